This design comes from an exercise in tuning for small area, a short achievable clock period and few clock cycles per item on the open sky130 flow, not from production work.
Function was checked by simulation only, so behaviour that the tests miss may differ from the original.
Order is by start time. A run may have started before the one above it ended, and the first run may already hold edits.
Not every run is shown, and edits may drop behaviour that the tests do not exercise.
No activity file was given, so power comes from the tool's default toggle rates.

### design/flow/config.mk
export PLATFORM = sky130hd
export DESIGN_NAME = benes_solver
export DESIGN_NICKNAME = benes_solver
export VERILOG_FILES = /design/flow/design.v
export SDC_FILE = /design/flow/constraint.sdc
export NUM_CORES = 4
export LEC_CHECK = 0
export CAP_MARGIN = 20
export CORE_MARGIN = 2
export CORE_UTILIZATION = 40
export SLEW_MARGIN = 20
### design/flow/constraint.sdc
create_clock -name core_clock -period 10.0 [get_ports {clk}]
set_input_delay 2.0000 -clock core_clock [delete_from_list [all_inputs] [get_ports {clk}]]
set_output_delay 2.0000 -clock core_clock [all_outputs]
set_load 0.01 [all_outputs]
### design/flow/design.v
module benes_solver #(
    parameter K = 6
) (
    input  wire                           clk,
    input  wire                           rst,
    input  wire                           start,
    input  wire [(1<<K)*K-1:0]            perm_in,
    output wire                           ready,
    output reg                            done,
    output wire [(2*K-1)*(1<<(K-1))-1:0]  states
);
    localparam N  = 1 << K;
    localparam H  = N / 2;
    localparam NC = 2 * K - 1;
    localparam S_IDLE = 3'd0;
    localparam S_INV  = 3'd1;    
    localparam S_SEED = 3'd2;    
    localparam S_WALK = 3'd3;    
    localparam S_SCAT = 3'd4;    
    localparam S_LAST = 3'd5;    
    reg [2:0]   state;
    reg [K-1:0] level;           
    reg [K-1:0] idx;             
    reg [K-1:0] wp;              
    reg [K-1:0] cur [0:N-1];     
    reg [K-1:0] nxt [0:N-1];     
    reg [K-1:0] inv [0:N-1];     
    reg [N-1:0] side;            
    reg [N-1:0] asg;             
    reg [NC*H-1:0] st;
    assign ready  = (state == S_IDLE);
    assign states = st;
    wire [K-1:0] mask = {K{1'b1}} >> level;           
    wire [K-1:0] hmsk = mask >> 1;                    
    wire [K-1:0] wbase = wp & ~mask;
    wire [K-1:0] wq    = cur[wp] ^ {{(K-1){1'b0}}, 1'b1};    
    wire [K-1:0] wp2   = wbase | inv[wbase | wq];            
    wire [K-1:0] wnext = wp2 ^ {{(K-1){1'b0}}, 1'b1};        
    wire [K-1:0] sbase = idx & ~mask;
    wire [K-1:0] sloc  = idx & mask;
    wire [K-1:0] spos  = sbase | (side[idx] ? ((mask >> 1) + 1'b1) : {K{1'b0}})
                               | ((sloc >> 1) & hmsk);
    wire [K-1:0] sout  = sbase | inv[idx];                    
    integer j;
    always @(posedge clk) begin
        if (rst) begin
            state <= S_IDLE;
            done  <= 1'b0;
            level <= {K{1'b0}};
            idx   <= {K{1'b0}};
            wp    <= {K{1'b0}};
        end else begin
            done <= 1'b0;
            case (state)
            S_IDLE: begin
                if (start) begin
                    for (j = 0; j < N; j = j + 1)
                        cur[j] <= perm_in[j*K +: K];
                    level <= {K{1'b0}};
                    idx   <= {K{1'b0}};
                    state <= S_INV;
                end
            end
            S_INV: begin
                inv[(idx & ~mask) | cur[idx]] <= idx & mask;
                idx <= idx + 1'b1;
                if (idx == N - 1) begin
                    asg   <= {N{1'b0}};
                    state <= S_SEED;
                end
            end
            S_SEED: begin
                if (!asg[idx]) begin
                    wp    <= idx;
                    state <= S_WALK;
                end else begin
                    idx <= idx + 1'b1;
                    if (idx == N - 1)
                        state <= S_SCAT;
                end
            end
            S_WALK: begin
                if (asg[wp]) begin
                    idx <= idx + 1'b1;
                    state <= (idx == N - 1) ? S_SCAT : S_SEED;
                end else begin
                    asg[wp]   <= 1'b1;
                    side[wp]  <= 1'b0;
                    asg[wp2]  <= 1'b1;
                    side[wp2] <= 1'b1;
                    wp <= wnext;
                end
            end
            S_SCAT: begin
                nxt[spos] <= cur[idx] >> 1;
                if (!idx[0]) begin
                    st[level*H + (idx >> 1)]              <= side[idx];
                    st[(NC-1-level)*H + (idx >> 1)]       <= side[sout];
                end
                idx <= idx + 1'b1;
                if (idx == N - 1) begin
                    state <= S_LAST;
                end
            end
            S_LAST: begin
                for (j = 0; j < N; j = j + 1)
                    cur[j] <= nxt[j];
                if (level == K - 2) begin
                    for (j = 0; j < H; j = j + 1)
                        st[(K-1)*H + j] <= nxt[2*j][0];
                    state <= S_IDLE;
                    done  <= 1'b1;
                end else begin
                    level <= level + 1'b1;
                    state <= S_INV;
                end
            end
            default: state <= S_IDLE;
            endcase
        end
    end
endmodule
### design/flow/run.sh
#!/bin/bash
# synth_recipe.tcl (not shown) runs the flow's synth.tcl, then flattens the netlist and writes it again
# the make line also repeats each setting of config.mk as NAME=value (left out here)
make -C /OpenROAD-flow-scripts/flow DESIGN_CONFIG=/design/flow/config.mk WORK_HOME=/design/flow/orfs CLKGATE_MAP_FILE= SYNTH_SCRIPT=/design/flow/synth_recipe.tcl finish
==> results of run 1 <==
-- flip-flops by register name, indices dropped and copies added (netlist names), named ones only --
name,count
state,3
cur,384
asg,64
wp,6
level,6
st,352
nxt,320
idx,6
done,1
side,64
inv,384
-- critical path: stages (launching register included) --
cell and delay, ns:
dfxtp_1 0.32, inv_1 0.20, ha_1 0.31, nor2b_1 0.36, nand2_1 0.47, inv_1 0.52, o21ai_1 0.38, nand2_1 0.50
nand4_1 0.15, nor4_1 0.60, a41oi_1 0.28, buf_4 0.28, nor2_1 0.62, a22oi_1 0.21, a21oi_1 0.42, o32a_2 0.56
inv_1 0.18, ha_1 0.32, xnor2_1 0.67, nand2_1 0.49, or3b_1 0.53, a21oi_1 0.14
-- layout make-up --
class | count | area [sq um]
Fill cell | 19000 | 108000
Multi-Input combinational cell | 5473 | 34400
Inverter | 56 | 218
Timing Repair Buffer | 1046 | 9900
Antenna cell | 24 | 60.1
Tap cell | 2805 | 3510
Clock inverter | 96 | 1060
Clock buffer | 214 | 4570
Sequential cell | 1596 | 47700
-- per-layer routing --
layer	share of wire, %	wire length, um
met2	42	210000
met1	37	183000
met4	8.6	42800
met5	0.034	169
met3	12	60100
-- placed cells by master (no fill, tap or decap), types with 38 or more instances in the layout --
cell / n
clkinv_1: 38
a31oi_1: 295
o22ai_1: 74
nand2_1: 1495
a221oi_1: 46
a21oi_1: 488
nand3_1: 253
edfxtp_1: 1568
clkdlybuf4s50_1: 740
o21ai_0: 486
a22o_1: 87
and2_1: 89
mux2_2: 86
a211oi_1: 46
o31ai_1: 178
a22oi_1: 133
clkbuf_16: 176
a32oi_1: 38
and3_1: 93
ha_1: 45
nor3_1: 105
mux2i_1: 100
buf_4: 291
nor2_1: 476
nand4_1: 81
inv_1: 45
mux4_2: 210
-- through the flow --
step / setup slack (ns) / utilization [%]
2_1_floorplan: 1.06 / -
3_3_place_gp: 1.80 / 45.6
3_5_place_dp: 1.65 / 45.6
4_1_cts: 1.61 / 48.3
5_1_grt: 1.16 / 48.4
6_report: 1.27 / 48.4
-- logic make-up after synthesis --
logic type,Yosys count,share of synthesized area (%)
AOI/OAI and AO/OA,2103,15.9
DFF,1596,56.5
xor gates and xnor gates,40,0.424
adders and majority gates,51,0.756
muxes,399,7.98
buffers and inverters,691,3.35
and+or+nand+nor,2880,15.1
-- worst paths after layout --
kind                            startpoint  slack, ns    endpoint
worst max-delay path              level[4]       1.27     asg[51]
worst max register to register    level[4]       1.27     asg[51]
worst min-delay path            nxt[13][2]       0.50  cur[13][2]
worst min register to register  nxt[13][2]       0.50  cur[13][2]
-- power by group through the flow --
stage / registers (W) / clock network, W / logic [W]
CTS: 0.00769 / 0.00656 / 0.00126
global placement: 0.00784 / 0 / 0.00126
global route: 0.00769 / 0.00681 / 0.00134
detailed placement: 0.00783 / 0 / 0.00126
floorplan: 0.00767 / 0 / 0.000619
finish: 0.00771 / 0.00654 / 0.00131
==> impl_metrics.csv, run 1 <==
group,metric,value,unit
clock_network,cts_buffer_depth,3,
clock_network,root_buffer,"clkbuf_16",
setup_path,crit_fanout,14,
clock_network,clkLatencyLatePin,0.87,ns
floorplanning,die_h,463,um
logic_synthesis,ys_ff_latch,1596,
clock_network,cts_hold_buf,0,
clock_network,cts_tree,"built",
setup_path,cp-end-kind,"register",
worst_hold_path,hold_class,"reg2reg",
power,p_sw,0.00396,W
logic_synthesis,synth_area_leaders,"edfxtp_1, nand2_1, mux4_2, a21oi_1, o21ai_0",
finish,final_cell_count_no_fill,11300,
setup_path,worstSetupPathType,"reg2reg",
outcome,outcome,"finished clean",
run,drv_cap,0,
route,route.detailed.drc,0,
logic_synthesis,synth_warnings,2,
global_routing,grtUsageMet3,13.4,%
global_routing,busiest_layer,"met2",
logic_synthesis,synth.largest_area_cell,"edfxtp_1",
floorplanning,start_util,40.3,%
sta,layout_min_cycle_time,8.73,ns
power,vdd_drop_max,0.183,mV
route,first_iter_violations,13900,
power,switching_share,25.5,%
global_routing,antenna_found_initial,53,
global_routing,grt_pass1_vias,70300,
place,place_congestion,1.10,
sta,worstMarginPinSlew,1.28,ns
clock_network,h-tree-depth,4,
logic_synthesis,synthCells,7760,
finish,final_layout_size_suffix_gt1_share,11.8,%
sta,max_slew_margin,14.6,%
global_routing,grt_use_met2,65.3,%
route,ant_nets,0,
global_routing,use_met1,57.3,%
setup_path,reg2reg_depth,21,
power,leakage,33.9,nW
global_routing,grt_pass1_wl,652000,um
clock_network,path_clk_slew,0.06,ns
global_routing,grt_max_degree,183,
floorplanning,rows,168,
logic_synthesis,synthFlopType,"edfxtp_1",
setup_path,critPathRequiredTime,10.70,ns
floorplanning,die_x,463,um
sta,rsz0062_at_grt,"false",
power,power,0.0156,W
floorplanning,fp.coreArea,0.210,sq mm
route,vias,76700,
setup_path,cp-start-kind,"register",
clock_network,cts.sinks,1596,
sta,maxSlewViolCount,0,
global_routing,grt-ovfl-total,0,
place,numPlacedInstances,11000,
logic_synthesis,synth_edf_count,1568,
power,powerDensity,153,mW/mm^2
route,routed_wl,496000,um
floorplanning,die_area,0.215,sq mm
finish,final_cell_area,0.101,sq mm
route,routed_via_density,6.78,
sta,fin_worst_skew,0.0428,ns
floorplanning,io_pins,741,
logic_synthesis,seq_area_frac_synth,56.5,%
sta,tns,0,ns
global_routing,track_usage,44.9,%
place,place_area,0.0956,sq mm
sta,hold_violations,0,
worst_hold_path,hold_depth,2,
place,port_buffers,740,
clock_network,post-cts-setup-buffer-count,0,
sta,fmax,115,MHz
clock_network,ctsResizeCount,0,
logic_synthesis,synth_top_area_share,55.8,%
power,p_int,0.0116,W
power,p_seq_share,49.6,%
sta,setup_viol,0,
sta,post-route-period-util,87.3,%
setup_path,arrival,9.43,ns
power,p_comb_share,8.4,%
sta,holdWs,0.505,ns
finish,fin_nets,8784,
clock_network,cts_inserted_buffers,173,
route,wl_per_cell,43.8,um
logic_synthesis,synthArstFlopShare,0,%
power,p_clk_share,42.0,%
logic_synthesis,synth_cell_type_count,102,
place,dp_hpwl,375000,um
logic_synthesis,synth_area,0.0844,sq mm
finish,syn2layout_area_growth,20.2,%
logic_synthesis,synth.most_common_cell,"edfxtp_1",
route,drt-pass1-iter-count,7,
logic_synthesis,syn_avg_cell_area,10.9,sq um
logic_synthesis,ys_top_cells_by_count,"edfxtp_1, nand2_1, nor2_1",
Testbench counts, summed over its fixed seeds: cycles 225,805, solves 192.
==> run 2, diff against run 1 <==
==> design/flow/design.v (replaced) <==
module benes_solver #(
    parameter K = 6
) (
    input  wire                           clk,
    input  wire                           rst,
    input  wire                           start,
    input  wire [(1<<K)*K-1:0]            perm_in,
    output wire                           ready,
    output reg                            done,
    output wire [(2*K-1)*(1<<(K-1))-1:0]  states
);
    localparam N  = 64;
    localparam H  = 32;
    localparam NC = 11;
    reg  [5:0]      u [0:N-1];
    reg  [N-1:0]    p;           
    reg  [N-1:0]    asg;         
    reg  [5:2]      th;          
    reg  [4:0]      cnt;         
    reg             busy;
    reg             rdy;
    reg  [NC*H-1:0] st;
    assign ready  = rdy;
    assign states = st;
    wire [5:0] cm = {th, 2'b11};                         
    wire [4:0] lv = {~th[2], th[2] & ~th[3], th[3] & ~th[4], th[4] & ~th[5], th[5]};  
    wire last = &(cnt | ~{th, 1'b1});                    
    wire [N*6-1:0] t6;
    wire [32*6-1:0] t5;
    wire [16*6-1:0] t4;
    wire [8*6-1:0]  t3;
    wire [4*6-1:0]  t2;
    wire [2*6-1:0]  t1;
    wire [6-1:0]    t0;
    genvar g;
    generate
        for (g = 0; g < N; g = g + 1) begin : g_leaf
            assign t6[g*6 +: 6] = u[g] & {6{p[g]}};
        end
        for (g = 0; g < 32; g = g + 1) begin : g_t5
            assign t5[g*6 +: 6] = t6[(2*g)*6 +: 6] | t6[(2*g+1)*6 +: 6];
        end
        for (g = 0; g < 16; g = g + 1) begin : g_t4
            assign t4[g*6 +: 6] = t5[(2*g)*6 +: 6] | t5[(2*g+1)*6 +: 6];
        end
        for (g = 0; g < 8; g = g + 1) begin : g_t3
            assign t3[g*6 +: 6] = t4[(2*g)*6 +: 6] | t4[(2*g+1)*6 +: 6];
        end
        for (g = 0; g < 4; g = g + 1) begin : g_t2
            assign t2[g*6 +: 6] = t3[(2*g)*6 +: 6] | t3[(2*g+1)*6 +: 6];
        end
        for (g = 0; g < 2; g = g + 1) begin : g_t1
            assign t1[g*6 +: 6] = t2[(2*g)*6 +: 6] | t2[(2*g+1)*6 +: 6];
        end
    endgenerate
    assign t0 = t1[0 +: 6] | t1[6 +: 6];
    wire [16*6-1:0] tb;
    generate
        for (g = 0; g < 16; g = g + 1) begin : g_tb
            assign tb[g*6 +: 6] = ({6{lv[0]}} & t0)
                                | ({6{lv[1]}} & t1[(g>>3)*6 +: 6])
                                | ({6{lv[2]}} & t2[(g>>2)*6 +: 6])
                                | ({6{lv[3]}} & t3[(g>>1)*6 +: 6])
                                | ({6{lv[4]}} & t4[g*6 +: 6]);
        end
    endgenerate
    wire [N-1:0] m;
    generate
        for (g = 0; g < N; g = g + 1) begin : g_cam
            wire [5:0] tv = tb[(g>>2)*6 +: 6] ^ 6'd1;
            assign m[g] = &(~cm | ~(u[g] ^ tv));
        end
    endgenerate
    wire [N-1:0] c;                  
    generate
        for (g = 0; g < N; g = g + 1) begin : g_c
            assign c[g] = m[g ^ 1];
        end
    endgenerate
    wire [N-1:0] z6 = c & asg;
    wire [31:0]  z5;
    wire [15:0]  z4;
    wire [7:0]   z3;
    wire [3:0]   z2;
    wire [1:0]   z1;
    wire         z0;
    generate
        for (g = 0; g < 32; g = g + 1) begin : g_z5
            assign z5[g] = z6[2*g] | z6[2*g+1];
        end
        for (g = 0; g < 16; g = g + 1) begin : g_z4
            assign z4[g] = z5[2*g] | z5[2*g+1];
        end
        for (g = 0; g < 8; g = g + 1) begin : g_z3
            assign z3[g] = z4[2*g] | z4[2*g+1];
        end
        for (g = 0; g < 4; g = g + 1) begin : g_z2
            assign z2[g] = z3[2*g] | z3[2*g+1];
        end
        for (g = 0; g < 2; g = g + 1) begin : g_z1
            assign z1[g] = z2[2*g] | z2[2*g+1];
        end
    endgenerate
    assign z0 = z1[0] | z1[1];
    wire [15:0] zb;
    generate
        for (g = 0; g < 16; g = g + 1) begin : g_zb
            assign zb[g] = (lv[0] & z0) | (lv[1] & z1[g>>3]) | (lv[2] & z2[g>>2])
                         | (lv[3] & z3[g>>1]) | (lv[4] & z4[g]);
        end
    endgenerate
    wire [N-1:0] y = ~(asg | m);
    wire [7*N-1:0] a;
    assign a[0 +: N] = y;
    genvar s;
    generate
        for (s = 0; s < 6; s = s + 1) begin : g_pfx
            for (g = 0; g < N; g = g + 1) begin : g_b
                if (g & (1 << s)) begin : g_hi
                    assign a[(s+1)*N + g] = a[s*N + g] | (cm[s] & a[s*N + (g & ~((1 << s) - 1)) - 1]);
                end else begin : g_lo
                    assign a[(s+1)*N + g] = a[s*N + g];
                end
            end
        end
    endgenerate
    wire [N-1:0] f;
    generate
        for (g = 0; g < N; g = g + 1) begin : g_ff
            if (g == 0) begin : g_z
                assign f[g] = y[g];
            end else begin : g_nz
                localparam [5:0] GB = g;
                wire bstart = ~|(cm & GB);
                assign f[g] = y[g] & (bstart | ~a[6*N + g - 1]);
            end
        end
    endgenerate
    wire [N-1:0] pn;
    generate
        for (g = 0; g < N; g = g + 1) begin : g_pn
            assign pn[g] = zb[g>>2] ? f[g] : c[g];
        end
    endgenerate
    wire [H-1:0] in_en, in_v, out_en, out_v;
    generate
        for (g = 0; g < H; g = g + 1) begin : g_row
            wire [5:0] rv = tb[(g>>1)*6 +: 6];
            wire [4:0] rr = g;
            assign in_en[g]  = p[2*g] | p[2*g+1];
            assign in_v[g]   = p[2*g+1];
            assign out_en[g] = &(~cm[5:1] | ~(rv[5:1] ^ rr));
            assign out_v[g]  = rv[0];
        end
    endgenerate
    function [4:0] spec;
        input integer d;
        input integer r;
        integer k;
        begin
            spec = r;
            for (k = 0; k < 5; k = k + 1)
                if (k < d) spec[5-d+k] = r[4-k];
        end
    endfunction
    function [4:0] rev5;
        input integer r;
        integer k;
        begin
            for (k = 0; k < 5; k = k + 1)
                rev5[k] = r[4-k];
        end
    endfunction
    wire [H-1:0] sw;
    generate
        for (g = 0; g < H; g = g + 1) begin : g_sw
            wire [4:0] old;
            assign old[0] = st[0*H + spec(0, g)];
            assign old[1] = st[1*H + spec(1, g)];
            assign old[2] = st[2*H + spec(2, g)];
            assign old[3] = st[3*H + spec(3, g)];
            assign old[4] = st[4*H + spec(4, g)];
            assign sw[g] = in_en[g] ? in_v[g] : |(old & lv);
        end
    endgenerate
    wire [5:0] un [0:N-1];
    generate
        for (g = 0; g < H; g = g + 1) begin : g_mv
            wire [5:0] e0 = sw[g] ? u[2*g+1] : u[2*g];
            wire [5:0] e1 = sw[g] ? u[2*g]   : u[2*g+1];
            assign un[g]    = {e0[0], e0[5:1]};
            assign un[g+32] = {e1[0], e1[5:1]};
        end
    endgenerate
    wire accept = start & rdy;
    integer j, dd;
    always @(posedge clk) begin
        if (rst) begin
            busy <= 1'b0;
            rdy  <= 1'b0;
            done <= 1'b0;
        end else begin
            done <= busy & last & lv[4];
            if (accept) begin
                busy <= 1'b1;
                rdy  <= 1'b0;
            end else if (busy & last & lv[4]) begin
                busy <= 1'b0;
                rdy  <= 1'b1;
            end else if (busy) begin
                rdy  <= lv[4] & (cnt == 5'd0);
            end else begin
                rdy  <= 1'b1;
            end
        end
    end
    always @(posedge clk) begin
        if (accept) begin
            for (j = 0; j < N; j = j + 1)
                u[j] <= perm_in[j*6 +: 6];
            p   <= {{(N-1){1'b0}}, 1'b1};
            asg <= {{(N-1){1'b0}}, 1'b1};
            th  <= 4'b1111;
            cnt <= 5'd0;
        end else if (last) begin
            for (j = 0; j < N; j = j + 1)
                u[j][4:0] <= un[j][4:0];
            for (j = 0; j < N; j = j + 1) begin
                p[j]   <= ((j[5:0] & {1'b0, th[5:3], 2'b11}) == 6'd0);
                asg[j] <= ((j[5:0] & {1'b0, th[5:3], 2'b11}) == 6'd0);
            end
            th  <= {1'b0, th[5:3]};
            cnt <= 5'd0;
        end else begin
            p   <= pn;
            asg <= asg | m | pn;
            cnt <= cnt + 1'b1;
        end
    end
    always @(posedge clk) begin
        for (dd = 0; dd < 5; dd = dd + 1)
            for (j = 0; j < H; j = j + 1) begin
                if (lv[dd] & in_en[spec(dd, j)])
                    st[dd*H + j] <= in_v[spec(dd, j)];
                if (lv[dd] & out_en[spec(dd, j)])
                    st[(NC-1-dd)*H + j] <= out_v[spec(dd, j)];
            end
        if (lv[4] & last)
            for (j = 0; j < H; j = j + 1)
                st[5*H + j] <= un[rev5(j) * 2][0];
    end
endmodule
==> impl_metrics.csv, run 2 <==
group,metric,value,unit
outcome,outcome,"finished clean",
setup_path,critPathRequiredTime,10.56,ns
sta,tns,0,ns
global_routing,grt_pass1_vias,43200,
logic_synthesis,ys_ff_latch,876,
finish,n_fill_cell,11300,
clock_network,cts_inserted_buffers,99,
floorplanning,die_x,356,um
logic_synthesis,ys_top_cells_by_count,"edfxtp_1, nor2_1, nand2_1",
route,ant_nets,0,
floorplanning,io_pins,741,
clock_network,post-cts-setup-buffer-count,0,
global_routing,antenna_found_initial,13,
clock_network,h-tree-depth,3,
global_routing,track_usage,42.8,%
sta,max_slew_margin,16.2,%
place,place_area,0.0588,sq mm
finish,fin_nets,5932,
floorplanning,die_area,0.127,sq mm
sta,fmax,127,MHz
sta,layout_min_cycle_time,7.86,ns
setup_path,path_cells,"a22o_1 > a221oi_1 > and4_1 > a21oi_4 > a2111oi_4 > xnor2_1 > nand4_1 > o22ai_1 > a211o_1 > nor4_2 > a41oi_4 > nor4_2 > o21ai_0 > o21ai_0 > a21oi_1",
worst_hold_path,hp-start,"busy",
sta,fin_worst_skew,0.0277,ns
logic_synthesis,synth_area,0.0495,sq mm
setup_path,reg2reg_depth,15,
place,place_congestion,1.09,
route,drt-pass1-iter-count,10,
clock_network,cts_buffer_depth,3,
setup_path,setup.worst_path.start,"p[53]",
clock_network,cts.sinks,876,
setup_path,worstSetupPathType,"reg2reg",
setup_path,crit_path_top_delay_cell,"a2111oi_4",
logic_synthesis,synth_cell_type_count,113,
finish,final_cell_area,0.0622,sq mm
setup_path,slowest_delay,1.14,ns
finish,final_common_cell,"clkdlybuf4s50_1",
setup_path,cp-start-kind,"register",
setup_path,arrival,8.41,ns
logic_synthesis,synth_area_leaders,"edfxtp_1, mux2i_1, dfxtp_1, nor2_1, o21ai_0",
route,routed_via_density,6.59,
logic_synthesis,synthFlopType,"edfxtp_1",
logic_synthesis,synth.most_common_cell,"edfxtp_1",
finish,final_layout_size_suffix_gt1_share,8.68,%
route,first_iter_violations,8046,
clock_network,cts_hold_buf,0,
finish,syn2layout_area_growth,25.5,%
logic_synthesis,synth_edf_count,736,
route,wl_per_cell,38.7,um
clock_network,path_clk_slew,0.06,ns
logic_synthesis,syn_avg_cell_area,10.1,sq um
setup_path,reg2reg_to,"asg[31]",
clock_network,ctsResizeCount,0,
worst_hold_path,hold_class,"reg2reg",
logic_synthesis,synth_warnings,2,
logic_synthesis,synthArstFlopShare,0,%
setup_path,worstReg2RegStart,"p[53]",
logic_synthesis,synthCells,4903,
global_routing,grt_pass1_wl,372000,um
global_routing,grt-ovfl-total,0,
setup_path,cp-end-kind,"register",
setup_path,critPathTopFamily,"compound AO/OA/AOI/OAI gates",
setup_path,cp_num_buf_inv,0,
clock_network,clkLatencyLatePin,0.71,ns
place,dp_hpwl,219000,um
finish,largest_reg_flops,384,
floorplanning,start_util,40.2,%
sta,maxSlewViolCount,0,
global_routing,grt_max_degree,201,
logic_synthesis,synth.largest_area_cell,"edfxtp_1",
logic_synthesis,synth_top_area_share,44.6,%
floorplanning,die_h,356,um
setup_path,crit_fanout,23,
sta,hold_violations,0,
clock_network,cts_tree,"built",
sta,setup_viol,0,
clock_network,root_buffer,"clkbuf_16",
run,drv_cap,0,
setup_path,cp-endpoint,"asg[31]",
setup_path,cp_num_cells,15,
place,port_buffers,740,
sta,rsz0062_at_grt,"false",
finish,top_register,"u",
sta,worstMarginPinSlew,1.26,ns
floorplanning,fp.coreArea,0.123,sq mm
setup_path,rrSetupSlack,2.14,ns
sta,post-route-period-util,78.6,%
route,vias,47900,
floorplanning,rows,129,
route,routed_wl,281000,um
route,route.detailed.drc,0,
logic_synthesis,seq_area_frac_synth,50.3,%
finish,mostFrequentLayoutCells,"clkdlybuf4s50_1, edfxtp_1, nor2_1, nand2_1, o21ai_0",
[run 2: metal layers]
layer  track usage (%)  up-vias  share of wire, %
met5             0.415        -             0.084
met3              15.3      635                14
li1                  -    19700                 -
met4              19.7       20               5.4
met2              58.1     3863                39
met1              60.3    23600                41
[run 2: worst min-delay path by stage]
stage / slack, ns / endpoint / depth (start not counted)
detailed placement: 0.48 / done / 1
global route: 0.50 / done / 1
global placement: 0.47 / done / 1
finish: 0.49 / done / 1
floorplan: 0.45 / p[43] / 2
CTS: 0.49 / done / 1
[run 2: final cells by class]
type	instances	area, sq um	share of cell area, %
Clock inverter	59	642	1.03
Multi-Input combinational cell	3615	23100	37.2
Inverter	72	288	0.463
Tap cell	1637	2050	3.29
Timing Repair Buffer	879	8510	13.7
Clock buffer	122	2630	4.24
Sequential cell	876	24900	40.1
Antenna cell	7	17.5	0.0282
[run 2: cells by family (layout without fill, tap and decap cells)]
group | after synthesis | after routing | share of synthesized area [%]
other | 0 | 7 | 0
AOI/OAI and AO/OA | 1313 | 1313 | 18.6
muxes | 351 | 351 | 7.20
buffers and inverters | 412 | 1132 | 3.52
and+or+nand+nor | 1692 | 1692 | 15.9
adders and majority gates | 2 | 2 | 0.0505
DFF | 876 | 876 | 50.3
xor gates and xnor gates | 257 | 257 | 4.54
[run 2: metrics by stage]
step                setup slack [ns]  util [%]  hold slack [ns]  instances
floorplan                       2.22         -            0.446       4903
global placement                2.24      47.7            0.468       7075
detailed placement              2.76      47.7            0.480       7077
CTS                             2.72      50.4            0.489       7258
global route                    2.12      50.4            0.505       7260
finish                          2.14      50.4            0.486       7267
Testbench counts for the RTL of run 2, summed over its fixed seeds: cycles 11,912, solves 192.
Power of run 2 is not shown: the default activity estimate is doubtful for this run.
==> run 3, diff against run 2 <==
==> design/flow/design.v (replaced) <==
module benes_solver #(
    parameter K = 6
) (
    input  wire                           clk,
    input  wire                           rst,
    input  wire                           start,
    input  wire [(1<<K)*K-1:0]            perm_in,
    output wire                           ready,
    output reg                            done,
    output wire [(2*K-1)*(1<<(K-1))-1:0]  states
);
    localparam N  = 64;
    localparam H  = 32;
    localparam NC = 11;
    reg  [5:0]      u [0:N-1];
    reg  [N-1:0]    pf;          
    reg  [N-1:0]    pb;          
    reg  [N-1:0]    asg;         
    reg  [5:2]      th;          
    reg             c4;          
    reg             busy;
    reg             rdy;
    reg  [NC*H-1:0] st;
    assign ready  = rdy;
    assign states = st;
    wire [5:0] cm = {th, 2'b11};                         
    wire [4:0] lv = {~th[2], th[2] & ~th[3], th[3] & ~th[4], th[4] & ~th[5], th[5]};  
    genvar g;
    wire [N*7-1:0]  lf, lb;
    generate
        for (g = 0; g < N; g = g + 1) begin : g_leaf
            assign lf[g*7 +: 7] = {pf[g], u[g] & {6{pf[g]}}};
            assign lb[g*7 +: 7] = {pb[g], u[g] & {6{pb[g]}}};
        end
    endgenerate
    wire [16*7-1:0] tf, tk;
    benes_solver_bcast #(.W(7)) u_bf (.lv(lv), .leaf(lf), .bc(tf));
    benes_solver_bcast #(.W(7)) u_bb (.lv(lv), .leaf(lb), .bc(tk));
    wire [N-1:0] mf, mb;
    generate
        for (g = 0; g < N; g = g + 1) begin : g_cam
            wire [5:0] vf = tf[(g>>2)*7 +: 6] ^ 6'd1;
            wire [5:0] vb = tk[(g>>2)*7 +: 6] ^ 6'd1;
            assign mf[g] = &(~cm | ~(u[g] ^ vf));
            assign mb[g] = &(~cm | ~(u[g] ^ vb));
        end
    endgenerate
    wire [N-1:0] cf, cb;             
    generate
        for (g = 0; g < N; g = g + 1) begin : g_c
            assign cf[g] = mf[g ^ 1];
            assign cb[g] = mb[g ^ 1];
        end
    endgenerate
    wire [N-1:0] am = asg | mf | mb;
    wire [N-1:0] zl = cf & am;
    wire [15:0]  zb;
    benes_solver_bcast #(.W(1)) u_bz (.lv(lv), .leaf(zl), .bc(zb));
    wire [N-1:0]   y = ~am;
    wire [7*N-1:0] a;
    assign a[0 +: N] = y;
    genvar s;
    generate
        for (s = 0; s < 6; s = s + 1) begin : g_pfx
            for (g = 0; g < N; g = g + 1) begin : g_b
                if (g & (1 << s)) begin : g_hi
                    assign a[(s+1)*N + g] = a[s*N + g] | (cm[s] & a[s*N + (g & ~((1 << s) - 1)) - 1]);
                end else begin : g_lo
                    assign a[(s+1)*N + g] = a[s*N + g];
                end
            end
        end
    endgenerate
    wire [N-1:0] f;
    generate
        for (g = 0; g < N; g = g + 1) begin : g_ff
            if (g == 0) begin : g_z
                assign f[g] = y[g];
            end else begin : g_nz
                localparam [5:0] GB = g;
                wire bstart = ~|(cm & GB);
                assign f[g] = y[g] & (bstart | ~a[6*N + g - 1]);
            end
        end
    endgenerate
    wire [N-1:0] pfn, pbn;
    generate
        for (g = 0; g < N; g = g + 1) begin : g_pn
            assign pfn[g] = zb[g>>2] ? f[g]     : cf[g];
            assign pbn[g] = zb[g>>2] ? f[g ^ 1] : cb[g];
        end
    endgenerate
    wire all_asg = &am;
    wire last    = lv[4] ? c4 : all_asg;
    wire [N-1:0] nf = mf & ~asg;     
    wire [N-1:0] nb = mb & ~asg;     
    wire [H-1:0] in_en, in_v, out_en, out_v;
    generate
        for (g = 0; g < H; g = g + 1) begin : g_row
            wire [6:0] rf = tf[(g>>1)*7 +: 7];
            wire [6:0] rb = tk[(g>>1)*7 +: 7];
            wire [4:0] rr = g;
            wire ef = rf[6] & &(~cm[5:1] | ~(rf[5:1] ^ rr));
            wire eb = rb[6] & &(~cm[5:1] | ~(rb[5:1] ^ rr));
            assign in_en[g]  = pf[2*g] | pf[2*g+1] | pb[2*g] | pb[2*g+1]
                             | nf[2*g] | nf[2*g+1] | nb[2*g] | nb[2*g+1];
            assign in_v[g]   = pf[2*g+1] | pb[2*g] | nf[2*g] | nb[2*g+1];
            assign out_en[g] = ef | eb;
            assign out_v[g]  = (ef & rf[0]) | (eb & ~rb[0]);
        end
    endgenerate
    function [4:0] spec;
        input integer d;
        input integer r;
        integer k;
        begin
            spec = r;
            for (k = 0; k < 5; k = k + 1)
                if (k < d) spec[5-d+k] = r[4-k];
        end
    endfunction
    function [4:0] rev5;
        input integer r;
        integer k;
        begin
            for (k = 0; k < 5; k = k + 1)
                rev5[k] = r[4-k];
        end
    endfunction
    wire [H-1:0] sw;
    generate
        for (g = 0; g < H; g = g + 1) begin : g_sw
            wire [4:0] old;
            assign old[0] = st[0*H + spec(0, g)];
            assign old[1] = st[1*H + spec(1, g)];
            assign old[2] = st[2*H + spec(2, g)];
            assign old[3] = st[3*H + spec(3, g)];
            assign old[4] = st[4*H + spec(4, g)];
            assign sw[g] = in_en[g] ? in_v[g] : |(old & lv);
        end
    endgenerate
    wire [5:0] un [0:N-1];
    generate
        for (g = 0; g < H; g = g + 1) begin : g_mv
            wire [5:0] e0 = sw[g] ? u[2*g+1] : u[2*g];
            wire [5:0] e1 = sw[g] ? u[2*g]   : u[2*g+1];
            assign un[g]    = {e0[0], e0[5:1]};
            assign un[g+32] = {e1[0], e1[5:1]};
        end
    endgenerate
    wire accept = start & rdy;
    wire fin    = busy & lv[4] & c4;
    integer j, dd;
    always @(posedge clk) begin
        if (rst) begin
            busy <= 1'b0;
            rdy  <= 1'b0;
            done <= 1'b0;
        end else begin
            done <= fin;
            if (accept) begin
                busy <= 1'b1;
                rdy  <= 1'b0;
            end else if (fin) begin
                busy <= 1'b0;
                rdy  <= 1'b1;
            end else if (busy) begin
                rdy  <= lv[4] & ~c4;
            end else begin
                rdy  <= 1'b1;
            end
        end
    end
    always @(posedge clk) begin
        if (accept) begin
            for (j = 0; j < N; j = j + 1)
                u[j] <= perm_in[j*6 +: 6];
            pf  <= {{(N-2){1'b0}}, 2'b01};
            pb  <= {{(N-2){1'b0}}, 2'b10};
            asg <= {{(N-2){1'b0}}, 2'b11};
            th  <= 4'b1111;
            c4  <= 1'b0;
        end else if (last) begin
            for (j = 0; j < N; j = j + 1)
                u[j][4:0] <= un[j][4:0];
            for (j = 0; j < N; j = j + 1) begin
                pf[j]  <= ((j[5:0] & {1'b0, th[5:3], 2'b11}) == 6'd0);
                pb[j]  <= ((j[5:0] & {1'b0, th[5:3], 2'b11}) == 6'd1);
                asg[j] <= ((j[5:1] & {1'b0, th[5:3], 1'b1}) == 5'd0);
            end
            th  <= {1'b0, th[5:3]};
            c4  <= 1'b0;
        end else begin
            pf  <= pfn;
            pb  <= pbn;
            asg <= am | pfn | pbn;
            c4  <= lv[4];
        end
    end
    always @(posedge clk) begin
        for (dd = 0; dd < 5; dd = dd + 1)
            for (j = 0; j < H; j = j + 1) begin
                if (lv[dd] & in_en[spec(dd, j)])
                    st[dd*H + j] <= in_v[spec(dd, j)];
                if (lv[dd] & out_en[spec(dd, j)])
                    st[(NC-1-dd)*H + j] <= out_v[spec(dd, j)];
            end
        if (lv[4] & c4)
            for (j = 0; j < H; j = j + 1)
                st[5*H + j] <= un[rev5(j) * 2][0];
    end
endmodule
module benes_solver_bcast #(
    parameter W = 1
) (
    input  wire [4:0]      lv,
    input  wire [64*W-1:0] leaf,
    output wire [16*W-1:0] bc
);
    wire [32*W-1:0] t5;
    wire [16*W-1:0] t4;
    wire [8*W-1:0]  t3;
    wire [4*W-1:0]  t2;
    wire [2*W-1:0]  t1;
    wire [W-1:0]    t0;
    genvar g;
    generate
        for (g = 0; g < 32; g = g + 1) begin : g_t5
            assign t5[g*W +: W] = leaf[(2*g)*W +: W] | leaf[(2*g+1)*W +: W];
        end
        for (g = 0; g < 16; g = g + 1) begin : g_t4
            assign t4[g*W +: W] = t5[(2*g)*W +: W] | t5[(2*g+1)*W +: W];
        end
        for (g = 0; g < 8; g = g + 1) begin : g_t3
            assign t3[g*W +: W] = t4[(2*g)*W +: W] | t4[(2*g+1)*W +: W];
        end
        for (g = 0; g < 4; g = g + 1) begin : g_t2
            assign t2[g*W +: W] = t3[(2*g)*W +: W] | t3[(2*g+1)*W +: W];
        end
        for (g = 0; g < 2; g = g + 1) begin : g_t1
            assign t1[g*W +: W] = t2[(2*g)*W +: W] | t2[(2*g+1)*W +: W];
        end
        assign t0 = t1[0 +: W] | t1[W +: W];
        for (g = 0; g < 16; g = g + 1) begin : g_bc
            assign bc[g*W +: W] = ({W{lv[0]}} & t0)
                                | ({W{lv[1]}} & t1[(g>>3)*W +: W])
                                | ({W{lv[2]}} & t2[(g>>2)*W +: W])
                                | ({W{lv[3]}} & t3[(g>>1)*W +: W])
                                | ({W{lv[4]}} & t4[g*W +: W]);
        end
    endgenerate
endmodule
--- a/design/flow/config.mk
+++ b/design/flow/config.mk
@@ -7,5 +7,6 @@
 export LEC_CHECK = 0
 export CAP_MARGIN = 20
 export CORE_MARGIN = 2
-export CORE_UTILIZATION = 40
+export CORE_UTILIZATION = 60
+export SETUP_SLACK_MARGIN = 5
 export SLEW_MARGIN = 20
==> impl_metrics.csv, run 3 <==
group,metric,value,unit
outcome,outcome,"did not finish",
outcome,haltStage,"global routing (5_1_grt)",
outcome,stop_error,"[ERROR GRT-0116] Global routing finished with congestion. Check the congestion regions in the DRC Viewer.",
place,place_congestion,1.29,
logic_synthesis,synthFlopType,"edfxtp_1",
clock_network,cts_buffer_depth,3,
clock_network,root_buffer,"clkbuf_16",
floorplanning,die_h,330,um
floorplanning,io_pins,741,
logic_synthesis,synth.largest_area_cell,"edfxtp_1",
place,port_buffers,740,
global_routing,grt_max_degree,206,
logic_synthesis,synthCells,7209,
logic_synthesis,synth_warnings,2,
clock_network,cts_hold_buf,0,
logic_synthesis,synth_edf_count,736,
place,dp_hpwl,283000,um
logic_synthesis,synth_area_leaders,"edfxtp_1, dfxtp_1, mux2i_1, xnor2_1, nor2_1",
logic_synthesis,synth_cell_type_count,116,
global_routing,track_usage,90.2,%
clock_network,cts_inserted_buffers,96,
logic_synthesis,synth.most_common_cell,"nor2_1",
global_routing,grt_pass1_vias,91400,
floorplanning,die_x,330,um
logic_synthesis,syn_avg_cell_area,8.87,sq um
clock_network,h-tree-depth,3,
logic_synthesis,synth_top_area_share,34.6,%
global_routing,grt-ovfl-total,825,
global_routing,grt_pass1_wl,716000,um
logic_synthesis,synthArstFlopShare,0,%
floorplanning,rows,119,
floorplanning,start_util,60.6,%
clock_network,cts.sinks,936,
logic_synthesis,seq_area_frac_synth,40.8,%
logic_synthesis,ys_top_cells_by_count,"nor2_1, nand2_1, edfxtp_1",
logic_synthesis,ys_ff_latch,936,
logic_synthesis,synth_area,0.0639,sq mm
-- run 3: cell types whose count changed after synthesis, moves of 75 or more --
cell,previous run,this run
a21oi_1,191,335
a22oi_1,140,353
clkbuf_1,197,631
nand2_1,515,740
nor2_1,667,754
nor4_1,31,106
o21ai_0,395,528
xnor2_1,133,341
xor2_1,124,251
-- run 3: metal layers --
| metal | GRT usage [%] | overflow |
|---|---|---|
| met4 | 87.8 | 278 |
| met5 | 65.3 | 22 |
| met3 | 84.8 | 127 |
| met2 | 97.3 | 273 |
| met1 | 90.9 | 125 |
-- run 3: through the flow --
stage / cell area (sq um) / std cells / hold WS (ns) / setup slack [ns] / utilization (%)
detailed placement: 72600 / 8803 / 0.464 / 1.80 / 68.8
CTS: 86800 / 9748 / 0.511 / 4.41 / 82.3
floorplan: 64400 / 7209 / 0.425 / 4.28 / -
global placement: 72500 / 8802 / 0.439 / 1.36 / 68.8
-- run 3: worst max path at each step --
| stage | from | to | slack (ns) | cells past startpoint |
|---|---|---|---|---|
| 2_1_floorplan | u[24][2] | u[0][0] | 4.28 | 18 |
| 3_3_place_gp | u[29][2] | pf[52] | 1.36 | 15 |
| 3_5_place_dp | pf[6] | pb[53] | 1.80 | 17 |
| 4_1_cts | u[8][2] | pb[26] | 4.41 | 17 |
-- run 3: timing repair --
item / in CTS
pin swaps: 203
setup buffers: 744
setup endpoints to repair: 1117
gates cloned: 26
endpoints found under the hold margin: 0
gates resized for setup: 954
-- run 3: cells by family after synthesis --
family | share of synthesized area [%]
simple gates | 16.3
compound gates | 23.8
flops | 40.8
buf+inv | 5.40
xor+xnor | 8.11
mux | 5.57
Testbench counts for the RTL of run 3, summed over its fixed seeds: cycles 6,868, solves 192.
==> run 4, diff against run 3 <==
--- a/design/flow/design.v
+++ b/design/flow/design.v
@@ -12,7 +12,7 @@
     localparam N  = 64;
     localparam H  = 32;
     localparam NC = 11;
-    reg  [5:0]      u [0:N-1];
+    reg  [5:0]      u [0:N-1];   
     reg  [N-1:0]    pf;          
     reg  [N-1:0]    pb;          
     reg  [N-1:0]    asg;         
@@ -20,9 +20,9 @@
     reg             c4;          
     reg             busy;
     reg             rdy;
-    reg  [NC*H-1:0] st;
+    reg  [H-1:0]    wi;          
+    reg  [H-1:0]    wo;          
     assign ready  = rdy;
-    assign states = st;
     wire [5:0] cm = {th, 2'b11};                         
     wire [4:0] lv = {~th[2], th[2] & ~th[3], th[3] & ~th[4], th[4] & ~th[5], th[5]};  
     genvar g;
@@ -56,38 +56,48 @@
     wire [N-1:0] zl = cf & am;
     wire [15:0]  zb;
     benes_solver_bcast #(.W(1)) u_bz (.lv(lv), .leaf(zl), .bc(zb));
-    wire [N-1:0]   y = ~am;
-    wire [7*N-1:0] a;
-    assign a[0 +: N] = y;
+    wire [H-1:0]   y;
+    generate
+        for (g = 0; g < H; g = g + 1) begin : g_y
+            assign y[g] = ~am[2*g];
+        end
+    endgenerate
+    wire [6*H-1:0] a;
+    assign a[0 +: H] = y;
     genvar s;
     generate
-        for (s = 0; s < 6; s = s + 1) begin : g_pfx
-            for (g = 0; g < N; g = g + 1) begin : g_b
+        for (s = 0; s < 5; s = s + 1) begin : g_pfx
+            for (g = 0; g < H; g = g + 1) begin : g_b
                 if (g & (1 << s)) begin : g_hi
-                    assign a[(s+1)*N + g] = a[s*N + g] | (cm[s] & a[s*N + (g & ~((1 << s) - 1)) - 1]);
+                    assign a[(s+1)*H + g] = a[s*H + g] | (cm[s+1] & a[s*H + (g & ~((1 << s) - 1)) - 1]);
                 end else begin : g_lo
-                    assign a[(s+1)*N + g] = a[s*N + g];
+                    assign a[(s+1)*H + g] = a[s*H + g];
                 end
             end
         end
     endgenerate
-    wire [N-1:0] f;
-    generate
-        for (g = 0; g < N; g = g + 1) begin : g_ff
+    wire [H-1:0] f;
+    generate
+        for (g = 0; g < H; g = g + 1) begin : g_ff
             if (g == 0) begin : g_z
                 assign f[g] = y[g];
             end else begin : g_nz
-                localparam [5:0] GB = g;
-                wire bstart = ~|(cm & GB);
-                assign f[g] = y[g] & (bstart | ~a[6*N + g - 1]);
+                localparam [4:0] GB = g;
+                wire bstart = ~|(cm[5:1] & GB);
+                assign f[g] = y[g] & (bstart | ~a[5*H + g - 1]);
             end
         end
     endgenerate
     wire [N-1:0] pfn, pbn;
     generate
         for (g = 0; g < N; g = g + 1) begin : g_pn
-            assign pfn[g] = zb[g>>2] ? f[g]     : cf[g];
-            assign pbn[g] = zb[g>>2] ? f[g ^ 1] : cb[g];
+            if (g & 1) begin : g_odd
+                assign pfn[g] = ~zb[g>>2] & cf[g];
+                assign pbn[g] = zb[g>>2] ? f[g>>1] : cb[g];
+            end else begin : g_even
+                assign pfn[g] = zb[g>>2] ? f[g>>1] : cf[g];
+                assign pbn[g] = ~zb[g>>2] & cb[g];
+            end
         end
     endgenerate
     wire all_asg = &am;
@@ -95,13 +105,20 @@
     wire [N-1:0] nf = mf & ~asg;     
     wire [N-1:0] nb = mb & ~asg;     
     wire [H-1:0] in_en, in_v, out_en, out_v;
-    generate
+    wire [15:0]  hf, hb;             
+    generate
+        for (g = 0; g < 16; g = g + 1) begin : g_grp
+            wire [6:0] rf = tf[g*7 +: 7];
+            wire [6:0] rb = tk[g*7 +: 7];
+            wire [3:0] rg = g;
+            assign hf[g] = rf[6] & &(~cm[5:2] | ~(rf[5:2] ^ rg));
+            assign hb[g] = rb[6] & &(~cm[5:2] | ~(rb[5:2] ^ rg));
+        end
         for (g = 0; g < H; g = g + 1) begin : g_row
             wire [6:0] rf = tf[(g>>1)*7 +: 7];
             wire [6:0] rb = tk[(g>>1)*7 +: 7];
-            wire [4:0] rr = g;
-            wire ef = rf[6] & &(~cm[5:1] | ~(rf[5:1] ^ rr));
-            wire eb = rb[6] & &(~cm[5:1] | ~(rb[5:1] ^ rr));
+            wire ef = hf[g>>1] & (rf[1] == g[0]);
+            wire eb = hb[g>>1] & (rb[1] == g[0]);
             assign in_en[g]  = pf[2*g] | pf[2*g+1] | pb[2*g] | pb[2*g+1]
                              | nf[2*g] | nf[2*g+1] | nb[2*g] | nb[2*g+1];
             assign in_v[g]   = pf[2*g+1] | pb[2*g] | nf[2*g] | nb[2*g+1];
@@ -127,16 +144,11 @@
                 rev5[k] = r[4-k];
         end
     endfunction
-    wire [H-1:0] sw;
+    wire [H-1:0] sw, so;
     generate
         for (g = 0; g < H; g = g + 1) begin : g_sw
-            wire [4:0] old;
-            assign old[0] = st[0*H + spec(0, g)];
-            assign old[1] = st[1*H + spec(1, g)];
-            assign old[2] = st[2*H + spec(2, g)];
-            assign old[3] = st[3*H + spec(3, g)];
-            assign old[4] = st[4*H + spec(4, g)];
-            assign sw[g] = in_en[g] ? in_v[g] : |(old & lv);
+            assign sw[g] = in_en[g]  ? in_v[g]  : wi[g];
+            assign so[g] = out_en[g] ? out_v[g] : wo[g];
         end
     endgenerate
     wire [5:0] un [0:N-1];
@@ -148,9 +160,27 @@
             assign un[g+32] = {e1[0], e1[5:1]};
         end
     endgenerate
+    wire [H-1:0] s5;
+    generate
+        for (g = 0; g < H; g = g + 1) begin : g_s5
+            assign s5[g] = un[rev5(g) * 2][0];
+        end
+    endgenerate
+    genvar dg;
+    generate
+        for (dg = 0; dg < 5; dg = dg + 1) begin : g_ocol
+            for (g = 0; g < H; g = g + 1) begin : g_orow
+                assign states[dg*H + spec(dg, g)]        = u[2*g][5-dg];
+                assign states[(NC-1-dg)*H + spec(dg, g)] = u[2*g+1][5-dg];
+            end
+        end
+        for (g = 0; g < H; g = g + 1) begin : g_o5
+            assign states[5*H + g] = u[2*g][0];
+        end
+    endgenerate
     wire accept = start & rdy;
     wire fin    = busy & lv[4] & c4;
-    integer j, dd;
+    integer j;
     always @(posedge clk) begin
         if (rst) begin
             busy <= 1'b0;
@@ -165,7 +195,7 @@
                 busy <= 1'b0;
                 rdy  <= 1'b1;
             end else if (busy) begin
-                rdy  <= lv[4] & ~c4;
+                rdy  <= 1'b0;
             end else begin
                 rdy  <= 1'b1;
             end
@@ -173,16 +203,12 @@
     end
     always @(posedge clk) begin
         if (accept) begin
-            for (j = 0; j < N; j = j + 1)
-                u[j] <= perm_in[j*6 +: 6];
             pf  <= {{(N-2){1'b0}}, 2'b01};
             pb  <= {{(N-2){1'b0}}, 2'b10};
             asg <= {{(N-2){1'b0}}, 2'b11};
             th  <= 4'b1111;
             c4  <= 1'b0;
         end else if (last) begin
-            for (j = 0; j < N; j = j + 1)
-                u[j][4:0] <= un[j][4:0];
             for (j = 0; j < N; j = j + 1) begin
                 pf[j]  <= ((j[5:0] & {1'b0, th[5:3], 2'b11}) == 6'd0);
                 pb[j]  <= ((j[5:0] & {1'b0, th[5:3], 2'b11}) == 6'd1);
@@ -197,17 +223,35 @@
             c4  <= lv[4];
         end
     end
+    wire lend = last & busy;
+    generate
+        for (g = 0; g < N; g = g + 1) begin : g_u
+            always @(posedge clk) begin
+                if (accept)
+                    u[g] <= perm_in[g*6 +: 6];
+                else if (lend) begin
+                    if (lv[0]) u[g][5] <= (g & 1) ? so[g>>1] : sw[g>>1];
+                    if (lv[1]) u[g][4] <= (g & 1) ? so[g>>1] : sw[g>>1];
+                    else if (cm[5]) u[g][4] <= un[g][4];
+                    if (lv[2]) u[g][3] <= (g & 1) ? so[g>>1] : sw[g>>1];
+                    else if (cm[4]) u[g][3] <= un[g][3];
+                    if (lv[3]) u[g][2] <= (g & 1) ? so[g>>1] : sw[g>>1];
+                    else if (cm[3]) u[g][2] <= un[g][2];
+                    if (lv[4]) u[g][1] <= (g & 1) ? so[g>>1] : sw[g>>1];
+                    else if (cm[2]) u[g][1] <= un[g][1];
+                    if (lv[4]) u[g][0] <= s5[g>>1];
+                    else u[g][0] <= un[g][0];
+                end
+            end
+        end
+    endgenerate
     always @(posedge clk) begin
-        for (dd = 0; dd < 5; dd = dd + 1)
-            for (j = 0; j < H; j = j + 1) begin
-                if (lv[dd] & in_en[spec(dd, j)])
-                    st[dd*H + j] <= in_v[spec(dd, j)];
-                if (lv[dd] & out_en[spec(dd, j)])
-                    st[(NC-1-dd)*H + j] <= out_v[spec(dd, j)];
-            end
-        if (lv[4] & c4)
-            for (j = 0; j < H; j = j + 1)
-                st[5*H + j] <= un[rev5(j) * 2][0];
+        for (j = 0; j < H; j = j + 1) begin
+            if (in_en[j])
+                wi[j] <= in_v[j];
+            if (out_en[j])
+                wo[j] <= out_v[j];
+        end
     end
 endmodule
 module benes_solver_bcast #(
--- a/design/flow/config.mk
+++ b/design/flow/config.mk
@@ -7,6 +7,7 @@
 export LEC_CHECK = 0
 export CAP_MARGIN = 20
 export CORE_MARGIN = 2
-export CORE_UTILIZATION = 60
-export SETUP_SLACK_MARGIN = 5
+export CORE_UTILIZATION = 40
+export CTS_BUF_LIST = sky130_fd_sc_hd__clkbuf_4 sky130_fd_sc_hd__clkbuf_8
+export SETUP_SLACK_MARGIN = 3
 export SLEW_MARGIN = 20
==> impl_metrics.csv, run 4 <==
group,metric,value,unit
outcome,outcome,"finished clean",
sta,tns,0,ns
clock_network,cts.sinks,648,
logic_synthesis,syn_avg_cell_area,7.93,sq um
floorplanning,die_h,383,um
setup_path,cp-start-kind,"register",
logic_synthesis,synth.largest_area_cell,"edfxtp_1",
clock_network,h-tree-depth,4,
global_routing,antenna_found_initial,40,
global_routing,grt_pass1_wl,575000,um
logic_synthesis,synth_area_leaders,"edfxtp_1, dfxtp_1, mux2i_1, nand2_1, xnor2_1",
clock_network,cts_buffer_depth,3,
place,dp_hpwl,328000,um
clock_network,cts_hold_buf,0,
logic_synthesis,synth_cell_type_count,128,
sta,timing.final.ws_setup,2.69,ns
sta,max_slew_margin,4.83,%
sta,fin_worst_skew,0.0743,ns
place,dp_slack,1.61,ns
setup_path,worstSetupPathType,"reg2reg",
logic_synthesis,synth_area,0.0573,sq mm
place,place_congestion,1.15,
finish,top_register,"u",
global_routing,track_usage,57.6,%
finish,final_cell_count_no_fill,9679,
setup_path,setup.worst_path.start,"pf[62]",
worst_hold_path,hold_class,"reg2reg",
setup_path,crit_fanout,13,
run,drv_cap,0,
floorplanning,rows,138,
floorplanning,die_x,383,um
logic_synthesis,synth.most_common_cell,"nand2_1",
global_routing,grt_pass1_vias,63900,
sta,rsz0062_at_grt,"false",
sta,worstMarginPinSlew,1.43,ns
setup_path,reg2reg_depth,19,
clock_network,path_clk_slew,0.06,ns
clock_network,cts_tree,"built",
logic_synthesis,synth_warnings,2,
floorplanning,die_area,0.146,sq mm
logic_synthesis,synth_edf_count,384,
logic_synthesis,seq_area_frac_synth,29.3,%
setup_path,rrSetupSlack,2.69,ns
logic_synthesis,synth_top_area_share,20.1,%
sta,fmax,137,MHz
clock_network,clkLatencyLatePin,0.94,ns
logic_synthesis,synthCells,7224,
clock_network,cts_inserted_buffers,131,
sta,hold_violations,0,
sta,setup_viol,0,
logic_synthesis,ys_ff_latch,648,
finish,syn2layout_area_growth,24.2,%
worst_hold_path,hp-start,"asg[19]",
global_routing,grt_max_degree,181,
route,vias,70700,
setup_path,critPathRequiredTime,10.84,ns
worst_hold_path,hold_depth,2,
finish,final_layout_size_suffix_gt1_share,14.8,%
clock_network,root_buffer,"clkbuf_8",
place,numPlacedInstances,9278,
route,route.detailed.drc,0,
worst_hold_path,hold_path_end,"asg[19]",
route,routed_via_density,7.31,
route,first_iter_violations,13700,
logic_synthesis,synthArstFlopShare,0,%
setup_path,arrival,8.14,ns
finish,final_common_cell,"nand2_1",
logic_synthesis,synthFlopType,"edfxtp_1",
finish,fin_nets,8053,
sta,maxSlewViolCount,0,
route,wl_per_cell,45.6,um
route,ant_nets,0,
sta,holdWs,0.559,ns
place,port_buffers,740,
global_routing,grt-ovfl-total,0,
route,drt-pass1-iter-count,9,
finish,largest_reg_flops,384,
sta,post-route-period-util,73.1,%
logic_synthesis,ys_top_cells_by_count,"nand2_1, nor2_1, clkbuf_1",
floorplanning,start_util,40.4,%
setup_path,cp-end-kind,"register",
sta,layout_min_cycle_time,7.31,ns
floorplanning,fp.coreArea,0.142,sq mm
finish,mostFrequentLayoutCells,"nand2_1, clkdlybuf4s50_1, nor2_1, o21ai_0, a21oi_1",
setup_path,worstReg2RegStart,"pf[62]",
finish,n_fill_cell,13700,
setup_path,reg2reg_to,"pf[11]",
floorplanning,io_pins,741,
route,routed_wl,441000,um
[run 4: changes by cell type after synthesis, sizes merged, moves of 25 or more]
| cell | before | now |
|---|---|---|
| buf | 137 | 355 |
| clkbuf | 634 | 585 |
| a22oi | 354 | 281 |
| dfxtp | 200 | 264 |
| o21ai | 545 | 573 |
| nor2 | 756 | 644 |
| mux2i | 307 | 338 |
| nand2 | 740 | 789 |
| or2 | 48 | 23 |
| and3 | 27 | 52 |
| a21oi | 338 | 493 |
| edfxtp | 736 | 384 |
[run 4: how the worst max path moves through the flow]
stage / endpoint / slack, ns / depth (start not counted)
2_1_floorplan: u[0][2] / 2.13 / 18
3_3_place_gp: u[37][5] / 1.57 / 16
3_5_place_dp: u[37][5] / 1.61 / 16
4_1_cts: asg[52] / 3.00 / 18
5_1_grt: asg[52] / 3.00 / 17
6_report: pf[11] / 2.69 / 19
[run 4: critical path, stage by stage (launching register included)]
cell and delay (ns):
dfxtp_1 0.64, a22oi_1 0.48, nand2_1 0.22, nor4_2 0.32
buf_4 0.29, nand2_2 0.36, nor2_2 0.48, mux2i_1 1.06
a2111oi_0 0.20, o211ai_1 0.28, o21ba_2 0.23, a2111oi_2 0.32
buf_4 0.24, and4bb_2 0.39, nand4_4 0.12, buf_4 0.22
a221oi_1 0.64, buf_4 0.31, nand2_1 0.17, nor3_1 0.24
[run 4: area by class of cell]
type                       count  area, sq um  area share (%)
inverter                     123          467           0.656
timing repair buffer        1248        11800            16.5
clock inverter                53          480           0.675
antenna                       19         47.5          0.0668
sequential                   648        16800            23.7
tap                         1890         2360            3.32
clock buffer                 184         2280            3.21
multi-input combinational   5514        36900            51.9
[run 4: routing by layer]
metal  global-route usage (%)  up-vias  share of wire (%)
li1                         -    27400                  -
met1                     70.0    34000                 35
met2                     76.2     7428                 37
met3                     30.9     1853                 18
met4                     40.6       46                9.3
met5                     2.08        -               0.24
[run 4: cells by family after synthesis]
group,Yosys count,synth area share [%]
simple gates,2250,19.0
flops,648,29.3
xor+xnor,579,8.86
buf+inv,1063,8.45
compound gates,2286,27.2
mux,398,7.08
[run 4: metrics by stage]
step	area (sq um)	utilization, %
floorplan	57300	-
global placement	66100	46.5
detailed placement	66100	46.6
CTS	70000	49.3
global route	71100	50.1
finish	71200	50.1
[run 4: timing repair]
item,4_1_cts,5_1_grt
pin swaps,16,17
resized for setup,76,86
cloned,1,0
setup endpoints to repair,597,583
setup buffers,75,67
Testbench counts for the RTL of run 4, summed over its fixed seeds: cycles 7,056, solves 192.
Power of run 4 is left out: the tool's default activity adds up to more than one toggle a clock period on the data nets, which glitch-free logic cannot reach.
==> run 5, diff against run 4 <==
==> design/flow/flow/run.sh (new file) <==
#!/bin/bash
# The standard layout (standard.sh), with the smallest buffer
# (sky130_fd_sc_hd__buf_1) as the port buffer instead of the default choice.
# The whole output of the layout goes to standard.log in this folder; the
# ORFS step logs are under orfs/logs.
set -euo pipefail
export BUFFER_PORTS_ARGS="-buffer_cell sky130_fd_sc_hd__buf_1"
bash standard.sh > standard.log 2>&1
==> design/flow/standard.sh (new file) <==
#!/bin/bash
# synth_recipe.tcl (not shown) runs the flow's synth.tcl, then flattens the netlist and writes it again
# the make line also repeats each setting of config.mk as NAME=value (left out here)
make -C /OpenROAD-flow-scripts/flow DESIGN_CONFIG=/design/flow/config.mk WORK_HOME=/design/flow/orfs CLKGATE_MAP_FILE= SYNTH_SCRIPT=/design/flow/synth_recipe.tcl "${@:-finish}"
--- a/design/flow/config.mk
+++ b/design/flow/config.mk
@@ -7,7 +7,7 @@
 export LEC_CHECK = 0
 export CAP_MARGIN = 20
 export CORE_MARGIN = 2
-export CORE_UTILIZATION = 40
+export CORE_UTILIZATION = 38
 export CTS_BUF_LIST = sky130_fd_sc_hd__clkbuf_4 sky130_fd_sc_hd__clkbuf_8
-export SETUP_SLACK_MARGIN = 3
+export SETUP_SLACK_MARGIN = 3.5
 export SLEW_MARGIN = 20
removed: design/flow/run.sh
==> impl_metrics.csv, run 5 <==
group,metric,value,unit
outcome,outcome,"finished clean",
run,drv_cap,0,
finish,mostFrequentLayoutCells,"nand2_1, buf_1, nor2_1, buf_4, o21ai_0",
setup_path,path_cells,"a22o_1 > a221oi_1 > and3_1 > nand3_1 > buf_4 > or2_1 > buf_6 > xnor2_1 > o21ai_0 > nor4_2 > nor3_1 > nor4bb_1 > nand4_1 > nor4_4 > buf_4 > nor2_1 > o21ai_0 > buf_4 > nor3_1",
setup_path,rrSetupSlack,3.16,ns
logic_synthesis,synth.most_common_cell,"nand2_1",
sta,tns,0,ns
sta,setup_viol,0,
worst_hold_path,hp-start,"asg[6]",
logic_synthesis,synth_edf_count,384,
clock_network,cts_buffer_depth,3,
setup_path,crit_fanout,16,
finish,largest_reg_flops,384,
setup_path,reg2reg_depth,19,
finish,fin_nets,8258,
worst_hold_path,hold_class,"reg2reg",
global_routing,grt-ovfl-total,0,
floorplanning,die_h,392,um
finish,final_layout_size_suffix_gt1_share,18.4,%
floorplanning,die_area,0.154,sq mm
logic_synthesis,synth_area_leaders,"edfxtp_1, dfxtp_1, mux2i_1, nand2_1, xnor2_1",
floorplanning,fp.coreArea,0.150,sq mm
sta,maxSlewViolCount,0,
place,dp_hpwl,335000,um
logic_synthesis,synthCells,7224,
clock_network,root_buffer,"clkbuf_8",
place,place_congestion,1.13,
clock_network,cts.sinks,648,
finish,final_common_cell,"nand2_1",
worst_hold_path,hold_path_end,"asg[6]",
route,routed_wl,454000,um
logic_synthesis,seq_area_frac_synth,29.3,%
route,ant_nets,0,
logic_synthesis,synthFlopType,"edfxtp_1",
route,vias,72000,
sta,fmax,146,MHz
finish,syn2layout_area_growth,21.1,%
logic_synthesis,synth_top_area_share,20.1,%
setup_path,arrival,7.66,ns
logic_synthesis,syn_avg_cell_area,7.93,sq um
sta,worstMarginPinSlew,1.37,ns
setup_path,cp_num_buf_inv,4,
place,numPlacedInstances,9397,
setup_path,worstReg2RegStart,"u[30][4]",
floorplanning,io_pins,741,
setup_path,crit_top_cell,"buf_4",
finish,top_register,"u",
sta,max_slew_margin,7.79,%
global_routing,grt_max_degree,216,
global_routing,grt_pass1_wl,583000,um
global_routing,grt_pass1_vias,63600,
route,first_iter_violations,13300,
floorplanning,start_util,38.3,%
clock_network,cts_inserted_buffers,134,
clock_network,h-tree-depth,4,
route,wl_per_cell,45.3,um
clock_network,clkLatencyLatePin,0.94,ns
setup_path,critPathRequiredTime,10.82,ns
route,routed_via_density,7.18,
logic_synthesis,ys_top_cells_by_count,"nand2_1, nor2_1, clkbuf_1",
sta,fin_worst_skew,0.0852,ns
logic_synthesis,ys_ff_latch,648,
logic_synthesis,synthArstFlopShare,0,%
sta,hold_violations,0,
finish,final_cell_count_no_fill,10000,
route,drt-pass1-iter-count,14,
worst_hold_path,hold_depth,2,
setup_path,cp-end-kind,"register",
sta,post-route-period-util,68.4,%
global_routing,antenna_found_initial,49,
place,port_buffers,740,
logic_synthesis,synth_area,0.0573,sq mm
clock_network,path_clk_slew,0.06,ns
global_routing,track_usage,56.0,%
setup_path,critPathTopFamily,"simple AND/OR/NAND/NOR gates",
sta,rsz0062_at_grt,"true",
floorplanning,rows,142,
sta,layout_min_cycle_time,6.84,ns
setup_path,reg2reg_to,"asg[44]",
setup_path,cp-start-kind,"register",
setup_path,crit_path_top_delay_cell,"nor2_1",
setup_path,worstSetupPathType,"reg2reg",
clock_network,cts_tree,"built",
floorplanning,die_x,392,um
setup_path,slowest_delay,0.95,ns
logic_synthesis,synth.largest_area_cell,"edfxtp_1",
logic_synthesis,synth_cell_type_count,128,
logic_synthesis,synth_warnings,2,
route,route.detailed.drc,0,
run 5: routing by layer:
layer  global-route usage (%)  routed length (um)  vias up
met4                     41.2               43000       44
met3                     30.0               78000     1882
met2                     73.2              169000     7210
met5                     1.66                1100        -
li1                         -                   -    27800
met1                     68.2              163000    35000
run 5: worst register-to-register path, cell delays in order (launching register included):
cell and delay (ns):
edfxtp_1 0.49, a22o_1 0.27, a221oi_1 0.39, and3_1 0.49, nand3_1 0.20, buf_4 0.28, or2_1 0.38, buf_6 0.26
xnor2_1 0.18, o21ai_0 0.43, nor4_2 0.16, nor3_1 0.92, nor4bb_1 0.15, nand4_1 0.27, nor4_4 0.10, buf_4 0.19
nor2_1 0.95, o21ai_0 0.21, buf_4 0.23, nor3_1 0.20
run 5: cells by family after synthesis:
| family | synth area share (%) |
|---|---|
| AOI/OAI and AO/OA | 27.2 |
| and+or+nand+nor | 19.0 |
| xor gates and xnor gates | 8.86 |
| muxes | 7.08 |
| buffers and inverters | 8.45 |
| DFF | 29.3 |
run 5: layout make-up:
class                           instances  area, sq um
Timing Repair Buffer                 1448         8970
Clock inverter                         54          503
Inverter                              123          467
Fill cell                           15200        80400
Antenna cell                           30         75.1
Multi-Input combinational cell       5516        37600
Tap cell                             2016         2520
Sequential cell                       648        16900
Clock buffer                          193         2420
run 5: through the flow:
stage          setup WS, ns  utilization [%]  hold slack (ns)  cell area [sq um]
2_1_floorplan          3.22                -            0.464              57300
3_3_place_gp           1.26             41.1            0.519              61500
3_5_place_dp           1.44             41.1            0.546              61600
4_1_cts                3.48             44.6            0.557              66800
5_1_grt                3.44             46.3            0.573              69400
6_report               3.16             46.3            0.566              69400
run 5: repair_timing:
action / in CTS / in global routing
pin swaps: 39 / 41
setup buffers: 154 / 188
hold buffers: 0 / 0
endpoints found under the setup margin: 788 / 596
resized for setup: 161 / 149
cloned: 3 / 8
run 5: worst max-delay path by stage:
stage              from  endpoint  slack (ns)  depth (start not counted)
2_1_floorplan  u[22][2]   u[0][2]        3.22                         18
3_3_place_gp   u[35][5]    asg[0]        1.26                         19
3_5_place_dp   u[35][5]   asg[49]        1.44                         17
4_1_cts        u[30][4]   u[9][4]        3.48                         20
5_1_grt        u[47][5]    asg[1]        3.44                         19
6_report       u[30][4]   asg[44]        3.16                         19
Power of run 5 is left out for the same reason.
==> run 6, diff against run 5 <==
--- a/design/flow/design.v
+++ b/design/flow/design.v
@@ -17,7 +17,6 @@
     reg  [N-1:0]    pb;          
     reg  [N-1:0]    asg;         
     reg  [5:2]      th;          
-    reg             c4;          
     reg             busy;
     reg             rdy;
     reg  [H-1:0]    wi;          
@@ -101,7 +100,7 @@
         end
     endgenerate
     wire all_asg = &am;
-    wire last    = lv[4] ? c4 : all_asg;
+    wire last    = all_asg;
     wire [N-1:0] nf = mf & ~asg;     
     wire [N-1:0] nb = mb & ~asg;     
     wire [H-1:0] in_en, in_v, out_en, out_v;
@@ -160,26 +159,40 @@
             assign un[g+32] = {e1[0], e1[5:1]};
         end
     endgenerate
-    wire [H-1:0] s5;
-    generate
-        for (g = 0; g < H; g = g + 1) begin : g_s5
-            assign s5[g] = un[rev5(g) * 2][0];
+    wire [H-1:0] in4, out4;
+    generate
+        for (g = 0; g < 16; g = g + 1) begin : g_l4
+            wire [1:0] a0 = u[4*g][1:0];
+            wire [1:0] a1 = u[4*g+1][1:0];
+            wire [1:0] a2 = u[4*g+2][1:0];
+            wire [1:0] a3 = u[4*g+3][1:0];
+            wire       s2 = (a2 == (a0 ^ 2'b01));
+            wire [1:0] ay = s2 ? a3 : a2;
+            assign in4[2*g]    = 1'b0;
+            assign in4[2*g+1]  = s2;
+            assign out4[2*g]   = a0[1] ? ay[0] : a0[0];
+            assign out4[2*g+1] = a0[1] ? a0[0] : ay[0];
         end
     endgenerate
     genvar dg;
     generate
-        for (dg = 0; dg < 5; dg = dg + 1) begin : g_ocol
+        for (dg = 0; dg < 4; dg = dg + 1) begin : g_ocol
             for (g = 0; g < H; g = g + 1) begin : g_orow
                 assign states[dg*H + spec(dg, g)]        = u[2*g][5-dg];
                 assign states[(NC-1-dg)*H + spec(dg, g)] = u[2*g+1][5-dg];
             end
         end
+        for (g = 0; g < H; g = g + 1) begin : g_o4
+            assign states[4*H + spec(4, g)] = in4[g];
+            assign states[6*H + spec(4, g)] = out4[g];
+        end
         for (g = 0; g < H; g = g + 1) begin : g_o5
-            assign states[5*H + g] = u[2*g][0];
+            localparam integer KB = rev5(g) % 16;
+            assign states[5*H + g] = u[4*KB + (g % 2)][1];
         end
     endgenerate
     wire accept = start & rdy;
-    wire fin    = busy & lv[4] & c4;
+    wire fin    = busy & lv[3] & last;
     integer j;
     always @(posedge clk) begin
         if (rst) begin
@@ -207,7 +220,6 @@
             pb  <= {{(N-2){1'b0}}, 2'b10};
             asg <= {{(N-2){1'b0}}, 2'b11};
             th  <= 4'b1111;
-            c4  <= 1'b0;
         end else if (last) begin
             for (j = 0; j < N; j = j + 1) begin
                 pf[j]  <= ((j[5:0] & {1'b0, th[5:3], 2'b11}) == 6'd0);
@@ -215,12 +227,10 @@
                 asg[j] <= ((j[5:1] & {1'b0, th[5:3], 1'b1}) == 5'd0);
             end
             th  <= {1'b0, th[5:3]};
-            c4  <= 1'b0;
         end else begin
             pf  <= pfn;
             pb  <= pbn;
             asg <= am | pfn | pbn;
-            c4  <= lv[4];
         end
     end
     wire lend = last & busy;
@@ -237,10 +247,8 @@
                     else if (cm[4]) u[g][3] <= un[g][3];
                     if (lv[3]) u[g][2] <= (g & 1) ? so[g>>1] : sw[g>>1];
                     else if (cm[3]) u[g][2] <= un[g][2];
-                    if (lv[4]) u[g][1] <= (g & 1) ? so[g>>1] : sw[g>>1];
-                    else if (cm[2]) u[g][1] <= un[g][1];
-                    if (lv[4]) u[g][0] <= s5[g>>1];
-                    else u[g][0] <= un[g][0];
+                    u[g][1] <= un[g][1];
+                    u[g][0] <= un[g][0];
                 end
             end
         end
@@ -262,7 +270,6 @@
     output wire [16*W-1:0] bc
 );
     wire [32*W-1:0] t5;
-    wire [16*W-1:0] t4;
     wire [8*W-1:0]  t3;
     wire [4*W-1:0]  t2;
     wire [2*W-1:0]  t1;
@@ -272,11 +279,9 @@
         for (g = 0; g < 32; g = g + 1) begin : g_t5
             assign t5[g*W +: W] = leaf[(2*g)*W +: W] | leaf[(2*g+1)*W +: W];
         end
-        for (g = 0; g < 16; g = g + 1) begin : g_t4
-            assign t4[g*W +: W] = t5[(2*g)*W +: W] | t5[(2*g+1)*W +: W];
-        end
         for (g = 0; g < 8; g = g + 1) begin : g_t3
-            assign t3[g*W +: W] = t4[(2*g)*W +: W] | t4[(2*g+1)*W +: W];
+            assign t3[g*W +: W] = t5[(4*g)*W +: W] | t5[(4*g+1)*W +: W]
+                                | t5[(4*g+2)*W +: W] | t5[(4*g+3)*W +: W];
         end
         for (g = 0; g < 4; g = g + 1) begin : g_t2
             assign t2[g*W +: W] = t3[(2*g)*W +: W] | t3[(2*g+1)*W +: W];
@@ -289,8 +294,7 @@
             assign bc[g*W +: W] = ({W{lv[0]}} & t0)
                                 | ({W{lv[1]}} & t1[(g>>3)*W +: W])
                                 | ({W{lv[2]}} & t2[(g>>2)*W +: W])
-                                | ({W{lv[3]}} & t3[(g>>1)*W +: W])
-                                | ({W{lv[4]}} & t4[g*W +: W]);
+                                | ({W{lv[3]}} & t3[(g>>1)*W +: W]);
         end
     endgenerate
 endmodule
--- a/design/flow/config.mk
+++ b/design/flow/config.mk
@@ -9,5 +9,5 @@
 export CORE_MARGIN = 2
 export CORE_UTILIZATION = 38
 export CTS_BUF_LIST = sky130_fd_sc_hd__clkbuf_4 sky130_fd_sc_hd__clkbuf_8
-export SETUP_SLACK_MARGIN = 3.5
+export SETUP_SLACK_MARGIN = 3
 export SLEW_MARGIN = 20
==> impl_metrics.csv, run 6 <==
group,metric,value,unit
logic_synthesis,synth-compound-area-share,26.9,%
setup_path,worstSetupPathType,"reg2reg",
logic_synthesis,synth_comb_area_leader,"compound AO/OA/AOI/OAI gates",
logic_synthesis,synthCells,6866,
finish,n_fill_cell,14600,
finish,final_cell_count_no_fill,9380,
setup_path,crit_fanout,13,
sta,fin_worst_skew,0.0761,ns
worst_hold_path,hold_class,"reg2reg",
logic_synthesis,seq_area_frac_synth,30.9,%
logic_synthesis,synth.largest_area_cell,"edfxtp_1",
sta,max_slew_margin,12.8,%
route,drt-pass1-iter-count,10,
finish,fin_nets,7732,
run,drv_cap,0,
clock_network,clkLatencyLatePin,0.94,ns
sta,setup_viol,0,
sta,post-route-period-util,72.3,%
clock_network,cts_buffer_depth,3,
worst_hold_path,hold_path_end,"asg[31]",
setup_path,arrival,8.07,ns
route,routed_via_density,7.27,
global_routing,grt-ovfl-total,0,
route,route.detailed.drc,0,
logic_synthesis,synth_area,0.0544,sq mm
setup_path,critPathRequiredTime,10.84,ns
logic_synthesis,synthArstFlopShare,0,%
setup_path,reg2reg_to,"pf[50]",
floorplanning,fp.coreArea,0.142,sq mm
floorplanning,die_h,382,um
place,port_buffers,724,
global_routing,grt_pass1_vias,60800,
outcome,outcome,"finished clean",
logic_synthesis,yosys.area_share.simple,19.1,%
clock_network,path_clk_slew,0.06,ns
worst_hold_path,hold_depth,2,
setup_path,rrSetupSlack,2.77,ns
route,first_iter_violations,12900,
global_routing,grt_pass1_wl,548000,um
sta,fmax,138,MHz
sta,timing.final.ws_setup,2.77,ns
sta,worstMarginPinSlew,1.27,ns
clock_network,h-tree-depth,4,
sta,tns,0,ns
finish,syn2layout_area_growth,17.1,%
setup_path,cp-end-kind,"register",
logic_synthesis,synth_warnings,2,
global_routing,antenna_found_initial,40,
route,ant_nets,0,
place,dp_slack,2.05,ns
logic_synthesis,synth_top_area_share,21.2,%
clock_network,cts_tree,"built",
clock_network,root_buffer,"clkbuf_8",
sta,rsz0062_at_grt,"false",
logic_synthesis,synthAdderAreaFrac,0,%
sta,hold_violations,0,
clock_network,cts_inserted_buffers,132,
worst_hold_path,hp-start,"asg[31]",
logic_synthesis,ys_ff_latch,647,
place,numPlacedInstances,8976,
route,wl_per_cell,44.9,um
clock_network,cts.sinks,647,
logic_synthesis,synth_area_leaders,"edfxtp_1, dfxtp_1, mux2i_1, a22oi_1, o21ai_0",
logic_synthesis,synth_edf_count,384,
logic_synthesis,synth_cell_type_count,114,
finish,final_common_cell,"buf_1",
global_routing,track_usage,54.6,%
logic_synthesis,synth.most_common_cell,"nor2_1",
place,place_congestion,1.11,
floorplanning,die_area,0.146,sq mm
setup_path,reg2reg_depth,18,
finish,final_layout_size_suffix_gt1_share,12.7,%
logic_synthesis,synthFlopType,"edfxtp_1",
logic_synthesis,syn_avg_cell_area,7.93,sq um
route,routed_wl,421000,um
floorplanning,start_util,38.4,%
sta,maxSlewViolCount,0,
route,vias,68200,
sta,layout_min_cycle_time,7.23,ns
global_routing,grt_max_degree,183,
logic_synthesis,synthMuxAreaShare,6.85,%
floorplanning,die_x,382,um
floorplanning,rows,138,
place,dp_hpwl,308000,um
finish,mostFrequentLayoutCells,"buf_1, nor2_1, nand2_1, o21ai_0, a21oi_1",
finish,top_register,"u",
setup_path,cp-start-kind,"register",
logic_synthesis,ys_top_cells_by_count,"nor2_1, nand2_1, clkbuf_1",
finish,largest_reg_flops,384,
setup_path,worstReg2RegStart,"u[56][1]",
logic_synthesis,yosys.area_share.xor_xnor,8.43,%
floorplanning,io_pins,741,
[run 6: cell families (layout without fill, tap and decap cells)]
kind of cell | count (synthesis) | in the layout
xor gates and xnor gates | 523 | 523
AOI/OAI and AO/OA | 2205 | 2205
and+or+nand+nor | 2132 | 2133
other | 1 | 51
muxes | 368 | 368
DFF | 647 | 647
buffers and inverters | 990 | 1563
[run 6: critical path, cell delays in order, from the launching register on]
cell	delay, ns
edfxtp_1	0.65
a22oi_1	0.27
nand4_1	0.76
nor4_4	0.86
and2_1	0.42
a21oi_1	0.07
buf_4	0.27
xnor2_1	0.17
nand4_1	0.27
nand3b_1	0.41
a211oi_1	0.40
nand4_1	0.55
nor4_4	0.36
buf_4	0.21
a21oi_2	0.11
nor4b_4	0.53
buf_4	0.34
mux2_2	0.37
nor2_1	0.07
[run 6: cell type report]
class | instances | area (sq um) | share of cell area (%)
Multi-Input combinational cell | 5245 | 34400 | 54.0
Sequential cell | 647 | 16800 | 26.4
Timing Repair Buffer | 1176 | 6630 | 10.4
Clock buffer | 203 | 2420 | 3.80
Tap cell | 1890 | 2360 | 3.71
Inverter | 143 | 538 | 0.844
Clock inverter | 41 | 427 | 0.670
Antenna cell | 35 | 87.6 | 0.137
[run 6: through the flow]
step | instance area [sq um] | hold slack, ns | util, %
after floorplan | 54500 | 0.465 | -
after global placement | 58900 | 0.530 | 41.5
after detailed placement | 59000 | 0.538 | 41.6
after CTS | 62500 | 0.549 | 44.1
after global routing | 63600 | 0.581 | 44.8
final | 63700 | 0.559 | 44.9
[run 6: worst max-delay path by stage]
stage / start / slack [ns] / end / cells past startpoint
3_5_place_dp: u[61][5] / 2.05 / pf[58] / 16
6_report: u[56][1] / 2.77 / pf[50] / 18
5_1_grt: u[16][0] / 3.00 / u[60][1] / 15
2_1_floorplan: u[20][5] / 2.40 / u[0][2] / 21
4_1_cts: pb[41] / 2.99 / asg[45] / 17
3_3_place_gp: u[39][3] / 1.77 / asg[16] / 16
[run 6: what timing repair did]
action                                 CTS  global route
setup buffers                           47            73
hold buffers                             0             0
setup endpoints to repair              585           547
pin swaps                               17            30
cloned                                   2             1
endpoints found under the hold margin    0             0
resized for setup                       52            54
[run 6: layer usage]
metal / GRT usage, % / vias to the layer above / routed length, um
li1: - / 26300 / -
met1: 67.8 / 33200 / 153000
met2: 73.9 / 6917 / 162000
met3: 24.3 / 1720 / 66900
met4: 40.1 / 26 / 38700
met5: 0.496 / - / 232
Testbench counts for the RTL of run 6, summed over its fixed seeds: cycles 6,672, solves 192.
Power of run 6 is left out for the same reason.
==> run 7, diff against run 6 <==
--- a/design/flow/config.mk
+++ b/design/flow/config.mk
@@ -9,5 +9,5 @@
 export CORE_MARGIN = 2
 export CORE_UTILIZATION = 38
 export CTS_BUF_LIST = sky130_fd_sc_hd__clkbuf_4 sky130_fd_sc_hd__clkbuf_8
-export SETUP_SLACK_MARGIN = 3
+export SETUP_SLACK_MARGIN = 3.5
 export SLEW_MARGIN = 20
==> impl_metrics.csv, run 7 <==
group,metric,value,unit
global_routing,grt_max_degree,183,
route,route.detailed.drc,0,
finish,n_fill_cell,14500,
finish,final_layout_size_suffix_gt1_share,15.1,%
clock_network,h-tree-depth,4,
finish,top_register,"u",
setup_path,worstReg2RegStart,"u[14][5]",
sta,post-route-period-util,68.2,%
route,ant_nets,0,
route,routed_wl,431000,um
clock_network,cts_buffer_depth,3,
floorplanning,rows,138,
route,met1_length,155000,um
logic_synthesis,synth_area,0.0544,sq mm
run,drv_cap,0,
logic_synthesis,synth_warnings,2,
finish,fin_nets,7871,
logic_synthesis,synthArstFlopShare,0,%
logic_synthesis,seq_area_frac_synth,30.9,%
floorplanning,io_pins,741,
floorplanning,start_util,38.4,%
global_routing,grt_pass1_wl,556000,um
global_routing,track_usage,55.6,%
sta,setup_viol,0,
sta,tns,0,ns
logic_synthesis,synthFlopType,"edfxtp_1",
finish,largest_reg_flops,384,
route,top_layer_used,"met5",
route,vias,69100,
place,place_congestion,1.11,
logic_synthesis,synth_area_leaders,"edfxtp_1, dfxtp_1, mux2i_1, a22oi_1, o21ai_0",
setup_path,cp-end-kind,"register",
sta,worstMarginPinSlew,1.38,ns
logic_synthesis,ys_top_cells_by_count,"nor2_1, nand2_1, clkbuf_1",
logic_synthesis,synth_cell_type_count,114,
logic_synthesis,synth.largest_area_cell,"edfxtp_1",
finish,syn2layout_area_growth,20.1,%
finish,mostFrequentLayoutCells,"buf_1, nor2_1, nand2_1, buf_4, o21ai_0",
floorplanning,die_x,382,um
setup_path,arrival,7.30,ns
global_routing,grt-ovfl-total,0,
clock_network,root_buffer,"clkbuf_8",
clock_network,path_clk_slew,0.06,ns
sta,fmax,147,MHz
logic_synthesis,ys_ff_latch,647,
setup_path,setup.worst_path.start,"u[14][5]",
sta,layout_min_cycle_time,6.82,ns
route,dr_wl_met3,70000,um
floorplanning,die_area,0.146,sq mm
route,met2WireLength,163000,um
clock_network,clkLatencyLatePin,0.95,ns
clock_network,cts_tree,"built",
route,wl_per_cell,45.3,um
clock_network,cts_inserted_buffers,132,
setup_path,critPathRequiredTime,10.47,ns
clock_network,cts.sinks,647,
sta,holdWs,0.560,ns
finish,final_common_cell,"buf_1",
floorplanning,fp.coreArea,0.142,sq mm
sta,fin_worst_skew,0.0749,ns
route,drt-pass1-iter-count,10,
sta,rsz0062_at_grt,"true",
clock_network,cts_hold_buf,0,
floorplanning,die_h,382,um
logic_synthesis,synth_edf_count,384,
setup_path,crit_fanout,30,
sta,maxSlewViolCount,0,
route,routed_via_density,7.26,
outcome,outcome,"finished clean",
sta,hold_violations,0,
worst_hold_path,hold_class,"reg2reg",
logic_synthesis,synthCells,6866,
logic_synthesis,synth_top_area_share,21.2,%
place,port_buffers,724,
sta,max_slew_margin,5.58,%
place,dp_hpwl,308000,um
worst_hold_path,hp-start,"asg[31]",
route,first_iter_violations,13500,
setup_path,cp-start-kind,"register",
global_routing,grt_pass1_vias,61300,
logic_synthesis,synth.most_common_cell,"nor2_1",
global_routing,antenna_found_initial,42,
logic_synthesis,syn_avg_cell_area,7.93,sq um
setup_path,worstSetupPathType,"reg2reg",
run 7: cell type report:
class                   instances  area (sq um)  share of cell area (%)
inverters                     143           538                   0.823
diodes                         31          77.6                   0.119
flip-flops and latches        647         16800                    25.7
well taps                    1890          2360                    3.62
multi-input cells            5246         34800                    53.2
clock inverters                41           427                   0.652
repair buffers               1314          7970                    12.2
clock buffers                 203          2420                    3.70
run 7: timing repair:
item,4_1_cts,5_1_grt
gates cloned,5,4
setup endpoints to repair,627,587
pin swaps,49,34
gates resized for setup,116,82
setup buffers,140,113
run 7: kinds of logic after synthesis:
kind of cell | share of synthesized area, %
multiplexers | 6.85
buffers and inverters | 7.80
AND/OR/NAND/NOR | 19.1
AO/OA/AOI/OAI | 26.9
XOR/XNOR | 8.43
flip-flops | 30.9
other | 0.00689
run 7: worst max-delay path, stage by stage (launching register included):
cell,delay [ns]
edfxtp_1,0.80
a221oi_2,0.56
nand4_1,0.37
or4_4,0.64
buf_6,0.28
xnor2_1,0.23
o22ai_1,0.09
or4_1,0.60
or2_2,0.34
o22ai_1,0.20
nor4b_1,0.10
nor4_2,0.15
buf_4,0.30
mux2i_1,0.96
o21ai_0,0.66
run 7: worst paths after layout:
kind / to / slack, ns / cells after the start
max reg2reg: u[35][0] / 3.18 / 14
min: asg[31] / 0.56 / 2
max: u[35][0] / 3.18 / 14
min reg2reg: asg[31] / 0.56 / 2
run 7: stage by stage:
step	util, %	worst slack, ns	instances	cell area (sq um)
after CTS	45.0	3.50	9365	63800
after global placement	41.5	1.77	8974	58900
after floorplan	-	2.40	6881	54500
after global routing	46.0	3.47	9495	65300
final	46.1	3.18	9515	65400
after detailed placement	41.6	2.05	8976	59000
run 7: layer usage:
layer / GRT usage [%] / vias to the layer above
li1: - / 26600
met1: 67.6 / 33600
met2: 74.7 / 6959
met3: 27.0 / 1875
met4: 41.9 / 30
met5: 1.06 / -
Power of run 7 is left out for the same reason.

separate check: timing with driven ports:
How much do the figures lean on ideal ports? The routed layouts below were timed once more, with nothing changed but the port constraints. Step 1 assumes that a clkbuf_16 drives the clock port and a buf_2 every other input. Step 2 moves the port delays by t, midway between the first and last clock arrival at a register: inputs arrive t later, outputs are due t later. That takes back most of the time a late clock gives input paths. Three values: ideal, step 1, step 2; two values: the first two.
run | shift t [ns] | setup slack, ns | worst register clock-pin slew, ns
run 1 | 0.950 | 1.267 / 1.267 / 1.267 | 0.08 / 0.08
run 2 | 0.784 | 2.143 / 2.143 / 2.143 | 0.07 / 0.07
run 4 | 0.985 | 2.695 / 2.695 / 2.695 | 0.08 / 0.08
run 5 | 0.988 | 3.158 / 3.158 / 3.158 | 0.07 / 0.07
run 6 | 0.985 | 2.767 / 2.767 / 2.767 | 0.08 / 0.08
run 7 | 0.989 | 3.176 / 3.176 / 3.176 | 0.08 / 0.08
After both steps setup and hold are still met in every run listed.
